This is an optimization exercise on Yosys and OpenROAD, whose aim is small area, not a production implementation.
The RTL was checked by simulation tests, not by an equivalence proof against the original design.
Runs are listed by start time; runs that overlapped did not see each other's results, and the first one shown may already differ from the original design.
The series may have gaps, and a smaller design here may also do less where the tests do not look.
Power is estimated from default activity; no workload was simulated.

`flow/constraint.sdc`:
```
create_clock -name core_clock -period 20.0 [get_ports {clk}]
set_input_delay 4.0000 -clock core_clock [delete_from_list [all_inputs] [get_ports {clk}]]
set_output_delay 4.0000 -clock core_clock [all_outputs]
set_load 0.01 [all_outputs]
```
`flow/design.v`:
```
module tmr_unit #(
    parameter integer IDX = 0,
    parameter integer NT  = 4
) (
    input  wire              clk,
    input  wire              rst_n,
    input  wire              wr,
    input  wire              rd,
    input  wire [3:0]        off,
    input  wire [31:0]       wdata,
    input  wire              g_start,
    input  wire              g_stop,
    input  wire              g_reset,
    input  wire              snap,
    input  wire [7:0]        tin_rise,
    input  wire [7:0]        tin_fall,
    input  wire              c32_rise,
    input  wire              casc_in,
    input  wire [NT*6-1:0]   ev_prev,
    output wire              wrap,
    output wire [5:0]        ev,
    output reg  [31:0]       rdata,
    output wire              irq,
    output wire              rsv_err
);
    localparam [2:0] ACT_NONE  = 3'd0;
    localparam [2:0] ACT_GATE  = 3'd1;
    localparam [2:0] ACT_RESET = 3'd2;
    localparam [2:0] ACT_START = 3'd3;
    localparam [2:0] ACT_CLOCK = 3'd4;
    reg [1:0]  mode;
    reg [3:0]  clksel;
    reg [1:0]  edge_sel;
    reg [15:0] psc;
    reg [3:0]  asrc, bsrc;
    reg [2:0]  aevt, bevt, aact, bact;
    reg [3:0]  capsrc;
    reg [1:0]  capedge;
    reg [3:0]  wraparm, cmpen;
    reg [1:0]  s_mode;
    reg [3:0]  s_clksel;
    reg [1:0]  s_edge;
    reg [15:0] s_psc;
    reg [3:0]  s_asrc, s_bsrc;
    reg [2:0]  s_aevt, s_bevt, s_aact, s_bact;
    reg [3:0]  s_capsrc;
    reg [1:0]  s_capedge;
    reg [3:0]  s_wraparm, s_cmpen;
    reg        pend, cfg_reject, wrlock;
    reg [7:0]  reason, seq;
    reg [31:0] cnt, bufr, buf_act;
    reg [15:0] pcnt;
    reg        run, gate;
    reg [31:0] cmp [0:3];
    reg [3:0]  armed, first;
    reg [31:0] capq [0:3];
    reg [2:0]  capn;
    reg [31:0] snapv;
    reg [3:0]  f_cmp, f_late;
    reg        f_zero, f_cap, f_ovr;
    reg [6:0]  ien;
    wire w_cfg    = wr && off == 4'd0;
    wire w_trig   = wr && off == 4'd1;
    wire w_ccfg   = wr && off == 4'd2;
    wire w_ctrl   = wr && off == 4'd3;
    wire w_cnt    = wr && off == 4'd4;
    wire w_buf    = wr && off == 4'd5;
    wire w_stat   = wr && off == 4'd11;
    wire w_ien    = wr && off == 4'd12;
    wire w_commit = wr && off == 4'd15;
    wire r_cap    = rd && off == 4'd10;
    reg [31:0] rsv_mask;
    always @(*) begin
        case (off)
            4'd0:    rsv_mask = 32'h00FF_0000;
            4'd1:    rsv_mask = 32'h003F_003F;
            4'd2:    rsv_mask = 32'h03FF_FF00;
            4'd3:    rsv_mask = 32'hFFFF_FFF0;
            4'd11:   rsv_mask = 32'h07FF_0000;
            4'd12:   rsv_mask = 32'hFFFF_FF80;
            4'd15:   rsv_mask = 32'h1F00_00FC;
            default: rsv_mask = 32'h0000_0000;
        endcase
    end
    assign rsv_err = wr && ((wdata & rsv_mask) != 32'd0);
    function ev_sel;
        input [NT*6-1:0] evs;
        input [3:0]      src;
        input [2:0]      code;
        integer j, e;
        begin
            ev_sel = 1'b0;
            for (j = 0; j < NT; j = j + 1)
                for (e = 0; e < 6; e = e + 1)
                    if (src == j && code == e)
                        ev_sel = evs[j*6+e];
        end
    endfunction
    wire a_hit = ev_sel(ev_prev, asrc, aevt);
    wire b_hit = ev_sel(ev_prev, bsrc, bevt);
    reg run_c, gate_c, do_reset, do_start, do_capclr, clk_act;
    always @(*) begin
        run_c     = run;
        gate_c    = gate;
        do_reset  = 1'b0;
        do_start  = 1'b0;
        do_capclr = 1'b0;
        clk_act   = 1'b0;
        if (w_ctrl) begin
            if (wdata[0]) run_c = 1'b0;
            if (wdata[1]) do_reset = 1'b1;
            if (wdata[3]) do_capclr = 1'b1;
            if (wdata[2]) begin run_c = 1'b1; gate_c = 1'b0; do_start = 1'b1; end
        end
        if (g_start) begin run_c = 1'b1; gate_c = 1'b0; do_start = 1'b1; end
        if (g_stop)  run_c = 1'b0;
        if (g_reset) do_reset = 1'b1;
        if (a_hit) begin
            case (aact)
                ACT_GATE:  gate_c = ~gate_c;
                ACT_RESET: do_reset = 1'b1;
                ACT_START: if (!run_c) begin run_c = 1'b1; gate_c = 1'b0; do_start = 1'b1; end
                ACT_CLOCK: clk_act = 1'b1;
                default: ;
            endcase
        end
        if (b_hit) begin
            case (bact)
                ACT_GATE:  gate_c = ~gate_c;
                ACT_RESET: do_reset = 1'b1;
                ACT_START: if (!run_c) begin run_c = 1'b1; gate_c = 1'b0; do_start = 1'b1; end
                ACT_CLOCK: clk_act = 1'b1;
                default: ;
            endcase
        end
    end
    wire has_gate  = (aact == ACT_GATE) || (bact == ACT_GATE);
    wire has_clock = (aact == ACT_CLOCK) || (bact == ACT_CLOCK);
    reg src_edge;
    always @(*) begin
        src_edge = 1'b0;
        if (has_clock) src_edge = clk_act;
        else if (clksel == 4'd0) src_edge = 1'b1;
        else if (clksel == 4'd1) src_edge = c32_rise;
        else if (clksel <= 4'd9) begin
            case (edge_sel)
                2'd0: src_edge = tin_rise[clksel-4'd2];
                2'd1: src_edge = tin_fall[clksel-4'd2];
                2'd2: src_edge = tin_rise[clksel-4'd2] | tin_fall[clksel-4'd2];
                default: src_edge = 1'b0;
            endcase
        end else if (clksel == 4'd10) src_edge = casc_in;
    end
    wire        edge_ok = run_c && (!has_gate || gate_c) && src_edge && !do_reset && !w_cnt;
    wire [15:0] pcnt_b  = do_start ? 16'd0 : pcnt;
    wire        tick    = edge_ok && (pcnt_b == psc);
    reg  [15:0] pcnt_n;
    always @(*) begin
        if (do_reset || w_cnt) pcnt_n = 16'd0;
        else if (edge_ok)      pcnt_n = tick ? 16'd0 : pcnt_b + 16'd1;
        else                   pcnt_n = pcnt_b;
    end
    wire down = ~mode[1];
    assign wrap = tick && (down ? (cnt == 32'd0)
                                : (cnt == buf_act || cnt == 32'hFFFF_FFFF));
    reg [31:0] cnt_n;
    always @(*) begin
        cnt_n = cnt;
        if (do_reset)  cnt_n = down ? bufr : 32'd0;
        else if (tick) begin
            if (wrap)      cnt_n = down ? bufr : 32'd0;
            else if (down) cnt_n = cnt - 32'd1;
            else           cnt_n = cnt + 32'd1;
        end
        if (w_cnt) cnt_n = wdata;
    end
    wire run_n = run_c && !(wrap && mode[0]);
    wire discard  = w_commit && wdata[1];
    wire boundary = wrap || !run;
    wire apply    = pend && boundary && !discard;
    reg [7:0] v_reason;
    always @(*) begin
        v_reason = 8'h00;
        if (s_clksel > 4'd10 || s_edge == 2'd3 || s_capedge == 2'd3 ||
            s_aevt > 3'd5 || s_bevt > 3'd5 || s_aact > 3'd4 || s_bact > 3'd4 ||
            (s_capsrc > 4'd9 && s_capsrc != 4'd15))
            v_reason = 8'h01;
        else if ((IDX == 0 && s_clksel == 4'd10) ||
                 (s_aact == ACT_CLOCK && s_bact == ACT_CLOCK) ||
                 ((s_aact == ACT_CLOCK || s_bact == ACT_CLOCK) && s_clksel == 4'd10))
            v_reason = 8'h02;
    end
    wire accept = apply && v_reason == 8'h00;
    wire refuse = apply && v_reason != 8'h00;
    reg [3:0]  fire, late_set, arm, armed_n, first_n;
    reg [31:0] d;
    integer k;
    always @(*) begin
        for (k = 0; k < 4; k = k + 1) begin
            d = down ? cmp[k] - cnt_n : cnt_n - cmp[k];
            fire[k]     = armed[k] && !d[31];
            late_set[k] = fire[k] && (d != 32'd0) && first[k];
            arm[k]      = cmpen[k] && ((wr && off == 4'd6 + k) ||
                                       (wrap && wraparm[k]) || do_reset);
            if (accept && s_cmpen[k] && !cmpen[k]) arm[k] = 1'b1;
            armed_n[k]  = arm[k] || (armed[k] && !fire[k]);
            if (accept && !s_cmpen[k]) armed_n[k] = 1'b0;
            first_n[k]  = arm[k] ? 1'b1 : (armed[k] ? 1'b0 : first[k]);
        end
    end
    reg cap_ev;
    always @(*) begin
        cap_ev = 1'b0;
        if (capsrc <= 4'd7) begin
            case (capedge)
                2'd0: cap_ev = tin_rise[capsrc[2:0]];
                2'd1: cap_ev = tin_fall[capsrc[2:0]];
                2'd2: cap_ev = tin_rise[capsrc[2:0]] | tin_fall[capsrc[2:0]];
                default: cap_ev = 1'b0;
            endcase
        end else if (capsrc == 4'd8) cap_ev = a_hit;
        else if (capsrc == 4'd9) cap_ev = b_hit;
    end
    wire       pop    = r_cap && capn != 3'd0;
    wire [2:0] capn_p = do_capclr ? 3'd0 : (pop ? capn - 3'd1 : capn);
    wire       store  = cap_ev && capn_p != 3'd4;
    wire       lost   = cap_ev && capn_p == 3'd4;
    assign ev = {cap_ev, fire, wrap};
    integer i;
    always @(posedge clk) begin
        if (!rst_n) begin
            mode <= 2'd0; clksel <= 4'd0; edge_sel <= 2'd0; psc <= 16'd0;
            asrc <= 4'd0; aevt <= 3'd0; aact <= 3'd0;
            bsrc <= 4'd0; bevt <= 3'd0; bact <= 3'd0;
            capsrc <= 4'hF; capedge <= 2'd0; wraparm <= 4'hF; cmpen <= 4'h0;
            s_mode <= 2'd0; s_clksel <= 4'd0; s_edge <= 2'd0; s_psc <= 16'd0;
            s_asrc <= 4'd0; s_aevt <= 3'd0; s_aact <= 3'd0;
            s_bsrc <= 4'd0; s_bevt <= 3'd0; s_bact <= 3'd0;
            s_capsrc <= 4'hF; s_capedge <= 2'd0; s_wraparm <= 4'hF; s_cmpen <= 4'h0;
            pend <= 1'b0; cfg_reject <= 1'b0; wrlock <= 1'b0;
            reason <= 8'd0; seq <= 8'd0;
            cnt <= 32'd0; bufr <= 32'd0; buf_act <= 32'd0; pcnt <= 16'd0;
            run <= 1'b0; gate <= 1'b0;
            for (i = 0; i < 4; i = i + 1) begin
                cmp[i]  <= 32'd0;
                capq[i] <= 32'd0;
            end
            armed <= 4'd0; first <= 4'd0; capn <= 3'd0; snapv <= 32'd0;
            f_cmp <= 4'd0; f_late <= 4'd0; f_zero <= 1'b0; f_cap <= 1'b0; f_ovr <= 1'b0;
            ien <= 7'd0;
        end else begin
            cnt  <= cnt_n;
            pcnt <= pcnt_n;
            run  <= run_n;
            gate <= gate_c;
            if (w_buf) bufr <= wdata;
            if (do_reset || wrap) buf_act <= bufr;
            if (snap) snapv <= cnt_n;
            if (w_ien) ien <= wdata[6:0];
            for (i = 0; i < 4; i = i + 1)
                if (wr && off == 4'd6 + i) cmp[i] <= wdata;
            armed <= armed_n;
            first <= first_n;
            if (pop) begin
                capq[0] <= capq[1];
                capq[1] <= capq[2];
                capq[2] <= capq[3];
            end
            if (store) capq[capn_p[1:0]] <= cnt_n;
            capn <= capn_p + (store ? 3'd1 : 3'd0);
            f_cmp  <= ((w_stat ? f_cmp  & ~wdata[3:0]  : f_cmp))  | fire;
            f_late <= ((w_stat ? f_late & ~wdata[11:8] : f_late)) | late_set;
            f_zero <= ((w_stat ? f_zero & ~wdata[4]    : f_zero)) | wrap;
            f_cap  <= ((w_stat ? f_cap  & ~wdata[5]    : f_cap))  | cap_ev;
            f_ovr  <= ((w_stat ? f_ovr  & ~wdata[6]    : f_ovr))  | lost;
            if ((w_cfg || w_trig || w_ccfg) && pend) wrlock <= 1'b1;
            else if (w_commit && wdata[29]) wrlock <= 1'b0;
            if (w_cfg && !pend) begin
                s_mode <= wdata[31:30]; s_clksel <= wdata[29:26];
                s_edge <= wdata[25:24]; s_psc <= wdata[15:0];
            end
            if (w_trig && !pend) begin
                s_asrc <= wdata[31:28]; s_aevt <= wdata[27:25]; s_aact <= wdata[24:22];
                s_bsrc <= wdata[15:12]; s_bevt <= wdata[11:9];  s_bact <= wdata[8:6];
            end
            if (w_ccfg && !pend) begin
                s_capsrc <= wdata[31:28]; s_capedge <= wdata[27:26];
                s_wraparm <= wdata[7:4]; s_cmpen <= wdata[3:0];
            end
            if (w_commit && wdata[30]) cfg_reject <= 1'b0;
            if (discard) begin
                s_mode <= mode; s_clksel <= clksel; s_edge <= edge_sel; s_psc <= psc;
                s_asrc <= asrc; s_aevt <= aevt; s_aact <= aact;
                s_bsrc <= bsrc; s_bevt <= bevt; s_bact <= bact;
                s_capsrc <= capsrc; s_capedge <= capedge;
                s_wraparm <= wraparm; s_cmpen <= cmpen;
            end
            if (apply) pend <= 1'b0;
            if (discard) pend <= 1'b0;
            if (w_commit && wdata[0] && (!pend || discard)) pend <= 1'b1;
            if (accept) begin
                mode <= s_mode; clksel <= s_clksel; edge_sel <= s_edge; psc <= s_psc;
                asrc <= s_asrc; aevt <= s_aevt; aact <= s_aact;
                bsrc <= s_bsrc; bevt <= s_bevt; bact <= s_bact;
                capsrc <= s_capsrc; capedge <= s_capedge;
                wraparm <= s_wraparm; cmpen <= s_cmpen;
                seq <= seq + 8'd1;
            end
            if (refuse) begin
                cfg_reject <= 1'b1;
                reason <= v_reason;
            end
        end
    end
    wire [31:0] stat = {run, (has_gate ? gate : 1'b1), capn, 11'd0,
                        armed, f_late, 1'b0, f_ovr, f_cap, f_zero, f_cmp};
    assign irq = |({f_ovr, f_cap, f_zero, f_cmp} & ien);
    always @(*) begin
        case (off)
            4'd0:  rdata = {mode, clksel, edge_sel, 8'd0, psc};
            4'd1:  rdata = {asrc, aevt, aact, 6'd0, bsrc, bevt, bact, 6'd0};
            4'd2:  rdata = {capsrc, capedge, 18'd0, wraparm, cmpen};
            4'd4:  rdata = cnt;
            4'd5:  rdata = bufr;
            4'd6:  rdata = cmp[0];
            4'd7:  rdata = cmp[1];
            4'd8:  rdata = cmp[2];
            4'd9:  rdata = cmp[3];
            4'd10: rdata = (capn != 3'd0) ? capq[0] : 32'd0;
            4'd11: rdata = stat;
            4'd12: rdata = {25'd0, ien};
            4'd13: rdata = snapv;
            4'd15: rdata = {pend, cfg_reject, wrlock, 5'd0, reason, seq, 7'd0, pend};
            default: rdata = 32'd0;
        endcase
    end
endmodule
module tmr_bank (
    input  wire        clk,
    input  wire        rst_n,
    input  wire        reg_we,
    input  wire        reg_re,
    input  wire [6:0]  reg_addr,
    input  wire [31:0] reg_wdata,
    output reg  [31:0] reg_rdata,
    output reg         range_err,
    input  wire [7:0]  tin,
    input  wire        clk32k,
    output wire [7:0]  tout,
    output wire [3:0]  irq
);
    localparam integer NT = 4;
    reg [7:0] tin_s1, tin_s2, tin_s3;
    reg       c32_s1, c32_s2, c32_s3;
    always @(posedge clk) begin
        if (!rst_n) begin
            tin_s1 <= 8'd0; tin_s2 <= 8'd0; tin_s3 <= 8'd0;
            c32_s1 <= 1'b0; c32_s2 <= 1'b0; c32_s3 <= 1'b0;
        end else begin
            tin_s1 <= tin;    tin_s2 <= tin_s1; tin_s3 <= tin_s2;
            c32_s1 <= clk32k; c32_s2 <= c32_s1; c32_s3 <= c32_s2;
        end
    end
    wire [7:0] tin_rise = tin_s2 & ~tin_s3;
    wire [7:0] tin_fall = ~tin_s2 & tin_s3;
    wire       c32_rise = c32_s2 & ~c32_s3;
    wire        sh_sel = reg_addr[6];
    wire [1:0]  tsel   = reg_addr[5:4];
    wire [3:0]  toff   = reg_addr[3:0];
    wire        w_snap = reg_we && sh_sel && reg_addr[5:0] == 6'h00;
    wire        w_gcmd = reg_we && sh_sel && reg_addr[5:0] == 6'h01;
    wire        w_tout = reg_we && sh_sel && reg_addr[5:3] == 3'b001;
    wire [2:0]  tout_i = reg_addr[2:0];
    wire [1:0]  gcmd = reg_wdata[17:16];
    wire [NT-1:0]    wrap;
    wire [NT*6-1:0]  ev;
    reg  [NT*6-1:0]  ev_q;
    wire [NT*32-1:0] t_rdata;
    wire [NT-1:0]    t_rsv;
    genvar n;
    generate
        for (n = 0; n < NT; n = n + 1) begin : g_tmr
            wire casc;
            if (n == 0) begin : g_c0
                assign casc = 1'b0;
            end else begin : g_cn
                assign casc = wrap[n-1];
            end
            tmr_unit #(.IDX(n), .NT(NT)) u_tmr (
                .clk      (clk),
                .rst_n    (rst_n),
                .wr       (reg_we && !sh_sel && tsel == n),
                .rd       (reg_re && !sh_sel && tsel == n),
                .off      (toff),
                .wdata    (reg_wdata),
                .g_start  (w_gcmd && reg_wdata[n] && gcmd == 2'd1),
                .g_stop   (w_gcmd && reg_wdata[n] && gcmd == 2'd2),
                .g_reset  (w_gcmd && reg_wdata[n] && gcmd == 2'd3),
                .snap     (w_snap && reg_wdata[n]),
                .tin_rise (tin_rise),
                .tin_fall (tin_fall),
                .c32_rise (c32_rise),
                .casc_in  (casc),
                .ev_prev  (ev_q),
                .wrap     (wrap[n]),
                .ev       (ev[n*6 +: 6]),
                .rdata    (t_rdata[n*32 +: 32]),
                .irq      (irq[n]),
                .rsv_err  (t_rsv[n])
            );
        end
    endgenerate
    always @(posedge clk) begin
        if (!rst_n) ev_q <= {NT*6{1'b0}};
        else        ev_q <= ev;
    end
    reg       to_en    [0:7];
    reg       to_pol   [0:7];
    reg       to_init  [0:7];
    reg       to_level [0:7];
    reg [3:0] to_src   [0:7];
    reg [2:0] to_set   [0:7];
    reg [2:0] to_clr   [0:7];
    function src_ev;
        input [NT*6-1:0] evs;
        input [3:0]      src;
        input [2:0]      code;
        integer j, e;
        begin
            src_ev = 1'b0;
            for (j = 0; j < NT; j = j + 1)
                for (e = 0; e < 6; e = e + 1)
                    if (src == j && code == e)
                        src_ev = evs[j*6+e];
        end
    endfunction
    wire tout_bad = reg_wdata[23:21] == 3'd6 || reg_wdata[20:18] == 3'd6;
    integer m;
    always @(posedge clk) begin
        if (!rst_n) begin
            for (m = 0; m < 8; m = m + 1) begin
                to_en[m] <= 1'b0; to_pol[m] <= 1'b0; to_init[m] <= 1'b0;
                to_level[m] <= 1'b0; to_src[m] <= 4'd0;
                to_set[m] <= 3'd7; to_clr[m] <= 3'd7;
            end
        end else begin
            for (m = 0; m < 8; m = m + 1) begin
                if (w_tout && tout_i == m && !tout_bad) begin
                    to_en[m]    <= reg_wdata[31];
                    to_pol[m]   <= reg_wdata[30];
                    to_init[m]  <= reg_wdata[29];
                    to_src[m]   <= reg_wdata[27:24];
                    to_set[m]   <= reg_wdata[23:21];
                    to_clr[m]   <= reg_wdata[20:18];
                    to_level[m] <= reg_wdata[29];
                end else begin
                    case ({src_ev(ev, to_src[m], to_set[m]), src_ev(ev, to_src[m], to_clr[m])})
                        2'b10:   to_level[m] <= 1'b1;
                        2'b01:   to_level[m] <= 1'b0;
                        2'b11:   to_level[m] <= ~to_level[m];
                        default: ;
                    endcase
                end
            end
        end
    end
    genvar p;
    generate
        for (p = 0; p < 8; p = p + 1) begin : g_tout
            assign tout[p] = to_en[p] & (to_level[p] ^ to_pol[p]);
        end
    endgenerate
    reg [31:0] rd_mux;
    always @(*) begin
        rd_mux = 32'd0;
        if (!sh_sel)
            rd_mux = t_rdata[tsel*32 +: 32];
        else if (reg_addr[5:0] == 6'h02)
            rd_mux = {{(32-NT){1'b0}}, irq};
        else if (reg_addr[5:3] == 3'b001)
            rd_mux = {to_en[tout_i], to_pol[tout_i], to_init[tout_i], to_level[tout_i],
                      to_src[tout_i], to_set[tout_i], to_clr[tout_i], 18'd0};
    end
    reg sh_rsv;
    always @(*) begin
        sh_rsv = 1'b0;
        if (w_snap) sh_rsv = reg_wdata[31:16] != 16'd0;
        if (w_gcmd) sh_rsv = reg_wdata[31:18] != 14'd0;
        if (reg_we && sh_sel && reg_addr[5:0] == 6'h02) sh_rsv = reg_wdata[31:16] != 16'd0;
        if (w_tout) sh_rsv = tout_bad || reg_wdata[17:0] != 18'd0;
    end
    always @(posedge clk) begin
        if (!rst_n) begin
            reg_rdata <= 32'd0;
            range_err <= 1'b0;
        end else begin
            if (reg_re) reg_rdata <= rd_mux;
            range_err <= sh_rsv || (|t_rsv);
        end
    end
endmodule
```
`flow/run.sh`:
```
#!/bin/bash
# synth_recipe.tcl (not shown) runs the flow's synth.tcl, then flattens the netlist and writes it again
# the make line also repeats each setting of config.mk as NAME=value (left out here)
make -C /OpenROAD-flow-scripts/flow DESIGN_CONFIG=/design/flow/config.mk WORK_HOME=/design/flow/orfs CLKGATE_MAP_FILE= SYNTH_SCRIPT=/design/flow/synth_recipe.tcl finish
```
`flow/config.mk`:
```
export PLATFORM = sky130hd
export DESIGN_NAME = tmr_bank
export DESIGN_NICKNAME = tmr_bank
export VERILOG_FILES = /design/flow/design.v
export SDC_FILE = /design/flow/constraint.sdc
export NUM_CORES = 8
export LEC_CHECK = 0
export CAP_MARGIN = 20
export CORE_MARGIN = 2
export CORE_UTILIZATION = 30
export PLACE_DENSITY = 0.45
export SLEW_MARGIN = 20
```
==> reports/metrics.yaml, run 1 <==
power:
  power_frac_seq: 0.387
  pwr-share-comb: 0.147
  ir_drop_mv: 0.0613
  p_switching_mw: 4.06
  cell_internal_pwr_mw: 9.12
  clock_power_share: 0.467
  leakagePower_nw: 75.8
  power_switching_share: 0.308
  power-per-cell-area_nw_per_um2: 66.5
detailed_routing:
  dr_wl_met3_mm: 122
  drt_first_pass_iters: 9
  routed-via-count: 191257
  routed-wl-met2_mm: 431
  viasPerCell: 6.15
  drt-wirelength-per-cell_um: 34.0
  maxUsedRoutingLayer: "met5"
  final_antenna_net_count: 0
  first_iter_violations: 27731
  drc: 0
  wirelength_met1_mm: 427
  wl_mm: 1060
critical_path:
  critPathMostFrequentCell: "buf_4"
  slowest_stage: "nor4b_2"
  criticalPathCategory: "primary input to flop"
  cp_slowest_stage_delay_ns: 1.10
  worst_ep_arrival_time_ns: 18.39
  startpoint_type: "primary input"
  crit_fanout: 33
  cp-end-kind: "flop"
  worst_ep_required_time_ns: 20.92
  reg2regPathDepth: 42
sta:
  maxClockFrequency_mhz: 57.2
  slew_hr: 0.0864
  finalSetupViolCount: 0
  finalCritPeriodShare: 0.873
  maxSlewViolCount: 0
  tightest_slew_ns: 1.37
  grt_setup_unrepaired: "false"
  final.min_clock_period_ns: 17.47
  skew_ns: 0.0884
  finalSetupTns_ns: 0
  post-route-worst-setup-slack_ns: 2.53
  timing.final.hold_violations: 0
floorplanning:
  placementRows: 282
  design.portCount: 97
  initial_core_util: 0.301
  die_x_um: 773
  standard_cell_core_area_um2: 590000
  die_area_um2: 598000
  die_height_um: 773
yosys:
  synthCells: 23682
  ys_seq_area_frac: 0.304
  yosys.cell_types.count: 124
  postSynth.topFlopCell: "dfxtp_1"
  yosys_register_bits: 2436
  yosysWarnings: 16
  synth.net_count: 24922
  post_synth_instance_area_um2: 178000
  synth_largest_area_cell: "dfxtp_1"
  synth.area.top_cells: "dfxtp_1 22%, edfxtp_1 8.7%, ha_1 8.1%, nand2_1 7.7%, a21oi_1 7.6%"
  synth_largest_type_area_fraction: 0.217
  synth_edf_count: 512
  synth-async-reset-ratio: 0
  synthesis.area_per_instance_um2: 7.50
global_route:
  grt-ovfl-total: 0
  first_pass_grt_wire_length_mm: 1430
  grt_antenna_before_repair: 113
  largest_net_degree_at_the_start_of_global_routing: 120
  grt_pass1_vias: 171992
  gr-usage-all-layers: 0.334
place:
  detailedPlace.worstSlack_ns: 2.09
  placement.io_buffers: 96
  place_congestion: 1.02
  place_hpwl_mm: 767
run_status:
  status: "timing/DRC/antenna clean"
clocking:
  cts_num_sinks: 2436
  cts_resized: 0
  cts-hold-fix-buffers: 0
  ctsRootBufferMaster: "clkbuf_16"
  post_cts_buffers: 0
  clkLatencyLatePin_ns: 1.10
  worst_setup_hold_path_clk_slew_ns: 0.06
  clock_tree_from_tritoncts: "built"
  buffers_from_clock_root_to_sink_at_most: 4
  tritoncts.num_buffers: 311
  cts-htree-levels: 5
final_layout:
  synthToLayoutAreaGrowth_pct: 11.7
  utilization: 0.336
  final_layout_size_suffix_gt1_frac: 0.0684
  number_of_filler_cells_placed_in_the_layout: 62589
  nNetsFinal: 24173
flow_run:
  cap_viol_max_count: 0
hold_path:
  worst_hold_path.num_cells: 2
  holdCritPathClass: "flop to flop"
## area by class of cell
class,count,area (um2),share of cell area
Sequential cell,2436,53900,0.272
Clock inverter,136,1720,0.00869
Multi-Input combinational cell,18387,114000,0.575
Clock buffer,438,8970,0.0452
Inverter,1076,4060,0.0204
Antenna cell,82,205,0.00103
Tap cell,7810,9770,0.0493
Timing Repair Buffer,721,5750,0.0290
## logic make-up after synthesis
family,Yosys count,share of synthesized area
AO/OA/AOI/OAI,7603,0.269
adder cells (fa/ha/maj),1190,0.0854
multiplexers,584,0.0364
buffers and inverters,2859,0.0611
flip-flops,2436,0.304
AND/OR/NAND/NOR,8237,0.207
XOR/XNOR,773,0.0381
## Yosys cell counts, drive strengths merged, types with 233 or more instances
library cell and number:
xor2 372, clkbuf 1610, nor3 326, a21oi 2684, a22oi 273, o21bai 233
xnor2 401, dfxtp 1924, nand2 3642, nand3 969, edfxtp 512, ha 1152
a21o 583, o211ai 251, nand4 372, a211oi 294, nor2 1823, mux2i 487
o21ai 1622, inv 1066
## through the flow
step                      instances  hold slack (ns)  total power, mW  area, um2
after floorplan               23682            0.412             6.21     178000
after global placement        30423            0.414             7.05     187000
after detailed placement      30427            0.422             7.04     187000
final                         31086            0.407             13.2     198000
after global routing          31016            0.434             13.4     198000
after CTS                     31001            0.405             13.1     198000
## power by group through the flow
| stage | Clock [mW] | Sequential (mW) | Combinational (mW) |
|---|---|---|---|
| 2_1_floorplan | 0 | 5.18 | 1.03 |
| 3_3_place_gp | 0 | 5.20 | 1.84 |
| 3_5_place_dp | 0 | 5.20 | 1.84 |
| 4_1_cts | 6.19 | 5.10 | 1.85 |
| 5_1_grt | 6.36 | 5.10 | 1.98 |
| 6_report | 6.15 | 5.10 | 1.94 |
## critical path: cells and delay by family
family | cells | cell delay, ns
adder cells (fa/ha/maj) | 2 | 0.52
XOR/XNOR | 1 | 0.74
AO/OA/AOI/OAI | 24 | 6.05
multiplexers | 2 | 0.97
buffers and inverters | 8 | 2.77
AND/OR/NAND/NOR | 11 | 3.15
## registers in the layout (all words and copies together) (netlist names), 24 cells and up
register             count
g_tmr.u_tmr.capq       512
g_tmr.u_tmr.cmp        512
g_tmr.u_tmr.buf_act    128
g_tmr.u_tmr.bufr       128
g_tmr.u_tmr.cnt        128
g_tmr.u_tmr.snapv      128
g_tmr.u_tmr.pcnt        64
g_tmr.u_tmr.psc         64
g_tmr.u_tmr.s_psc       64
g_tmr.u_tmr.seq         32
reg_rdata               32
to_src                  32
g_tmr.u_tmr.ien         28
ev_q                    24
to_clr                  24
to_set                  24
## path summary, 6_finish.rpt
kind,start,endpoint,slack (ns)
setup / recovery,reg_addr[6],to_level[3],2.53
hold reg to reg,g_tmr[3].u_tmr.s_psc[4],g_tmr[3].u_tmr.psc[4],0.41
setup reg to reg,g_tmr[2].u_tmr.aevt[0],to_level[1],6.15
hold / removal,g_tmr[3].u_tmr.s_psc[4],g_tmr[3].u_tmr.psc[4],0.41
## routing by layer
layer	vias to the layer above	global-route usage
met5	-	0
met4	52	0.210
met3	2450	0.102
met2	11750	0.478
met1	93537	0.435
li1	83468	-
## cell usage in the layout (no fill, tap or decap), drive strengths merged, types with 233 or more instances in the layout
cell,Yosys,final
o21ai,1622,1622
a211oi,294,294
clkbuf,1610,439
o211ai,251,251
nand4,372,372
a21oi,2684,2684
xnor2,401,401
a22oi,273,273
xor2,372,372
nor3,326,326
nand2,3642,3642
ha,1152,1152
nor2,1823,1823
mux2i,487,487
o21bai,233,233
inv,1066,1087
dfxtp,1924,1924
a21o,583,583
buf,173,664
nand3,969,969
edfxtp,512,512
==> run 2: changes to the inputs <==
==> flow/design.v (replaced) <==
module tmr_unit #(
    parameter integer IDX = 0,
    parameter integer NT  = 4
) (
    input  wire              clk,
    input  wire              rst_n,
    input  wire              wr,
    input  wire              rd,
    input  wire              rsel,       
    input  wire [3:0]        off,
    input  wire [31:0]       wdata,
    input  wire [31:0]       wdata_g,    
    input  wire              g_start,
    input  wire              g_stop,
    input  wire              g_reset,
    input  wire              snap,
    input  wire [7:0]        tin_rise,
    input  wire [7:0]        tin_fall,
    input  wire [7:0]        tin_any,
    input  wire              c32_rise,
    input  wire              casc_in,
    input  wire [NT*6-1:0]   ev_prev,
    output wire              wrap,
    output wire [5:0]        ev,
    output reg  [31:0]       rdata,
    output wire              irq,
    output wire              rsv_err
);
    wire rst = ~rst_n;
    reg [1:0]  mode;
    reg [3:0]  clksel;
    reg [1:0]  edge_sel;
    reg [15:0] psc;
    reg [3:0]  asrc, bsrc;
    reg [2:0]  aevt, bevt, aact, bact;
    reg [3:0]  capsrc;
    reg [1:0]  capedge;
    reg [3:0]  wraparm, cmpen;
    reg [1:0]  n_mode;
    reg [3:0]  n_clksel;
    reg [1:0]  n_edge;
    reg [15:0] n_psc;
    reg [3:0]  n_asrc, n_bsrc;
    reg [2:0]  n_aevt, n_bevt, n_aact, n_bact;
    reg [3:0]  n_capsrc;
    reg [1:0]  n_capedge;
    reg [3:0]  n_wraparm, n_cmpen;
    wire [1:0]  s_mode    = ~n_mode;
    wire [3:0]  s_clksel  = ~n_clksel;
    wire [1:0]  s_edge    = ~n_edge;
    wire [15:0] s_psc     = ~n_psc;
    wire [3:0]  s_asrc    = ~n_asrc;
    wire [3:0]  s_bsrc    = ~n_bsrc;
    wire [2:0]  s_aevt    = ~n_aevt;
    wire [2:0]  s_bevt    = ~n_bevt;
    wire [2:0]  s_aact    = ~n_aact;
    wire [2:0]  s_bact    = ~n_bact;
    wire [3:0]  s_capsrc  = ~n_capsrc;
    wire [1:0]  s_capedge = ~n_capedge;
    wire [3:0]  s_wraparm = ~n_wraparm;
    wire [3:0]  s_cmpen   = ~n_cmpen;
    reg        v_cfg, v_trig, v_ccfg;
    reg        pend, cfg_reject, wrlock;
    reg [1:0]  reason;
    reg [7:0]  seq;
    reg [31:0] cnt, bufr, buf_act;
    reg        ba_zero;      
    reg [15:0] pcnt;
    reg        run, gate;
    reg [31:0] cmp0, cmp1, cmp2, cmp3;
    reg [3:0]  armed, first;
    reg [31:0] capq0, capq1, capq2, capq3;
    reg [1:0]  rp;
    reg [2:0]  capn;
    reg [31:0] snapv;
    reg [3:0]  f_cmp, f_late;
    reg        f_zero, f_cap, f_ovr;
    reg [6:0]  ien;
    wire w_cfg    = wr && off == 4'd0;
    wire w_trig   = wr && off == 4'd1;
    wire w_ccfg   = wr && off == 4'd2;
    wire w_ctrl   = wr && off == 4'd3;
    wire w_cnt    = wr && off == 4'd4;
    wire w_buf    = wr && off == 4'd5;
    wire w_cmp0   = wr && off == 4'd6;
    wire w_cmp1   = wr && off == 4'd7;
    wire w_cmp2   = wr && off == 4'd8;
    wire w_cmp3   = wr && off == 4'd9;
    wire w_stat   = wr && off == 4'd11;
    wire w_ien    = wr && off == 4'd12;
    wire w_commit = wr && off == 4'd15;
    wire r_cap    = rd && off == 4'd10;
    reg [31:0] rsv_mask;
    always @(*) begin
        case (off)
            4'd0:    rsv_mask = 32'h00FF_0000;
            4'd1:    rsv_mask = 32'h003F_003F;
            4'd2:    rsv_mask = 32'h03FF_FF00;
            4'd3:    rsv_mask = 32'hFFFF_FFF0;
            4'd11:   rsv_mask = 32'h07FF_0000;
            4'd12:   rsv_mask = 32'hFFFF_FF80;
            4'd15:   rsv_mask = 32'h1F00_00FC;
            default: rsv_mask = 32'h0000_0000;
        endcase
    end
    assign rsv_err = wr && ((wdata & rsv_mask) != 32'd0);
    function ev_sel;
        input [NT*6-1:0] evs;
        input [3:0]      src;
        input [2:0]      code;
        reg   [5:0]      e;
        begin
            case (src[1:0])
                2'd0: e = evs[5:0];
                2'd1: e = evs[11:6];
                2'd2: e = evs[17:12];
                default: e = evs[23:18];
            endcase
            if (src[3:2] != 2'd0)
                ev_sel = 1'b0;
            else if (code[2])
                ev_sel = code[0] ? e[5] : e[4];
            else
                ev_sel = e[code[1:0]];
        end
    endfunction
    wire a_hit = ev_sel(ev_prev, asrc, aevt);
    wire b_hit = ev_sel(ev_prev, bsrc, bevt);
    wire a_gate  = aact == 3'd1;
    wire a_reset = aact == 3'd2;
    wire a_start = aact == 3'd3;
    wire a_clock = aact[2];
    wire b_gate  = bact == 3'd1;
    wire b_reset = bact == 3'd2;
    wire b_start = bact == 3'd3;
    wire b_clock = bact[2];
    wire c_stop  = w_ctrl && wdata[0];
    wire c_reset = w_ctrl && wdata[1];
    wire do_capclr = w_ctrl && wdata[3];
    wire c_start = w_ctrl && wdata[2];
    wire st1   = c_start | g_start;
    wire run1  = g_stop ? 1'b0 : (st1 ? 1'b1 : (c_stop ? 1'b0 : run));
    wire gate1 = st1 ? 1'b0 : gate;
    wire ah_start = a_hit && a_start && !run1;
    wire run2  = run1 | ah_start;
    wire gate2 = ah_start ? 1'b0 : (gate1 ^ (a_hit && a_gate));
    wire bh_start = b_hit && b_start && !run2;
    wire run_c  = run2 | bh_start;
    wire gate_c = bh_start ? 1'b0 : (gate2 ^ (b_hit && b_gate));
    wire do_start = st1 | ah_start | bh_start;
    wire do_reset = c_reset | g_reset | (a_hit && a_reset) | (b_hit && b_reset);
    wire has_gate  = a_gate | b_gate;
    wire has_clock = a_clock | b_clock;
    wire clk_act   = (a_hit && a_clock) | (b_hit && b_clock);
    wire [2:0] tsel_e = clksel[2:0] - 3'd2;
    reg src_tin;
    always @(*) begin
        case (edge_sel)
            2'd0:    src_tin = tin_rise[tsel_e];
            2'd1:    src_tin = tin_fall[tsel_e];
            default: src_tin = tin_any[tsel_e];
        endcase
    end
    reg src_edge;
    always @(*) begin
        if (has_clock)              src_edge = clk_act;
        else if (clksel == 4'd0)    src_edge = 1'b1;
        else if (clksel == 4'd1)    src_edge = c32_rise;
        else if (clksel[3] & clksel[1]) src_edge = (IDX == 0) ? 1'b0 : casc_in;   
        else                        src_edge = src_tin;                            
    end
    wire edge_ok = run_c && (!has_gate || gate_c) && src_edge && !do_reset && !w_cnt;
    wire [15:0] pcnt_b = do_start ? 16'd0 : pcnt;
    wire        tick   = edge_ok && (pcnt_b == psc);
    wire [16:0] pc;                  
    assign pc[0] = 1'b1;
    genvar g;
    generate
        for (g = 0; g < 16; g = g + 1) begin : g_pc
            assign pc[g+1] = pc[g] & pcnt_b[g];
        end
    endgenerate
    wire [15:0] pinc = pcnt_b ^ pc[15:0];
    wire        p_clr  = rst | do_reset | w_cnt | tick;
    wire [15:0] pcnt_n = p_clr ? 16'd0 : (edge_ok ? pinc : pcnt_b);
    wire down = ~mode[1];
    wire [32:0] cc;                  
    assign cc[0] = 1'b1;
    generate
        for (g = 0; g < 32; g = g + 1) begin : g_cc
            assign cc[g+1] = cc[g] & (cnt[g] ^ down);
        end
    endgenerate
    wire at_end = cc[32];            
    wire at_buf = ba_zero ? (cnt == 32'd0) : (cnt == buf_act);
    assign wrap = tick && (at_end || (!down && at_buf));
    wire        ld     = do_reset | wrap;
    wire [31:0] ld_val = bufr & {32{down}};
    wire [31:0] cnt_st = cnt ^ (cc[31:0] & {32{tick}});
    wire [31:0] cnt_n  = rst ? 32'd0 : (w_cnt ? wdata : (ld ? ld_val : cnt_st));
    wire run_n = run_c && !(wrap && mode[0]);
    wire discard  = w_commit && wdata[1];
    wire boundary = wrap || !run;
    wire apply    = pend && boundary && !discard;
    wire v_range = (v_cfg  && (s_clksel > 4'd10 || s_edge == 2'd3)) ||
                   (v_trig && (s_aevt > 3'd5 || s_bevt > 3'd5 || s_aact > 3'd4 || s_bact > 3'd4)) ||
                   (v_ccfg && (s_capedge == 2'd3 || (s_capsrc > 4'd9 && s_capsrc != 4'd15)));
    wire e_c10   = v_cfg  ? (s_clksel == 4'd10) : (clksel == 4'd10);
    wire e_a4    = v_trig ? (s_aact == 3'd4)    : a_clock;
    wire e_b4    = v_trig ? (s_bact == 3'd4)    : b_clock;
    wire v_pair  = (IDX == 0 && e_c10) || (e_a4 && e_b4) || ((e_a4 || e_b4) && e_c10);
    wire v_bad   = v_range | v_pair;
    wire accept  = apply && !v_bad;
    wire refuse  = apply && v_bad;
    function [1:0] cmp_eval;       
        input [31:0] c;
        input [31:0] x;
        input        dn;
        integer j;
        reg cy;
        reg [31:0] q;
        begin
            q  = c ^ x;
            cy = dn;
            for (j = 0; j < 31; j = j + 1)
                cy = q[j] ? c[j] : cy;
            cmp_eval = {~(q[31] ^ cy ^ dn), |q[30:0]};
        end
    endfunction
    wire [3:0] dge;    
    wire [3:0] dnz;    
    assign {dge[0], dnz[0]} = cmp_eval(cmp0, cnt_n, down);
    assign {dge[1], dnz[1]} = cmp_eval(cmp1, cnt_n, down);
    assign {dge[2], dnz[2]} = cmp_eval(cmp2, cnt_n, down);
    assign {dge[3], dnz[3]} = cmp_eval(cmp3, cnt_n, down);
    wire [3:0] w_cmpk = {w_cmp3, w_cmp2, w_cmp1, w_cmp0};
    wire [3:0] fire     = armed & dge;
    wire [3:0] late_set = fire & dnz & first;
    wire       acc_cc   = accept & v_ccfg;
    wire [3:0] arm      = (cmpen & (w_cmpk | ({4{wrap}} & wraparm) | {4{do_reset}})) |
                          ({4{acc_cc}} & s_cmpen & ~cmpen);
    wire [3:0] armed_n  = (arm | (armed & ~fire)) & ~({4{acc_cc}} & ~s_cmpen) & {4{rst_n}};
    reg cap_tin;
    always @(*) begin
        case (capedge)
            2'd0:    cap_tin = tin_rise[capsrc[2:0]];
            2'd1:    cap_tin = tin_fall[capsrc[2:0]];
            default: cap_tin = tin_any[capsrc[2:0]];
        endcase
    end
    wire cap_ev = !capsrc[3] ? cap_tin :
                  (capsrc[2:1] == 2'd0) ? (capsrc[0] ? b_hit : a_hit) : 1'b0;
    wire       pop    = r_cap && capn != 3'd0;
    wire [2:0] capn_p = do_capclr ? 3'd0 : (pop ? capn - 3'd1 : capn);
    wire [1:0] rp_p   = pop ? rp + 2'd1 : rp;
    wire       store  = cap_ev && !capn_p[2];
    wire       lost   = cap_ev && capn_p[2];
    wire [1:0] wp     = rp_p + capn_p[1:0];
    wire [2:0] capn_n = rst ? 3'd0 : capn_p + {2'd0, store};
    assign ev = {cap_ev, fire, wrap};
    always @(posedge clk) begin
        if (w_buf | rst)  bufr <= wdata_g;
        if (w_cmp0 | rst) cmp0 <= wdata_g;
        if (w_cmp1 | rst) cmp1 <= wdata_g;
        if (w_cmp2 | rst) cmp2 <= wdata_g;
        if (w_cmp3 | rst) cmp3 <= wdata_g;
        if (w_ien | rst)  ien  <= wdata_g[6:0];
        if (snap | rst)   snapv <= cnt_n;
        if (ld)           buf_act <= bufr;
        ba_zero <= rst | (ba_zero & !ld);
    end
    always @(posedge clk) begin
        if (store && wp == 2'd0) capq0 <= cnt_n;
        if (store && wp == 2'd1) capq1 <= cnt_n;
        if (store && wp == 2'd2) capq2 <= cnt_n;
        if (store && wp == 2'd3) capq3 <= cnt_n;
        rp    <= rp_p;
        first <= arm;
    end
    always @(posedge clk) begin
        if (w_cfg && !pend) begin
            n_mode <= ~wdata[31:30];
            n_clksel <= ~wdata[29:26];
            n_edge <= ~wdata[25:24];
            n_psc <= ~wdata[15:0];
        end
        if (w_trig && !pend) begin
            n_asrc <= ~wdata[31:28];
            n_aevt <= ~wdata[27:25];
            n_aact <= ~wdata[24:22];
            n_bsrc <= ~wdata[15:12];
            n_bevt <= ~wdata[11:9];
            n_bact <= ~wdata[8:6];
        end
        if (w_ccfg && !pend) begin
            n_capsrc <= ~wdata[31:28];
            n_capedge <= ~wdata[27:26];
            n_wraparm <= ~wdata[7:4];
            n_cmpen <= ~wdata[3:0];
        end
        v_cfg  <= ((w_cfg  && !pend) | (v_cfg  & !discard)) & rst_n;
        v_trig <= ((w_trig && !pend) | (v_trig & !discard)) & rst_n;
        v_ccfg <= ((w_ccfg && !pend) | (v_ccfg & !discard)) & rst_n;
    end
    always @(posedge clk) begin
        if ((accept & v_cfg) | rst) begin
            mode     <= ~(n_mode | {2{rst}});
            clksel   <= ~(n_clksel | {4{rst}});
            edge_sel <= ~(n_edge | {2{rst}});
            psc      <= ~(n_psc | {16{rst}});
        end
        if ((accept & v_trig) | rst) begin
            asrc     <= ~(n_asrc | {4{rst}});
            aevt     <= ~(n_aevt | {3{rst}});
            aact     <= ~(n_aact | {3{rst}});
            bsrc     <= ~(n_bsrc | {4{rst}});
            bevt     <= ~(n_bevt | {3{rst}});
            bact     <= ~(n_bact | {3{rst}});
        end
        if ((accept & v_ccfg) | rst) begin
            capsrc   <= ~(n_capsrc & {4{rst_n}});
            capedge  <= ~(n_capedge | {2{rst}});
            wraparm  <= ~(n_wraparm & {4{rst_n}});
            cmpen    <= ~(n_cmpen | {4{rst}});
        end
        if (accept | rst) seq <= (seq + 8'd1) & {8{rst_n}};
        if (refuse | rst) reason <= {~v_range, v_range} & {2{rst_n}};
    end
    always @(posedge clk) begin
        cnt   <= cnt_n;
        pcnt  <= pcnt_n;
        run   <= run_n & rst_n;
        gate  <= gate_c & rst_n;
        armed <= armed_n;
        capn  <= capn_n;
        f_cmp  <= ((f_cmp  & ~({4{w_stat}} & wdata[3:0]))  | fire)     & {4{rst_n}};
        f_late <= ((f_late & ~({4{w_stat}} & wdata[11:8])) | late_set) & {4{rst_n}};
        f_zero <= ((f_zero & ~(w_stat & wdata[4])) | wrap)   & rst_n;
        f_cap  <= ((f_cap  & ~(w_stat & wdata[5])) | cap_ev) & rst_n;
        f_ovr  <= ((f_ovr  & ~(w_stat & wdata[6])) | lost)   & rst_n;
        wrlock <= ((w_cfg | w_trig | w_ccfg) ? (pend | wrlock)
                                             : (wrlock & !(w_commit && wdata[29]))) & rst_n;
        cfg_reject <= (refuse | (cfg_reject & !(w_commit && wdata[30]))) & rst_n;
        pend <= ((w_commit && wdata[0] && (!pend || discard)) |
                 (pend & !apply & !discard)) & rst_n;
    end
    wire [31:0] stat = {run, (has_gate ? gate : 1'b1), capn, 11'd0,
                        armed, f_late, 1'b0, f_ovr, f_cap, f_zero, f_cmp};
    assign irq = |({f_ovr, f_cap, f_zero, f_cmp} & ien);
    wire [15:0] rs = {16{rsel}} & (16'd1 << off);
    always @(*) begin
        rdata = ({32{rs[0]}}  & {mode, clksel, edge_sel, 8'd0, psc}) |
                ({32{rs[1]}}  & {asrc, aevt, aact, 6'd0, bsrc, bevt, bact, 6'd0}) |
                ({32{rs[2]}}  & {capsrc, capedge, 18'd0, wraparm, cmpen}) |
                ({32{rs[4]}}  & cnt) |
                ({32{rs[5]}}  & bufr) |
                ({32{rs[6]}}  & cmp0) |
                ({32{rs[7]}}  & cmp1) |
                ({32{rs[8]}}  & cmp2) |
                ({32{rs[9]}}  & cmp3) |
                ({32{rs[10] & (rp == 2'd0) & (capn != 3'd0)}} & capq0) |
                ({32{rs[10] & (rp == 2'd1) & (capn != 3'd0)}} & capq1) |
                ({32{rs[10] & (rp == 2'd2) & (capn != 3'd0)}} & capq2) |
                ({32{rs[10] & (rp == 2'd3) & (capn != 3'd0)}} & capq3) |
                ({32{rs[11]}} & stat) |
                ({32{rs[12]}} & {25'd0, ien}) |
                ({32{rs[13]}} & snapv) |
                ({32{rs[15]}} & {pend, cfg_reject, wrlock, 5'd0, 6'd0, reason, seq, 7'd0, pend});
    end
endmodule
module tmr_bank (
    input  wire        clk,
    input  wire        rst_n,
    input  wire        reg_we,
    input  wire        reg_re,
    input  wire [6:0]  reg_addr,
    input  wire [31:0] reg_wdata,
    output reg  [31:0] reg_rdata,
    output reg         range_err,
    input  wire [7:0]  tin,
    input  wire        clk32k,
    output wire [7:0]  tout,
    output wire [3:0]  irq
);
    localparam integer NT = 4;
    wire rst = ~rst_n;
    wire        we       = reg_we & rst_n;
    wire [31:0] wdata_g  = reg_wdata & {32{rst_n}};
    wire [31:0] wdata_g1 = reg_wdata | {32{rst}};
    reg [7:0] tin_s1, tin_s2, tin_s3;
    reg       c32_s1, c32_s2, c32_s3;
    always @(posedge clk) begin
        tin_s1 <= tin;
        tin_s2 <= tin_s1;
        tin_s3 <= tin_s2;
        c32_s1 <= clk32k;
        c32_s2 <= c32_s1;
        c32_s3 <= c32_s2;
    end
    wire [7:0] tin_rise = tin_s2 & ~tin_s3;
    wire [7:0] tin_fall = ~tin_s2 & tin_s3;
    wire [7:0] tin_any  = tin_s2 ^ tin_s3;
    wire       c32_rise = c32_s2 & ~c32_s3;
    wire        sh_sel = reg_addr[6];
    wire [1:0]  tsel   = reg_addr[5:4];
    wire [3:0]  toff   = reg_addr[3:0];
    wire        w_snap = we && sh_sel && reg_addr[5:0] == 6'h00;
    wire        w_gcmd = we && sh_sel && reg_addr[5:0] == 6'h01;
    wire        w_tout = we && sh_sel && reg_addr[5:3] == 3'b001;
    wire [2:0]  tout_i = reg_addr[2:0];
    wire [1:0]  gcmd = reg_wdata[17:16];
    wire [NT-1:0]    wrap;
    wire [NT*6-1:0]  ev;
    reg  [NT*6-1:0]  ev_q;
    wire [NT*32-1:0] t_rdata;
    wire [NT-1:0]    t_rsv;
    genvar n;
    generate
        for (n = 0; n < NT; n = n + 1) begin : g_tmr
            wire casc;
            if (n == 0) begin : g_c0
                assign casc = 1'b0;
            end else begin : g_cn
                assign casc = wrap[n-1];
            end
            tmr_unit #(.IDX(n), .NT(NT)) u_tmr (
                .clk      (clk),
                .rst_n    (rst_n),
                .wr       (we && !sh_sel && tsel == n),
                .rd       (reg_re && !sh_sel && tsel == n),
                .rsel     (!sh_sel && tsel == n),
                .off      (toff),
                .wdata    (reg_wdata),
                .wdata_g  (wdata_g),
                .g_start  (w_gcmd && reg_wdata[n] && gcmd == 2'd1),
                .g_stop   (w_gcmd && reg_wdata[n] && gcmd == 2'd2),
                .g_reset  (w_gcmd && reg_wdata[n] && gcmd == 2'd3),
                .snap     (w_snap && reg_wdata[n]),
                .tin_rise (tin_rise),
                .tin_fall (tin_fall),
                .tin_any  (tin_any),
                .c32_rise (c32_rise),
                .casc_in  (casc),
                .ev_prev  (ev_q),
                .wrap     (wrap[n]),
                .ev       (ev[n*6 +: 6]),
                .rdata    (t_rdata[n*32 +: 32]),
                .irq      (irq[n]),
                .rsv_err  (t_rsv[n])
            );
        end
    endgenerate
    always @(posedge clk) ev_q <= ev;
    reg       to_en    [0:7];
    reg       to_pol   [0:7];
    reg       to_init  [0:7];
    reg       to_level [0:7];
    reg [3:0] to_src   [0:7];
    reg [2:0] to_set   [0:7];
    reg [2:0] to_clr   [0:7];
    function src_ev;
        input [NT*6-1:0] evs;
        input [3:0]      src;
        input [2:0]      code;
        reg   [5:0]      e;
        begin
            case (src[1:0])
                2'd0: e = evs[5:0];
                2'd1: e = evs[11:6];
                2'd2: e = evs[17:12];
                default: e = evs[23:18];
            endcase
            if (src[3:2] != 2'd0 || (code[2] & code[1]))
                src_ev = 1'b0;
            else if (code[2])
                src_ev = code[0] ? e[5] : e[4];
            else
                src_ev = e[code[1:0]];
        end
    endfunction
    wire tout_bad = reg_wdata[23:21] == 3'd6 || reg_wdata[20:18] == 3'd6;
    integer m;
    always @(posedge clk) begin
        for (m = 0; m < 8; m = m + 1) begin
            if ((w_tout && tout_i == m && !tout_bad) || rst) begin
                to_en[m]   <= wdata_g[31];
                to_pol[m]  <= wdata_g[30];
                to_init[m] <= wdata_g[29];
                to_src[m]  <= wdata_g[27:24];
                to_set[m]  <= wdata_g1[23:21];
                to_clr[m]  <= wdata_g1[20:18];
            end
            if (w_tout && tout_i == m && !tout_bad) begin
                to_level[m] <= reg_wdata[29];
            end else begin
                case ({src_ev(ev, to_src[m], to_set[m]), src_ev(ev, to_src[m], to_clr[m])})
                    2'b10:   to_level[m] <= rst_n;
                    2'b01:   to_level[m] <= 1'b0;
                    2'b11:   to_level[m] <= ~to_level[m] & rst_n;
                    default: to_level[m] <= to_level[m] & rst_n;
                endcase
            end
        end
    end
    genvar p;
    generate
        for (p = 0; p < 8; p = p + 1) begin : g_tout
            assign tout[p] = to_en[p] & (to_level[p] ^ to_pol[p]);
        end
    endgenerate
    wire        r_irq = sh_sel && reg_addr[5:0] == 6'h02;
    wire [7:0]  r_to  = {8{sh_sel && reg_addr[5:3] == 3'b001}} & (8'd1 << tout_i);
    reg  [31:0] rd_mux;
    always @(*) begin
        rd_mux = t_rdata[31:0] | t_rdata[63:32] | t_rdata[95:64] | t_rdata[127:96] |
                 ({32{r_irq}} & {{(32-NT){1'b0}}, irq});
        for (m = 0; m < 8; m = m + 1)
            rd_mux = rd_mux | ({32{r_to[m]}} & {to_en[m], to_pol[m], to_init[m], to_level[m],
                                                 to_src[m], to_set[m], to_clr[m], 18'd0});
    end
    reg sh_rsv;
    always @(*) begin
        sh_rsv = 1'b0;
        if (w_snap) sh_rsv = reg_wdata[31:16] != 16'd0;
        if (w_gcmd) sh_rsv = reg_wdata[31:18] != 14'd0;
        if (we && sh_sel && reg_addr[5:0] == 6'h02) sh_rsv = reg_wdata[31:16] != 16'd0;
        if (w_tout) sh_rsv = tout_bad || reg_wdata[17:0] != 18'd0;
    end
    always @(posedge clk) begin
        reg_rdata <= rd_mux;
        range_err <= sh_rsv || (|t_rsv);
    end
endmodule
==> flow/flow/run.sh (new file) <==
#!/bin/bash
# Own layout flow. It is the standard ORFS flow (standard.sh) with two
# changes:
#  2. clock tree synthesis gets its arguments from CTS_ARGS (no dummy loads).
# Every tool's output goes to a log file in this folder (flow_*.log) and to
# ORFS's own logs under orfs*/logs.
set -uo pipefail
here=$PWD
cts_args="-sink_clustering_enable -repair_clock_nets -dont_use_dummy_load"
[ -f flow/cts_args ] && cts_args=$(cat flow/cts_args)

python3 flow/mk_synth.py > flow_mk_synth.log 2>&1 || { cat flow_mk_synth.log; exit 1; }

# the make command line of standard.sh, without its targets
mk=$(grep -m1 '^make -C' standard.sh | sed 's/"${@:-finish}"$//')
[ -n "$mk" ] || { echo "no make line in standard.sh"; exit 1; }
ref_mk=$(echo "$mk" | sed -E "s#WORK_HOME=[^ ]+#WORK_HOME=$here/orfs_ref#")
own_mk=$(echo "$mk" | sed -E "s#SYNTH_SCRIPT=[^ ]+#SYNTH_SCRIPT=$here/my_synth_recipe.tcl#")

# 1. reference: the standard synthesis
eval "$ref_mk synth" > flow_ref_synth.log 2>&1
ref_v=$here/orfs_ref/results/$FLOW_PLATFORM/tmr_bank/base/1_2_yosys.v

# 2. own synthesis
eval "$own_mk synth" > flow_own_synth.log 2>&1
own_v=$here/orfs/results/$FLOW_PLATFORM/tmr_bank/base/1_2_yosys.v

if ! python3 flow/cmp_regs.py "$ref_v" "$own_v" > flow_cmp_regs.log 2>&1; then
    echo "registers differ: using the standard synthesis" >> flow_cmp_regs.log
    rm -rf "$here/orfs"
    own_mk=$mk
    eval "$own_mk synth" > flow_std_synth.log 2>&1
fi

# 3. the rest of the standard flow
export CTS_ARGS="$cts_args"
# more antenna repair rounds after detailed routing than ORFS's default 5
export MAX_REPAIR_ANTENNAS_ITER_DRT=${MAX_REPAIR_ANTENNAS_ITER_DRT:-20}
eval "$own_mk finish" > flow_layout.log 2>&1
rc=$?
odb=$here/orfs/results/$FLOW_PLATFORM/tmr_bank/base/6_final.odb
if [[ -f $odb ]]; then
    : # left out here: write the final layout as DEF
fi
exit $rc
==> flow/flow/abc_area.script (new file) <==
strash
dc2
&get -n
&st
&dch -f
&nf -R 2000 -F 10 -A 10
&put
topo
==> flow/flow/cmp_regs.py (new file) <==
# Compares the registers (instance name and cell type, drive strength
# ignored) of two synthesized netlists; exit 0 when they match.
import re, sys
def regs(path):
    t = open(path).read()
    r = {}
    for typ, name in re.findall(r'\n\s*(sky130_fd_sc_hd__\w*df\w*?)_\d+\s+(\S+)\s*\(', t):
        r[name] = typ
    return r
a, b = regs(sys.argv[1]), regs(sys.argv[2])
print('registers: %d standard, %d own' % (len(a), len(b)))
bad = [k for k in set(a) | set(b) if a.get(k) != b.get(k)]
for k in sorted(bad)[:20]:
    print('differs:', k, a.get(k), b.get(k))
sys.exit(1 if bad or not a else 0)
==> flow/flow/cts_args (new file) <==
-sink_clustering_enable -repair_clock_nets -dont_use_dummy_load -buf_list {sky130_fd_sc_hd__clkbuf_4 sky130_fd_sc_hd__clkbuf_8 sky130_fd_sc_hd__clkbuf_16} -sink_clustering_size 24 -sink_clustering_max_diameter 60
==> flow/flow/mk_synth.py (new file) <==
# Writes the synthesis scripts of this flow into the work folder:
#   my_synth.tcl        ORFS's synth.tcl with the ABC script replaced and
#                       Yosys's full-adder extraction skipped
#   my_synth_recipe.tcl  synth_recipe.tcl sourcing my_synth.tcl instead
import os, sys
flow_home = os.environ['FLOW_HOME']
here = os.getcwd()
abc = os.path.join(here, 'flow', 'abc_area.script')
s = open(os.path.join(flow_home, 'scripts', 'synth.tcl')).read()
pre = 'source $::env(SCRIPTS_DIR)/synth_preamble.tcl\n'
assert s.count(pre) == 1
s = s.replace(pre, pre + 'set abc_args [lreplace $abc_args 1 1 {%s}]\nputs "flow: abc_args $abc_args"\n' % abc)
fa = '  [env_var_exists_and_non_empty ADDER_MAP_FILE] &&'
assert s.count(fa) == 1
s = s.replace(fa, '  0 && ' + fa.strip())
open(os.path.join(here, 'my_synth.tcl'), 'w').write(s)
b = open(os.path.join(here, 'synth_recipe.tcl')).read()
src = 'source $::env(SCRIPTS_DIR)/synth.tcl'
assert b.count(src) == 1
b = b.replace(src, 'source {%s}' % os.path.join(here, 'my_synth.tcl'))
open(os.path.join(here, 'my_synth_recipe.tcl'), 'w').write(b)
==> flow/standard.sh (new file) <==
#!/bin/bash
# synth_recipe.tcl (not shown) runs the flow's synth.tcl, then flattens the netlist and writes it again
# the make line also repeats each setting of config.mk as NAME=value (left out here)
make -C /OpenROAD-flow-scripts/flow DESIGN_CONFIG=/design/flow/config.mk WORK_HOME=/design/flow/orfs CLKGATE_MAP_FILE= SYNTH_SCRIPT=/design/flow/synth_recipe.tcl "${@:-finish}"
--- a/flow/config.mk
+++ b/flow/config.mk
@@ -6,7 +6,8 @@
 export NUM_CORES = 8
 export LEC_CHECK = 0
+export ABC_AREA = 1
 export CAP_MARGIN = 20
 export CORE_MARGIN = 2
-export CORE_UTILIZATION = 30
-export PLACE_DENSITY = 0.45
+export CORE_UTILIZATION = 45
+export PLACE_DENSITY = 0.6
 export SLEW_MARGIN = 20
removed: flow/run.sh
==> reports/metrics.yaml, run 2 <==
sta:
  maxClockFrequency_mhz: 51.3  # -10%
  slew_hr: -0.0222  # -0.109
  tightest_slew_ns: 1.52  # +0.150 ns
  maxSlewViolCount: 4  # +4
  whs_ns: 0.327  # -0.0801 ns
  finalSetupTns_ns: 0  # unchanged
  timing.final.hold_violations: 0  # unchanged
  skew_ns: 0.0773  # -0.0111 ns
  final.min_clock_period_ns: 19.50  # +2.03 ns
  finalSetupViolCount: 0  # unchanged
  finalCritPeriodShare: 0.975  # +0.102
yosys:
  synth_largest_area_cell: "edfxtp_1"
  synth.net_count: 8657  # -65%
  synth_edf_count: 2044  # +300%
  synthesis.area_per_instance_um2: 12.5  # +67%
  postSynth.topFlopCell: "edfxtp_1"
  synth.area.top_cells: "edfxtp_1 57%, dfxtp_1 7.7%, a222oi_1 3.4%, nand2_1 3.2%, a22oi_1 2.9%"
  synth-async-reset-ratio: 0  # unchanged
  synth_largest_type_area_fraction: 0.571  # +0.354
  ys_seq_area_frac: 0.648  # +0.345
  synth.most_common_cell: "edfxtp_1"
  yosys_register_bits: 2460  # +0.99%
  yosysWarnings: 12  # -4
  yosys-top-cells-count: "2044 x edfxtp_1, 916 x nand2_1, 740 x nor2_1"
  yosys.cell_types.count: 68  # -45%
  post_synth_instance_area_um2: 108000  # -39%
  synthCells: 8605  # -64%
final_layout:
  synthToLayoutAreaGrowth_pct: 17.3
  final_layout_size_suffix_gt1_frac: 0.143  # +0.0750
  nNetsFinal: 9890  # -59%
  layout.cells.most_common_list: "2044 x edfxtp_1, 919 x buf_4, 898 x nand2_1"
  layoutNonFillerInstCount: 13152  # -58%
  layout.cells.most_common: "edfxtp_1"
  number_of_filler_cells_placed_in_the_layout: 20594  # -67%
run_status:
  check.faults: "capacitance limit, slew limit"
  status: "complete, but fails checks"
hold_path:
  holdCritPathClass: "flop to flop"
clocking:
  clkLatencyLatePin_ns: 0.93  # -0.17 ns
  cts_num_sinks: 2460  # +0.99%
  cts-hold-fix-buffers: 0  # unchanged
  cts-htree-levels: 4  # -1
  tritoncts.num_buffers: 179  # -42%
  buffers_from_clock_root_to_sink_at_most: 3  # -1
  ctsRootBufferMaster: "clkbuf_16"
  clock_tree_from_tritoncts: "built"
  worst_setup_hold_path_clk_slew_ns: 0.08  # +0.02 ns
power:
  power_switching_share: 0.278  # -0.0304
  ir_drop_mv: 0.0878  # +43%
  power_frac_seq: 0.584  # +0.197
  cell_internal_pwr_mw: 7.65  # -16%
  clock_power_share: 0.319  # -0.148
  power-per-cell-area_nw_per_um2: 84.0  # +26%
  p_switching_mw: 2.95  # -28%
  leakagePower_nw: 42.6  # -44%
  pwr-share-comb: 0.097  # -0.050
critical_path:
  critPathMostFrequentCell: "nand2_1"
  startpoint_type: "primary input"
  slowest_stage: "or4_4"
  critPathBufInv: 13  # +5
  worst_ep_required_time_ns: 20.75  # -0.17 ns
  critical_path.top_delay_family: "simple AND/OR/NAND/NOR gates"
  cp-end-kind: "flop"
  worst_ep_arrival_time_ns: 20.25  # +1.86 ns
  criticalPathCategory: "primary input to flop"
  cp_slowest_stage_delay_ns: 0.63  # -0.47 ns
  crit_fanout: 18  # -45%
global_route:
  largest_net_degree_at_the_start_of_global_routing: 127  # +5.8%
  first_pass_grt_wire_length_mm: 919  # -36%
  grt-ovfl-total: 0  # unchanged
  groute.layer.met1.usage: 0.652  # +0.218
  globalRouteMet2Util: 0.747  # +0.269
  grt_busiest_layer: "met2"
  grt_pass1_vias: 91289  # -47%
  grt_antenna_before_repair: 151  # +34%
  grt_util_met3: 0.377  # +0.276
  gr-usage-all-layers: 0.581  # +0.247
detailed_routing:
  first_iter_violations: 26868  # -3.1%
  drt-wirelength-per-cell_um: 55.3  # +63%
  final_antenna_net_count: 0  # unchanged
  routed-via-count: 106577  # -44%
  drt_first_pass_iters: 30  # +21
  wl_mm: 727  # -31%
  viasPerCell: 8.10  # +32%
  drc: 0  # unchanged
place:
  place_hpwl_mm: 538  # -30%
  dpl.cell_count: 12805  # -58%
  placement.io_buffers: 96  # unchanged
  place_congestion: 1.21  # +18%
floorplanning:
  design.portCount: 97  # unchanged
  initial_core_util: 0.452  # +0.151
  die_height_um: 493  # -36%
  placementRows: 179  # -37%
  standard_cell_core_area_um2: 238000  # -60%
  die_area_um2: 243000  # -59%
  die_x_um: 493  # -36%
flow_run:
  cap_viol_max_count: 2  # +2
run 2: worst reg2reg max path: cells and delay by family (launching register included):
family	cells	cell delay [ns]
DFF	1	0.73
xor gates and xnor gates	2	0.31
muxes	1	0.47
and+or+nand+nor	33	6.52
buffers and inverters	11	2.18
AOI/OAI and AO/OA	42	7.57
run 2: logic make-up after synthesis:
logic type	Yosys count	synth area share
buffers and inverters	240	0.00852
adder cells (fa/ha/maj)	1	0.0000931
multiplexers	76	0.0139
flip-flops	2460	0.648
AND/OR/NAND/NOR	2853	0.125
XOR/XNOR	428	0.0349
AO/OA/AOI/OAI	2547	0.169
run 2: power by group through the flow:
stage               Clock (mW)  Combinational, mW  Sequential (mW)
floorplan                    0              0.387             6.02
finish                    3.38               1.03             6.19
detailed placement           0              0.935             6.24
global route              3.48               1.00             6.16
CTS                       3.33              0.939             6.13
global placement             0              0.933             6.24
run 2: metrics by stage:
step	area (um2)	utilization	setup slack (ns)	total power, mW
2_1_floorplan	108000	-	0.143	6.41
3_3_place_gp	121000	0.508	-1.12	7.17
3_5_place_dp	121000	0.508	-1.21	7.17
4_1_cts	125000	0.527	0.0993	10.4
5_1_grt	126000	0.529	-0.179	10.6
6_report	126000	0.530	0.499	10.6
run 2: final cells by class:
class / instances / area, um2 / share of cell area
Tap cell: 3167 / 3960 / 0.0314
Clock buffer: 179 / 4480 / 0.0355
Timing Repair Buffer: 1056 / 8590 / 0.0681
Antenna cell: 149 / 373 / 0.00296
Inverter: 236 / 893 / 0.00708
Multi-Input combinational cell: 5905 / 38100 / 0.302
Sequential cell: 2460 / 69700 / 0.553
run 2: what timing repair did:
action | 4_1_cts | 5_1_grt
setup buffers | 2 | 1
pin swaps | 1 | 7
endpoints found under the setup margin | 8 | 21
gates resized for setup | 3 | 44
run 2: per-layer routing:
metal | wire [um] | share of wire
met5 | 2410 | 0.0033
met4 | 82100 | 0.11
met3 | 140000 | 0.19
met2 | 272000 | 0.37
met1 | 230000 | 0.32
run 2: worst paths after layout:
path | start | cells past startpoint | end | slack (ns)
max | reg_we | 89 | to_level[4] | 0.50
min | tin_s1[3] | 0 | tin_s2[3] | 0.33
max reg2reg | g_tmr[0].u_tmr.asrc[1] | 89 | to_level[4] | 2.05
min reg2reg | tin_s1[3] | 0 | tin_s2[3] | 0.33
==> run 3: changes to the inputs <==
--- a/flow/design.v
+++ b/flow/design.v
@@ -172,5 +172,6 @@
     wire edge_ok = run_c && (!has_gate || gate_c) && src_edge && !do_reset && !w_cnt;
     wire [15:0] pcnt_b = do_start ? 16'd0 : pcnt;
-    wire        tick   = edge_ok && (pcnt_b == psc);
+    wire        pmatch = do_start ? (psc == 16'd0) : (pcnt == psc);
+    wire        tick   = edge_ok && pmatch;
     wire [16:0] pc;                  
     assign pc[0] = 1'b1;
--- a/flow/flow/run.sh
+++ b/flow/flow/run.sh
@@ -2,5 +2,6 @@
 # Own layout flow. It is the standard ORFS flow (standard.sh) with two
 # changes:
-#  2. clock tree synthesis gets its arguments from CTS_ARGS (no dummy loads).
+#  2. clock tree synthesis gets its arguments from CTS_ARGS (no dummy loads);
+#  3. repair margins can differ before and after clock tree synthesis.
 # Every tool's output goes to a log file in this folder (flow_*.log) and to
 # ORFS's own logs under orfs*/logs.
@@ -37,5 +38,11 @@
 # more antenna repair rounds after detailed routing than ORFS's default 5
 export MAX_REPAIR_ANTENNAS_ITER_DRT=${MAX_REPAIR_ANTENNAS_ITER_DRT:-20}
-eval "$own_mk finish" > flow_layout.log 2>&1
+# margins and other make settings may differ before and after clock tree
+# synthesis (flow/place_args, flow/route_args: extra make variables)
+place_args=""; route_args=""
+[ -f flow/place_args ] && place_args=$(cat flow/place_args)
+[ -f flow/route_args ] && route_args=$(cat flow/route_args)
+eval "$own_mk $place_args cts" > flow_layout.log 2>&1
+eval "$own_mk $route_args finish" > flow_layout2.log 2>&1
 rc=$?
 odb=$here/orfs/results/$FLOW_PLATFORM/tmr_bank/base/6_final.odb
==> flow/flow/abc_area.script (replaced) <==
strash
dc2
&get -n
&st
&dch -f
&nf -p -R 50 -F 10 -A 10
&put
topo
==> flow/flow/cts_args (replaced) <==
-sink_clustering_enable -repair_clock_nets -dont_use_dummy_load -buf_list sky130_fd_sc_hd__clkbuf_8 -sink_clustering_size 14 -sink_clustering_max_diameter 60
==> flow/flow/place_args (new file) <==
SLEW_MARGIN=10 CAP_MARGIN=10
==> flow/flow/route_args (new file) <==
SLEW_MARGIN=35 CAP_MARGIN=35
--- a/flow/config.mk
+++ b/flow/config.mk
@@ -9,5 +9,6 @@
 export CAP_MARGIN = 20
 export CORE_MARGIN = 2
-export CORE_UTILIZATION = 45
-export PLACE_DENSITY = 0.6
+export CORE_UTILIZATION = 42
+export PLACE_DENSITY = 0.55
+export SETUP_SLACK_MARGIN = 0.2
 export SLEW_MARGIN = 20
==> reports/metrics.yaml, run 3 <==
run_status:
  status: "timing/DRC/antenna clean"
power:
  power_switching_share: 0.298  # +0.0200
  power_frac_seq: 0.615  # +0.031
  power-per-cell-area_nw_per_um2: 81.3  # -3.2%
  p_switching_mw: 3.00  # +1.9%
  pwr-share-comb: 0.108  # +0.011
  ir_drop_mv: 0.0644  # -27%
  clock_power_share: 0.276  # -0.043
  cell_internal_pwr_mw: 7.07  # -7.6%
  leakagePower_nw: 41.4  # -2.9%
  total_power_mw: 10.1  # -5.0%
yosys:
  ys_seq_area_frac: 0.647  # -0.00112
  synth.area.top_cells: "edfxtp_1 57%, dfxtp_1 7.7%, a222oi_1 3.7%, a22oi_1 2.8%, nor2_1 2.7%"
  synthXorXnorAreaFrac: 0.0363  # +0.00148
  yosys.cell_types.count: 73  # +7.4%
  yosys_register_bits: 2460  # unchanged
  synth_edf_count: 2044  # unchanged
  compound_gate_fraction_of_synth_area: 0.171  # +0.00182
  yosysWarnings: 12  # unchanged
  synth_largest_type_area_fraction: 0.570  # -0.000987
  yosys-top-cells-count: "2044 x edfxtp_1, 786 x nor2_1, 714 x nand2_1"
  synth_comb_area_leader: "compound AO/OA/AOI/OAI gates"
  yosys-mux-area-fraction: 0.0152  # +0.00135
  synth_largest_area_cell: "edfxtp_1"
  synthesis.area_per_instance_um2: 12.7  # +1.4%
  adder_cell_fraction_of_synth_area: 0.000372  # +0.000279
  synthCells: 8504  # -1.2%
  synthSimpleGateAreaFrac: 0.122  # -0.00358
  synth.most_common_cell: "edfxtp_1"
  post_synth_instance_area_um2: 108000  # +0.17%
  synth.net_count: 8556  # -1.2%
  postSynth.topFlopCell: "edfxtp_1"
  synth-async-reset-ratio: 0  # unchanged
floorplanning:
  initial_core_util: 0.423  # -0.0290
  standard_cell_core_area_um2: 255000  # +7.0%
  die_area_um2: 261000  # +7.3%
  design.portCount: 97  # unchanged
  die_x_um: 511  # +3.6%
  die_height_um: 511  # +3.6%
  placementRows: 185  # +3.4%
global_route:
  first_pass_grt_wire_length_mm: 947  # +3.0%
  grt-ovfl-total: 0  # unchanged
  gr-usage-all-layers: 0.565  # -0.0158
  largest_net_degree_at_the_start_of_global_routing: 77  # -39%
  grt_pass1_vias: 90224  # -1.2%
  grt_antenna_before_repair: 160  # +6.0%
detailed_routing:
  drt-wirelength-per-cell_um: 57.8  # +4.5%
  viasPerCell: 7.97  # -1.7%
  wl_mm: 755  # +3.8%
  drt_first_pass_iters: 16  # -47%
  drc: 0  # unchanged
  routed-via-count: 104133  # -2.3%
  final_antenna_net_count: 0  # unchanged
  first_iter_violations: 26580  # -1.1%
final_layout:
  multi_input_comb_area_um2: 38700  # +1.6%
  final_layout_size_suffix_gt1_frac: 0.134  # -0.00946
  utilization: 0.487  # -0.0437
  number_of_filler_cells_placed_in_the_layout: 22728  # +10%
  synthToLayoutAreaGrowth_pct: 15.0
  layout.cells.most_common_list: "2044 x edfxtp_1, 694 x nand2_1, 694 x nor2_1"
  layout.cells.most_common: "edfxtp_1"
  nNetsFinal: 9614  # -2.8%
  seqCellArea_um2: 69700  # about the same
clocking:
  cts-htree-levels: 4  # unchanged
  clock_tree_from_tritoncts: "built"
  tritoncts.num_buffers: 226  # +26%
  cts-hold-fix-buffers: 0  # unchanged
  buffers_from_clock_root_to_sink_at_most: 3  # unchanged
  cts_num_sinks: 2460  # unchanged
  worst_setup_hold_path_clk_slew_ns: 0.07  # about the same
  ctsRootBufferMaster: "clkbuf_8"
  clkLatencyLatePin_ns: 1.17  # +0.24 ns
  post_cts_buffers: 0  # -2
  cts_resized: 0  # -3
place:
  placement.io_buffers: 96  # unchanged
  place_congestion: 1.21  # about the same
  place_hpwl_mm: 565  # +5.2%
critical_path:
  cp-end-kind: "flop"
  critPathMostFrequentCell: "o21ai_0"
  cp_slowest_stage_delay_ns: 0.54  # -0.09 ns
  reg2reg_slack_ns: 2.68  # +0.63 ns
  startpoint_type: "primary input"
  worstReg2RegStart: "g_tmr[1].u_tmr.asrc[1]"
  r2r-end: "to_level[2]"
  crit_fanout: 17  # -1
  worst_ep_arrival_time_ns: 20.07  # -0.18 ns
  slowest_stage: "a21boi_0"
  reg2regPathDepth: 70  # -21%
  criticalPathCategory: "primary input to flop"
  worst_ep_required_time_ns: 20.98  # +0.23 ns
sta:
  grt_setup_unrepaired: "false"
  whs_ns: 0.332  # +0.00457 ns
  finalSetupTns_ns: 0  # unchanged
  slew_hr: 0.101  # +0.123
  tightest_slew_ns: 1.34  # -0.180 ns
  timing.final.hold_violations: 0  # unchanged
  final.min_clock_period_ns: 19.10  # -0.403 ns
  finalCritPeriodShare: 0.955  # -0.0202
  skew_ns: 0.179  # +0.102 ns
  maxClockFrequency_mhz: 52.4  # +2.1%
  maxSlewViolCount: 0  # -4
  finalSetupViolCount: 0  # unchanged
hold_path:
  worst_hold_path.num_cells: 0  # unchanged
  holdCritPathClass: "flop to flop"
  min-delay-start: "tin_s1[4]"
  timing.hold.worst_endpoint: "tin_s2[4]"
flow_run:
  cap_viol_max_count: 0  # -2
run 3: critical path, delay by kind of cell:
| kind | cells | cell delay [ns] |
|---|---|---|
| compound gates | 45 | 10.15 |
| xor+xnor | 1 | 0.20 |
| buf+inv | 10 | 2.34 |
| mux | 3 | 0.61 |
| simple gates | 13 | 2.70 |
run 3: cell type report:
| cell class | instances | share of cell area |
|---|---|---|
| flip-flops and latches | 2460 | 0.563 |
| multi-input cells | 5810 | 0.313 |
| repair buffers | 834 | 0.0555 |
| well taps | 3366 | 0.0340 |
| clock buffers | 226 | 0.0251 |
| inverters | 230 | 0.00703 |
| diodes | 143 | 0.00289 |
run 3: cells by family (layout without fill, tap and decap cells):
logic type / count (synthesis) / in the layout
DFF: 2460 / 2460
and+or+nand+nor: 2719 / 2719
AOI/OAI and AO/OA: 2549 / 2549
other: 0 / 143
xor gates and xnor gates: 447 / 447
adders and majority gates: 4 / 4
muxes: 91 / 91
buffers and inverters: 234 / 1290
run 3: metal layers:
metal | vias up | wire (um) | GRT usage
met5 | - | 2860 | 0.0874
met4 | 64 | 85600 | 0.479
met3 | 3441 | 142000 | 0.361
met2 | 12351 | 284000 | 0.734
met1 | 51389 | 241000 | 0.631
li1 | 36888 | - | -
run 3: power by group through the flow:
stage	logic [mW]	registers, mW	clock network, mW
after CTS	0.986	6.14	2.72
after global placement	0.983	6.26	0
final	1.09	6.20	2.78
after detailed placement	0.983	6.26	0
after global routing	1.06	6.17	2.88
after floorplan	0.409	6.04	0
run 3: how the worst max path moves through the flow:
stage / startpoint / to / cells past startpoint
after floorplan: reg_addr[3] / to_level[2] / 61
after global placement: reg_we / to_level[2] / 71
after detailed placement: reg_we / to_level[2] / 71
after CTS: reg_we / to_level[2] / 71
after global routing: reg_addr[3] / to_level[2] / 72
final: reg_addr[3] / to_level[2] / 72
run 3: metrics by stage:
stage	setup WS, ns	cells	area (um2)
floorplan	0.318	8504	108000
global placement	0.180	12636	119000
detailed placement	0.112	12637	119000
CTS	1.13	12863	122000
global route	0.331	12972	124000
finish	0.902	13069	124000
==> run 4: changes to the inputs <==
--- a/flow/design.v
+++ b/flow/design.v
@@ -162,42 +162,51 @@
         endcase
     end
-    reg src_edge;
+    reg src_loc;
     always @(*) begin
-        if (has_clock)              src_edge = clk_act;
-        else if (clksel == 4'd0)    src_edge = 1'b1;
-        else if (clksel == 4'd1)    src_edge = c32_rise;
-        else if (clksel[3] & clksel[1]) src_edge = (IDX == 0) ? 1'b0 : casc_in;   
-        else                        src_edge = src_tin;                            
-    end
-    wire edge_ok = run_c && (!has_gate || gate_c) && src_edge && !do_reset && !w_cnt;
-    wire [15:0] pcnt_b = do_start ? 16'd0 : pcnt;
+        if (has_clock)              src_loc = clk_act;
+        else if (clksel == 4'd0)    src_loc = 1'b1;
+        else if (clksel == 4'd1)    src_loc = c32_rise;
+        else if (clksel[3] & clksel[1]) src_loc = 1'b0;                 
+        else                        src_loc = src_tin;                  
+    end
+    wire is_casc = (IDX != 0) && !has_clock && clksel[3] && clksel[1];
+    wire base    = run_c && (!has_gate || gate_c) && !do_reset && !w_cnt;
+    wire edge_ok = base && (src_loc || (is_casc && casc_in));
     wire        pmatch = do_start ? (psc == 16'd0) : (pcnt == psc);
-    wire        tick   = edge_ok && pmatch;
+    wire        tk_loc = base && pmatch && src_loc;
+    wire        tk_cas = base && pmatch && is_casc;
+    wire        tick   = tk_loc || (tk_cas && casc_in);
     wire [16:0] pc;                  
-    assign pc[0] = 1'b1;
+    assign pc[0] = edge_ok;
     genvar g;
     generate
         for (g = 0; g < 16; g = g + 1) begin : g_pc
-            assign pc[g+1] = pc[g] & pcnt_b[g];
+            assign pc[g+1] = pc[g] & pcnt[g];
         end
     endgenerate
-    wire [15:0] pinc = pcnt_b ^ pc[15:0];
     wire        p_clr  = rst | do_reset | w_cnt | tick;
-    wire [15:0] pcnt_n = p_clr ? 16'd0 : (edge_ok ? pinc : pcnt_b);
+    wire        p_cnt  = !p_clr && !do_start;           
+    wire        p_one  = !p_clr && do_start && edge_ok;  
+    wire [15:0] pcnt_n = ({16{p_cnt}} & (pcnt ^ pc[15:0])) | {15'd0, p_one};
     wire down = ~mode[1];
-    wire [32:0] cc;                  
-    assign cc[0] = 1'b1;
+    wire [32:0] cu, cd;              
+    assign cu[0] = 1'b1;
+    assign cd[0] = 1'b1;
     generate
         for (g = 0; g < 32; g = g + 1) begin : g_cc
-            assign cc[g+1] = cc[g] & (cnt[g] ^ down);
+            assign cu[g+1] = cu[g] & cnt[g];
+            assign cd[g+1] = cd[g] & !cnt[g];
         end
     endgenerate
-    wire at_end = cc[32];            
-    wire at_buf = ba_zero ? (cnt == 32'd0) : (cnt == buf_act);
-    assign wrap = tick && (at_end || (!down && at_buf));
+    wire at_end = down ? cd[32] : cu[32];    
+    wire at_buf = ba_zero ? cd[32] : (cnt == buf_act);
+    wire endc   = at_end || (!down && at_buf);
+    assign wrap = (tk_loc && endc) || (tk_cas && endc && casc_in);
     wire        ld     = do_reset | wrap;
-    wire [31:0] ld_val = bufr & {32{down}};
-    wire [31:0] cnt_st = cnt ^ (cc[31:0] & {32{tick}});
-    wire [31:0] cnt_n  = rst ? 32'd0 : (w_cnt ? wdata : (ld ? ld_val : cnt_st));
+    wire [31:0] cnt_st = cnt ^ ((cu[31:0] & {32{tick & !down}}) | (cd[31:0] & {32{tick & down}}));
+    wire        sel_w  = w_cnt | rst;
+    wire        sel_b  = !sel_w & ld & down;      
+    wire        sel_c  = !sel_w & !ld;            
+    wire [31:0] cnt_n  = ({32{sel_w}} & wdata_g) | ({32{sel_b}} & bufr) | ({32{sel_c}} & cnt_st);
     wire run_n = run_c && !(wrap && mode[0]);
     wire discard  = w_commit && wdata[1];
@@ -386,5 +395,5 @@
     localparam integer NT = 4;
     wire rst = ~rst_n;
-    wire        we       = reg_we & rst_n;
+    wire        we       = reg_we;
     wire [31:0] wdata_g  = reg_wdata & {32{rst_n}};
     wire [31:0] wdata_g1 = reg_wdata | {32{rst}};
@@ -493,5 +502,5 @@
             end
             if (w_tout && tout_i == m && !tout_bad) begin
-                to_level[m] <= reg_wdata[29];
+                to_level[m] <= reg_wdata[29] & rst_n;
             end else begin
                 case ({src_ev(ev, to_src[m], to_set[m]), src_ev(ev, to_src[m], to_clr[m])})
@@ -530,5 +539,5 @@
     always @(posedge clk) begin
         reg_rdata <= rd_mux;
-        range_err <= sh_rsv || (|t_rsv);
+        range_err <= (sh_rsv || (|t_rsv)) & rst_n;
     end
 endmodule
==> flow/flow/place_args (replaced) <==
SLEW_MARGIN=20 CAP_MARGIN=20 BUFFER_PORTS_ARGS="-buffer_cell sky130_fd_sc_hd__buf_2"
--- a/flow/config.mk
+++ b/flow/config.mk
@@ -9,6 +9,6 @@
 export CAP_MARGIN = 20
 export CORE_MARGIN = 2
-export CORE_UTILIZATION = 42
-export PLACE_DENSITY = 0.55
-export SETUP_SLACK_MARGIN = 0.2
+export CORE_UTILIZATION = 45
+export PLACE_DENSITY = 0.58
+export SETUP_SLACK_MARGIN = 0.6
 export SLEW_MARGIN = 20
==> reports/metrics.yaml, run 4 <==
global_route:
  grt_busiest_layer: "met2"
  grt_pass1_vias: 88451  # -2.0%
  globalRouteMet2Util: 0.710  # -0.0241
  first_pass_grt_wire_length_mm: 880  # -7.0%
  grt_antenna_before_repair: 111  # -31%
  grt-ovfl-total: 0  # unchanged
  gr-usage-all-layers: 0.555  # -0.00994
  grt_util_met3: 0.349  # -0.0121
  largest_net_degree_at_the_start_of_global_routing: 86  # +12%
  groute.layer.met1.usage: 0.650  # +0.0197
clocking:
  clock_tree_from_tritoncts: "built"
  buffers_from_clock_root_to_sink_at_most: 3  # unchanged
  post_cts_buffers: 0  # unchanged
  cts-htree-levels: 4  # unchanged
  ctsRootBufferMaster: "clkbuf_8"
  clkLatencyLatePin_ns: 1.08  # -0.09 ns
  tritoncts.num_buffers: 219  # -3.1%
  cts_num_sinks: 2460  # unchanged
  worst_setup_hold_path_clk_slew_ns: 0.08  # about the same
yosys:
  synth.area.top_cells: "edfxtp_1 57%, dfxtp_1 7.7%, a222oi_1 3.9%, a22oi_1 3.0%, nand2_1 2.6%"
  synth-async-reset-ratio: 0  # unchanged
  synth.most_common_cell: "edfxtp_1"
  yosys_register_bits: 2460  # unchanged
  synthCells: 8377  # -1.5%
  synth_edf_count: 2044  # unchanged
  yosysWarnings: 12  # unchanged
  post_synth_instance_area_um2: 108000  # -0.14%
  postSynth.topFlopCell: "edfxtp_1"
  yosys-top-cells-count: "2044 x edfxtp_1, 743 x nand2_1, 436 x nor2_1"
  synth_largest_area_cell: "edfxtp_1"
  synth.net_count: 8429  # -1.5%
  ys_seq_area_frac: 0.648  # +0.000918
  yosys.cell_types.count: 68  # -6.8%
  synthesis.area_per_instance_um2: 12.8  # +1.4%
  synth_largest_type_area_fraction: 0.570  # +0.000808
sta:
  slew_hr: 0.146  # +0.0458
  maxSlewViolCount: 0  # unchanged
  grt_setup_unrepaired: "false"
  finalSetupTns_ns: 0  # unchanged
  maxClockFrequency_mhz: 52.8  # +0.89%
  skew_ns: 0.139  # -0.0406 ns
  final.min_clock_period_ns: 18.93  # -0.168 ns
  timing.final.hold_violations: 0  # unchanged
  tightest_slew_ns: 1.27  # -0.0681 ns
  finalCritPeriodShare: 0.946  # -0.00842
  whs_ns: 0.312  # -0.0195 ns
  finalSetupViolCount: 0  # unchanged
  post-route-worst-setup-slack_ns: 1.07  # +0.168 ns
floorplanning:
  die_x_um: 493  # -3.4%
  initial_core_util: 0.452  # +0.0292
  standard_cell_core_area_um2: 238000  # -6.6%
  die_area_um2: 243000  # -6.7%
  die_height_um: 493  # -3.4%
  placementRows: 179  # -3.2%
  design.portCount: 97  # unchanged
critical_path:
  cp-end-kind: "flop"
  worst_ep_arrival_time_ns: 19.85  # -0.22 ns
  reg2regPathDepth: 66  # -5.7%
  reg2reg_slack_ns: 2.82  # +0.14 ns
  worst_ep_required_time_ns: 20.92  # -0.06 ns
  r2r-end: "to_level[7]"
  slowest_stage: "a221oi_1"
  startpoint_type: "primary input"
  criticalPathCategory: "primary input to flop"
  cp_slowest_stage_delay_ns: 0.72  # +0.18 ns
  crit_fanout: 16  # -1
  critPathMostFrequentCell: "a21oi_1"
  worstReg2RegStart: "g_tmr[0].u_tmr.asrc[0]"
  cp-startpoint: "reg_addr[5]"
power:
  power-per-cell-area_nw_per_um2: 79.7  # -1.9%
  leakagePower_nw: 40.1  # -3.2%
  pwr-share-comb: 0.083  # -0.025
  clock_power_share: 0.282  # +0.006
  total_power_mw: 9.68  # -3.9%
  ir_drop_mv: 0.0692  # +7.5%
  p_switching_mw: 2.73  # -8.9%
  cell_internal_pwr_mw: 6.94  # -1.8%
  power_frac_seq: 0.635  # +0.020
  power_switching_share: 0.283  # -0.0154
place:
  place_congestion: 1.18  # -2.9%
  detailed_place.area_um2: 117000  # -2.1%
  detailedPlace.worstSlack_ns: 0.992  # +0.880 ns
  place_hpwl_mm: 502  # -11%
  dpl.cell_count: 12137  # -4.0%
  placement.io_buffers: 96  # unchanged
flow_run:
  cap_viol_max_count: 0  # unchanged
hold_path:
  holdCritPathClass: "flop to flop"
  worst_hold_path.num_cells: 0  # unchanged
  min-delay-start: "tin_s1[0]"
  timing.hold.worst_endpoint: "tin_s2[0]"
final_layout:
  nNetsFinal: 9311  # -3.2%
  layout.cells.most_common: "edfxtp_1"
  synthToLayoutAreaGrowth_pct: 12.8
  final_layout_size_suffix_gt1_frac: 0.123  # -0.0105
  number_of_filler_cells_placed_in_the_layout: 20906  # -8.0%
  seqCellArea_um2: 69700  # about the same
  utilization: 0.510  # +0.0237
  layoutNonFillerInstCount: 12536  # -4.1%
  postLayoutCellArea_um2: 121000  # -2.0%
  layout.cells.most_common_list: "2044 x edfxtp_1, 717 x nand2_1, 494 x buf_4"
  multi_input_comb_area_um2: 38300  # -1.2%
detailed_routing:
  routed-via-count: 100513  # -3.5%
  drc: 0  # unchanged
  viasPerCell: 8.02  # +0.63%
  drt-wirelength-per-cell_um: 55.3  # -4.3%
  drt_first_pass_iters: 29  # +13
  wl_mm: 694  # -8.2%
  first_iter_violations: 24371  # -8.3%
  final_antenna_net_count: 0  # unchanged
run_status:
  status: "timing/DRC/antenna clean"
[run 4: kinds of logic (layout without fill, tap and decap cells)]
logic type               Yosys count  count (layout)  share of synthesized area
AND/OR/NAND/NOR                 2716            2716                      0.129
AO/OA/AOI/OAI                   2525            2525                      0.174
flip-flops                      2460            2460                      0.648
XOR/XNOR                         358             358                     0.0291
buffers and inverters            246            1126                    0.00872
multiplexers                      70              70                     0.0118
adder cells (fa/ha/maj)            2               2                   0.000186
other                              0             112                          0
[run 4: how the worst max path moves through the flow]
stage                  end
2_1_floorplan  to_level[3]
3_3_place_gp   to_level[4]
3_5_place_dp   to_level[3]
4_1_cts        to_level[0]
5_1_grt        to_level[3]
6_report       to_level[7]
[run 4: final cells by class]
cell class,count,area share
inverters,242,0.00749
diodes,112,0.00231
repair buffers,665,0.0431
multi-input cells,5671,0.315
clock buffers,219,0.0248
well taps,3167,0.0326
flip-flops and latches,2460,0.574
[run 4: what timing repair did]
item                       4_1_cts  5_1_grt
setup endpoints to repair        0        8
hold buffers                     0        0
gates resized for setup          0        3
[run 4: metal layers]
| metal | up-vias | wire length, um | share of wire |
|---|---|---|---|
| met1 | 49966 | 229000 | 0.33 |
| met4 | 71 | 70000 | 0.10 |
| met5 | - | 2310 | 0.0033 |
| met2 | 11492 | 261000 | 0.38 |
| met3 | 2817 | 131000 | 0.19 |
| li1 | 36167 | - | - |
[run 4: power groups by stage]
stage	Clock, mW	Combinational [mW]	Sequential (mW)
final	2.73	0.799	6.15
after floorplan	0	0.323	6.01
after CTS	2.68	0.719	6.09
after global routing	2.85	0.780	6.12
after global placement	0	0.713	6.21
after detailed placement	0	0.717	6.21
[run 4: worst max-delay path, delay by kind of cell]
| family | cells | cell delay (ns) |
|---|---|---|
| AO/OA/AOI/OAI | 35 | 8.49 |
| XOR/XNOR | 1 | 0.36 |
| buffers and inverters | 7 | 1.79 |
| multiplexers | 2 | 0.47 |
| AND/OR/NAND/NOR | 21 | 4.71 |
==> run 5: changes to the inputs <==
--- a/flow/config.mk
+++ b/flow/config.mk
@@ -9,6 +9,6 @@
 export CAP_MARGIN = 20
 export CORE_MARGIN = 2
-export CORE_UTILIZATION = 45
-export PLACE_DENSITY = 0.58
+export CORE_UTILIZATION = 42
+export PLACE_DENSITY = 0.55
 export SETUP_SLACK_MARGIN = 0.6
 export SLEW_MARGIN = 20
==> reports/metrics.yaml, run 5 <==
power:
  ir_drop_mv: 0.0657  # -5.0%
  power-per-cell-area_nw_per_um2: 80.2  # +0.57%
  leakagePower_nw: 39.9  # -0.31%
place:
  place_hpwl_mm: 521  # +3.9%
  place_congestion: 1.14  # -3.5%
  detailed_place.area_um2: 117000  # +0.29%
  detailedPlace.worstSlack_ns: 0.580  # -0.412 ns
  placement.io_buffers: 96  # unchanged
  dpl.cell_count: 12342  # +1.7%
global_route:
  first_pass_grt_wire_length_mm: 902  # +2.5%
  grt_antenna_before_repair: 128  # +15%
  gr-usage-all-layers: 0.536  # -0.0190
  grt-ovfl-total: 0  # unchanged
  largest_net_degree_at_the_start_of_global_routing: 194  # +130%
  grt_pass1_vias: 88117  # -0.38%
clocking:
  cts-htree-levels: 4  # unchanged
  buffers_from_clock_root_to_sink_at_most: 3  # unchanged
  cts_num_sinks: 2460  # unchanged
  cts-hold-fix-buffers: 0  # unchanged
  ctsRootBufferMaster: "clkbuf_8"
  worst_setup_hold_path_clk_slew_ns: 0.08  # about the same
  clkLatencyLatePin_ns: 1.11  # +0.03 ns
  tritoncts.num_buffers: 223  # +1.8%
  clock_tree_from_tritoncts: "built"
sta:
  final.min_clock_period_ns: 19.06  # +0.129 ns
  maxSlewViolCount: 0  # unchanged
  post-route-worst-setup-slack_ns: 0.942  # -0.129 ns
  tightest_slew_ns: 1.22  # -0.0519 ns
  skew_ns: 0.139  # +0.000548 ns
  slew_hr: 0.181  # +0.0349
  finalCritPeriodShare: 0.953  # +0.00643
  finalSetupTns_ns: 0  # unchanged
  finalSetupViolCount: 0  # unchanged
  timing.final.hold_violations: 0  # unchanged
  grt_setup_unrepaired: "false"
  maxClockFrequency_mhz: 52.5  # -0.68%
floorplanning:
  die_area_um2: 260000  # +7.1%
  die_x_um: 510  # +3.5%
  initial_core_util: 0.423  # -0.0294
  standard_cell_core_area_um2: 254000  # +7.0%
  die_height_um: 510  # +3.5%
  design.portCount: 97  # unchanged
  placementRows: 185  # +3.4%
detailed_routing:
  wl_mm: 716  # +3.3%
  drt-wirelength-per-cell_um: 56.3  # +1.8%
  drt_first_pass_iters: 12  # -59%
  first_iter_violations: 24340  # -0.13%
  viasPerCell: 7.88  # -1.8%
  drc: 0  # unchanged
  final_antenna_net_count: 0  # unchanged
  routed-via-count: 100178  # -0.33%
critical_path:
  slowest_stage: "a221oi_1"
  cp-end-kind: "flop"
  startpoint_type: "primary input"
  worst_ep_arrival_time_ns: 20.02  # +0.17 ns
  cp_slowest_stage_delay_ns: 0.90  # +0.18 ns
  crit_fanout: 17  # +1
  criticalPathCategory: "primary input to flop"
  critPathMostFrequentCell: "buf_4"
  critical_path.top_delay_family: "compound AO/OA/AOI/OAI gates"
  worst_ep_required_time_ns: 20.96  # +0.04 ns
  reg2regPathDepth: 61  # -7.6%
  cp_num_cells: 64  # -3.0%
  critPathBufInv: 10  # +3
final_layout:
  layoutNonFillerInstCount: 12721  # +1.5%
  nNetsFinal: 9302  # -0.097%
  synthToLayoutAreaGrowth_pct: 12.8  # about the same
  final_layout_size_suffix_gt1_frac: 0.122  # -0.000961
  layout.cells.most_common_list: "2044 x edfxtp_1, 717 x nand2_1, 498 x buf_4"
  layout.cells.most_common: "edfxtp_1"
  postLayoutCellArea_um2: 121000  # about the same
  multi_input_comb_area_um2: 38200  # about the same
  seqCellArea_um2: 69700  # about the same
  utilization: 0.477  # -0.0334
  number_of_filler_cells_placed_in_the_layout: 22771  # +8.9%
hold_path:
  holdCritPathClass: "flop to flop"
  worst_hold_path.num_cells: 0  # unchanged
yosys:
  yosysWarnings: 12  # unchanged
  yosys-top-cells-count: "2044 x edfxtp_1, 743 x nand2_1, 436 x nor2_1"
  synthesis.area_per_instance_um2: 12.8  # unchanged
  synth.most_common_cell: "edfxtp_1"
  synth_edf_count: 2044  # unchanged
  synth-async-reset-ratio: 0  # unchanged
  ys_seq_area_frac: 0.648  # unchanged
  synth_largest_type_area_fraction: 0.570  # unchanged
  post_synth_instance_area_um2: 108000  # unchanged
  yosys_register_bits: 2460  # unchanged
  synth.area.top_cells: "edfxtp_1 57%, dfxtp_1 7.7%, a222oi_1 3.9%, a22oi_1 3.0%, nand2_1 2.6%"
  postSynth.topFlopCell: "edfxtp_1"
  synth_largest_area_cell: "edfxtp_1"
  synth.net_count: 8429  # unchanged
  synthCells: 8377  # unchanged
  yosys.cell_types.count: 68  # unchanged
flow_run:
  cap_viol_max_count: 0  # unchanged
run_status:
  status: "timing/DRC/antenna clean"
## run 5: cell types whose count changed in the layout (fill, tap and decap cells not counted), moves of 4 or more
cell      previous run  this run
clkbuf_4             0         4
diode_2            112       107
buf_4              494       498
buf_2              114       106
o21ai_1             16        12
buf_16              18         8
o21ai_0            279       283
## run 5: timing repair
action | CTS | global route
endpoints found under the setup margin | 0 | 8
setup buffers | 0 | 0
resized for setup | 0 | 5
## run 5: metrics by stage
step	power, mW	hold WS, ns
final	9.73	0.313
after global routing	9.80	0.325
after CTS	9.57	0.275
after detailed placement	6.95	0.314
after global placement	6.95	0.316
after floorplan	6.33	0.310
## run 5: final timing paths
path                          startpoint           to  slack, ns
setup / recovery             reg_addr[0]  to_level[3]       0.94
hold / removal                 tin_s1[5]    tin_s2[5]       0.31
setup reg to reg  g_tmr[0].u_tmr.asrc[0]  to_level[3]       2.43
hold reg to reg                tin_s1[5]    tin_s2[5]       0.31
## run 5: power by group
| group | switching [mW] | total, mW | internal, mW |
|---|---|---|---|
| Combinational | 0.601 | 0.800 | 0.199 |
| Clock | 1.80 | 2.78 | 0.984 |
| Sequential | 0.374 | 6.15 | 5.77 |
| Total | 2.77 | 9.73 | 6.96 |
## run 5: metal layers
layer | vias up | share of wire | GRT usage | routed length [um]
met2 | 11232 | 0.38 | 0.691 | 273000
met1 | 50023 | 0.34 | 0.633 | 243000
li1 | 36118 | - | - | -
met5 | - | 0.0013 | 0.00786 | 934
met3 | 2755 | 0.18 | 0.317 | 128000
met4 | 50 | 0.10 | 0.438 | 71900
## run 5: cell type report
type,instances,share of cell area
timing repair buffer,652,0.0405
clock buffer,223,0.0253
tap,3366,0.0347
inverter,242,0.00751
antenna,107,0.00221
multi-input combinational,5671,0.315
sequential,2460,0.575
## run 5: logic make-up (layout without fill, tap and decap cells)
logic type,Yosys count,count (layout),share of synthesized area
compound gates,2525,2525,0.174
xor+xnor,358,358,0.0291
fa+ha+maj,2,2,0.000186
buf+inv,246,1117,0.00872
flops,2460,2460,0.648
mux,70,70,0.0118
other cells,0,107,0
simple gates,2716,2716,0.129

[separate check: timing with driven ports]
The results above use ideal ports. As a check the final layouts listed here were re-extracted and re-timed, cells and wires unchanged. Step 1, drivers: a clkbuf_16 drives clk and a buf_2 each remaining input, both assumed. Step 2 also shifts input and output timing later by t, the mid clock arrival at the registers, as if the neighbouring blocks saw the same clock. Slacks: ideal / step 1 / step 2; pairs: ideal / step 1.
run | t (ns) | slack for setup (ns) | clock arrival spread, ns | worst register clock-pin slew, ns
run 1 | 1.163 | 2.532 / 2.547 / 1.384 | 0.090 / 0.090 | 0.07 / 0.07
run 2 | 1.002 | 0.499 / 0.590 / -0.411 | 0.084 / 0.083 | 0.10 / 0.10
run 3 | 1.190 | 0.902 / 0.989 / -0.200 | 0.180 / 0.179 | 0.11 / 0.11
run 4 | 1.128 | 1.070 / 1.163 / 0.034 | 0.147 / 0.147 | 0.11 / 0.11
run 5 | 1.155 | 0.942 / 1.020 / -0.135 | 0.139 / 0.139 | 0.11 / 0.11
The setup slack of run 1, which loses most, moves by +0.015 ns with the drivers and by -1.148 ns with both steps.
